From an optimization exercise on the open Yosys and OpenROAD flow, aimed at small area, a short achievable clock period and few clock cycles; shortcuts taken in it are not production practice.
The RTL was checked by simulation tests, not by an equivalence proof against the original design.
Order is by start time. A run may have started before the one above it ended, and the first run may already hold edits.
Some runs may be left out. An edit can pass the tests and still lose a function that they never use.

==> flow/design.v <==
module nib_law (
    input  wire        clk,
    input  wire        rst,           
    input  wire        start,         
    input  wire        op_init,       
    input  wire        keep_hist,     
    input  wire        clear,         
    input  wire        outer,         
    input  wire        ff_en,
    input  wire [3:0]  outer_shift,   
    input  wire [3:0]  inner_shift,   
    input  wire [31:0] b0,
    input  wire [31:0] b1,
    input  wire [31:0] b2,
    input  wire [31:0] a1,
    input  wire [31:0] a2,
    input  wire [31:0] kp,
    input  wire [31:0] ki,
    input  wire [31:0] ff_gain,
    input  wire [31:0] d_min,
    input  wire [31:0] d_max,
    input  wire [31:0] lo,
    input  wire [31:0] hi,
    input  wire [31:0] e_o,           
    input  wire [31:0] i_set,         
    input  wire [31:0] i_n,           
    input  wire [31:0] v,             
    input  wire [31:0] vbus,          
    input  wire [19:0] period,        
    output wire        ready,
    output reg         done,
    output reg  [31:0] d_out,
    output reg  [19:0] on_out,
    output reg  [31:0] iref_out,
    output reg  [31:0] integ_out,
    output reg  [9:0]  flags
);
    localparam signed [31:0] QMAX = 32'sh7FFF_FFFF;
    localparam signed [31:0] QMIN = 32'sh8000_0000;
    localparam signed [31:0] BUS_FLOOR_V = 32'sd100000;
    localparam [3:0] S_IDLE = 4'd0,
                     S_FF   = 4'd1,    
                     S_E    = 4'd2,    
                     S_PRE  = 4'd3,
                     S_INT  = 4'd4,
                     S_O    = 4'd5,
                     S_EI   = 4'd6,
                     S_B0   = 4'd7,
                     S_B1   = 4'd8,
                     S_B2   = 4'd9,
                     S_A1   = 4'd10,
                     S_A2   = 4'd11,
                     S_WAIT = 4'd12,   
                     S_ON   = 4'd13;   
    reg [3:0] state;
    assign ready = (state == S_IDLE);
    reg        r_init, r_keep, r_outer, r_ff_en;
    reg [3:0]  r_osh, r_ish;
    reg signed [31:0] r_b0, r_b1, r_b2, r_a1, r_a2, r_kp, r_ki, r_ffg;
    reg signed [31:0] r_dmin, r_dmax, r_lo, r_hi;
    reg signed [31:0] r_eo, r_iset, r_in, r_v, r_vbus;
    reg [19:0] r_period;
    reg signed [31:0] integ, e1, e2, y1, y2;
    reg        isp;           
    reg signed [31:0] e_r, pre_r, iref_r, ei_r, y_r, dd_r;
    reg signed [66:0] acc;
    reg        asat;          
    reg        oal;           
    function signed [31:0] sat48;
        input signed [47:0] x;
        begin
            if (x > $signed({{16{1'b0}}, QMAX}))
                sat48 = QMAX;
            else if (x < $signed({{16{1'b1}}, QMIN}))
                sat48 = QMIN;
            else
                sat48 = x[31:0];
        end
    endfunction
    function at_bound48;
        input signed [47:0] x;
        begin
            at_bound48 = (x >= $signed({{16{1'b0}}, QMAX})) ||
                         (x <= $signed({{16{1'b1}}, QMIN}));
        end
    endfunction
    function signed [31:0] clamp;
        input signed [31:0] x, l, h;
        begin
            if (x < l)      clamp = l;
            else if (x > h) clamp = h;
            else            clamp = x;
        end
    endfunction
    reg  signed [31:0] mul_a, mul_b;
    reg                acc_clr;      
    reg                mul_neg;      
    reg  signed [31:0] add_q;        
    always @* begin
        mul_a   = 32'sd0;
        mul_b   = 32'sd0;
        acc_clr = 1'b1;
        mul_neg = 1'b0;
        add_q   = 32'sd0;
        case (state)
            S_FF:  begin mul_a = r_ffg; mul_b = r_v; end
            S_PRE: begin mul_a = r_kp;  mul_b = e_r; add_q = integ; end
            S_INT: begin mul_a = r_ki;  mul_b = e_r; add_q = integ; end
            S_O:   begin mul_a = r_kp;  mul_b = e_r; add_q = integ; end
            S_B0:  begin mul_a = r_b0;  mul_b = ei_r; end
            S_B1:  begin mul_a = r_b1;  mul_b = e1;   acc_clr = 1'b0; end
            S_B2:  begin mul_a = r_b2;  mul_b = e2;   acc_clr = 1'b0; end
            S_A1:  begin mul_a = r_a1;  mul_b = y1;   acc_clr = 1'b0; mul_neg = 1'b1; end
            S_A2:  begin mul_a = r_a2;  mul_b = y2;   acc_clr = 1'b0; mul_neg = 1'b1; end
            S_ON:  begin mul_a = dd_r;  mul_b = $signed({12'd0, r_period}); end
            default: ;
        endcase
    end
    wire signed [63:0] prod = mul_a * mul_b;
    wire signed [66:0] sum  = (acc_clr ? 67'sd0 : acc)
                            + (mul_neg ? -{{3{prod[63]}}, prod} : {{3{prod[63]}}, prod})
                            + {{5{add_q[31]}}, add_q, 30'd0};
    wire signed [66:0] sum_r = sum + (sum[66] ? 67'sd536870911 : 67'sd536870912);
    wire signed [36:0] rnd   = sum_r[66:30];    
    wire signed [47:0] rnd48 = {{11{rnd[36]}}, rnd};
    wire signed [31:0] rnd_sat = sat48(rnd48);
    wire               rnd_at  = at_bound48(rnd48);
    reg         div_busy, div_done;
    reg  [5:0]  div_cnt;
    reg  [32:0] div_rem;
    reg  [31:0] div_lo;       
    reg  [31:0] div_q;
    reg  [32:0] div_den;
    reg         div_neg, div_ovf;
    reg         bus_floor_r;
    wire signed [31:0] vb     = (r_vbus < BUS_FLOOR_V) ? BUS_FLOOR_V : r_vbus;
    wire        [63:0] n_mag  = prod[63] ? -prod : prod;      
    wire        [64:0] n2     = {n_mag, 1'b0} + {33'd0, vb};
    wire        [32:0] den2   = {vb, 1'b0};
    wire               n2_ovf = (n2[64:32] >= den2);
    wire        [33:0] rem_sh = {div_rem, div_lo[31]};
    wire        [34:0] rem_df = {1'b0, rem_sh} - {2'b0, div_den};
    reg signed [31:0] ff_val;
    reg               ff_val_at;
    always @* begin
        if (div_neg) begin
            if (div_ovf || div_q > 32'h8000_0000) begin
                ff_val = QMIN; ff_val_at = 1'b1;
            end else begin
                ff_val = -$signed(div_q);
                ff_val_at = (div_q == 32'h8000_0000);
            end
        end else begin
            if (div_ovf || div_q >= 32'h7FFF_FFFF) begin
                ff_val = QMAX; ff_val_at = 1'b1;
            end else begin
                ff_val = $signed(div_q);
                ff_val_at = 1'b0;
            end
        end
    end
    wire signed [47:0] e_sh   = {{16{r_eo[31]}}, r_eo} <<< r_osh;
    wire signed [32:0] ei_dif = {iref_r[31], iref_r} - {r_in[31], r_in};
    wire signed [47:0] ei_sh  = {{15{ei_dif[32]}}, ei_dif} <<< r_ish;
    wire signed [31:0] ff_use = r_ff_en ? ff_val : 32'sd0;
    wire signed [47:0] draw_x = {{16{y_r[31]}}, y_r} + {{16{ff_use[31]}}, ff_use};
    wire signed [31:0] d_raw  = sat48(draw_x);
    wire signed [31:0] d_cl   = clamp(d_raw, r_dmin, r_dmax);
    wire signed [47:0] y1_x   = {{16{d_cl[31]}}, d_cl} - {{16{ff_use[31]}}, ff_use};
    wire signed [31:0] start_d = clamp(r_ff_en ? ff_val : r_dmin, r_dmin, r_dmax);
    wire ff_ready = !r_ff_en || div_done;
    always @(posedge clk) begin
        if (rst) begin
            state     <= S_IDLE;
            done      <= 1'b0;
            integ     <= 32'sd0;
            e1        <= 32'sd0;
            e2        <= 32'sd0;
            y1        <= 32'sd0;
            y2        <= 32'sd0;
            isp       <= 1'b0;
            flags     <= 10'd0;
            div_busy  <= 1'b0;
            div_done  <= 1'b0;
        end else begin
            done <= 1'b0;
            if (div_busy) begin
                if (rem_df[34]) begin
                    div_rem <= rem_sh[32:0];
                    div_q   <= {div_q[30:0], 1'b0};
                end else begin
                    div_rem <= rem_df[32:0];
                    div_q   <= {div_q[30:0], 1'b1};
                end
                div_lo  <= {div_lo[30:0], 1'b0};
                div_cnt <= div_cnt - 6'd1;
                if (div_cnt == 6'd1) begin
                    div_busy <= 1'b0;
                    div_done <= 1'b1;
                end
            end
            case (state)
                S_IDLE: if (start) begin
                    r_init   <= op_init;
                    r_keep   <= keep_hist;
                    r_outer  <= outer;
                    r_ff_en  <= ff_en;
                    r_osh    <= outer_shift;
                    r_ish    <= inner_shift;
                    r_b0     <= b0;
                    r_b1     <= b1;
                    r_b2     <= b2;
                    r_a1     <= a1;
                    r_a2     <= a2;
                    r_kp     <= kp;
                    r_ki     <= ki;
                    r_ffg    <= ff_gain;
                    r_dmin   <= d_min;
                    r_dmax   <= d_max;
                    r_lo     <= lo;
                    r_hi     <= hi;
                    r_eo     <= e_o;
                    r_iset   <= i_set;
                    r_in     <= i_n;
                    r_v      <= v;
                    r_vbus   <= vbus;
                    r_period <= period;
                    if (clear)
                        flags[5:0] <= 6'd0;
                    div_done <= 1'b0;
                    asat     <= 1'b0;
                    oal      <= 1'b0;
                    state    <= S_FF;
                end
                S_FF: begin
                    if (r_ff_en) begin
                        div_busy    <= 1'b1;
                        div_cnt     <= 6'd32;
                        div_rem     <= n2[64:32];
                        div_lo      <= n2[31:0];
                        div_q       <= 32'd0;
                        div_den     <= den2;
                        div_neg     <= (prod != 64'sd0) && (r_ffg[31] ^ r_v[31]);
                        div_ovf     <= n2_ovf;
                        bus_floor_r <= (r_vbus < BUS_FLOOR_V);
                    end else begin
                        bus_floor_r <= 1'b0;
                    end
                    state <= r_init ? S_WAIT : S_E;
                end
                S_E: begin
                    if (r_outer) begin
                        e_r  <= sat48(e_sh);
                        asat <= asat | at_bound48(e_sh);
                        state <= S_PRE;
                    end else begin
                        iref_r <= r_iset;
                        state  <= S_EI;
                    end
                end
                S_PRE: begin
                    pre_r <= rnd_sat;
                    asat  <= asat | rnd_at;
                    state <= S_INT;
                end
                S_INT: begin
                    if (r_lo < pre_r && pre_r < r_hi && !isp) begin
                        integ <= rnd_sat;
                        asat  <= asat | rnd_at;
                    end
                    state <= S_O;
                end
                S_O: begin
                    iref_r <= clamp(rnd_sat, r_lo, r_hi);
                    asat   <= asat | rnd_at;
                    state  <= S_EI;
                end
                S_EI: begin
                    if (r_outer)
                        oal <= (iref_r == r_lo) || (iref_r == r_hi);
                    ei_r  <= sat48(ei_sh);
                    asat  <= asat | at_bound48(ei_sh);
                    state <= S_B0;
                end
                S_B0: begin acc <= sum; state <= S_B1; end
                S_B1: begin acc <= sum; state <= S_B2; end
                S_B2: begin acc <= sum; state <= S_A1; end
                S_A1: begin acc <= sum; state <= S_A2; end
                S_A2: begin
                    y_r   <= rnd_sat;
                    asat  <= asat | rnd_at;
                    state <= S_WAIT;
                end
                S_WAIT: if (ff_ready) begin
                    if (r_init) begin
                        dd_r <= start_d;
                        if (!r_keep) begin
                            e1  <= 32'sd0;
                            e2  <= 32'sd0;
                            y1  <= 32'sd0;
                            y2  <= 32'sd0;
                            isp <= 1'b0;
                        end
                        integ    <= clamp(r_in, r_lo, r_hi);
                        iref_out <= 32'sd0;
                    end else begin
                        dd_r <= d_cl;
                        e2   <= e1;
                        e1   <= ei_r;
                        y2   <= y1;
                        y1   <= sat48(y1_x);
                        isp  <= (d_cl != d_raw);
                        iref_out <= iref_r;
                        flags[9] <= oal;
                        flags[8] <= (d_cl != d_raw);
                        if (oal)            flags[3] <= 1'b1;
                        if (d_raw < r_dmin) flags[2] <= 1'b1;
                        if (d_raw > r_dmax) flags[1] <= 1'b1;
                        if (bus_floor_r)    flags[5] <= 1'b1;
                        if (asat || at_bound48(draw_x) || at_bound48(y1_x) ||
                            (r_ff_en && ff_val_at))
                            flags[0] <= 1'b1;
                    end
                    state <= S_ON;
                end
                S_ON: begin
                    d_out     <= dd_r;
                    on_out    <= rnd_sat[19:0];
                    integ_out <= integ;
                    done      <= 1'b1;
                    state     <= S_IDLE;
                end
                default: state <= S_IDLE;
            endcase
        end
    end
endmodule
==> flow/config.mk <==
export PLATFORM = sky130hd
export DESIGN_NAME = nib_law
export DESIGN_NICKNAME = nib_law
export VERILOG_FILES = /design/flow/design.v
export SDC_FILE = /design/flow/constraint.sdc
export NUM_CORES = 4
export LEC_CHECK = 0
export CAP_MARGIN = 20
export CORE_MARGIN = 2
export CORE_UTILIZATION = 30
export PLACE_DENSITY = 0.5
export SLEW_MARGIN = 20
==> flow/constraint.sdc <==
create_clock -name core_clock -period 22.0 [get_ports {clk}]
set_input_delay 4.4000 -clock core_clock [delete_from_list [all_inputs] [get_ports {clk}]]
set_output_delay 4.4000 -clock core_clock [all_outputs]
set_load 0.01 [all_outputs]
==> flow/run.sh <==
#!/bin/bash
# synth_recipe.tcl (not shown) runs the flow's synth.tcl, then flattens the netlist and writes it again
# the make line also repeats each setting of config.mk as NAME=value (left out here)
make -C /OpenROAD-flow-scripts/flow DESIGN_CONFIG=/design/flow/config.mk WORK_HOME=/design/flow/orfs CLKGATE_MAP_FILE= SYNTH_SCRIPT=/design/flow/synth_recipe.tcl finish
==> results of run 1 <==
==> synth_stat cells, drive strengths merged (177+ instances only) <==
master / instances
inv: 1632
xnor2: 363
nand4: 184
a22oi: 297
edfxtp: 1091
fa: 1124
o21ai: 599
a21oi: 675
nor3: 177
ha: 819
nand2: 1258
mux2i: 224
nor2: 1248
a21o: 290
clkbuf: 533
==> cells by family after synthesis <==
group                      count (synthesis)
and+or+nand+nor                         3786
AOI/OAI and AO/OA                       2673
buffers and inverters                   2238
adders and majority gates               1953
DFF                                     1266
xor gates and xnor gates                 512
muxes                                    315
other                                      1
==> final cells by class <==
| type | instances | area (um^2) | share of cell area |
|---|---|---|---|
| diodes | 26 | 65.06 | 0.0004502 |
| clock buffers | 186 | 4218 | 0.02918 |
| clock inverters | 110 | 1129 | 0.007808 |
| inverters | 1633 | 6135 | 0.04244 |
| multi-input cells | 9244 | 76670 | 0.5305 |
| flip-flops and latches | 1266 | 36280 | 0.2510 |
| well taps | 5265 | 6588 | 0.04558 |
| repair buffers | 1478 | 13450 | 0.09306 |
==> critical path: cells and delay by family, from the launching register on <==
family	cells	cell delay, ns
multiplexers	2	0.49
adder cells (fa/ha/maj)	13	5.69
AND/OR/NAND/NOR	22	4.76
flip-flops	1	0.42
XOR/XNOR	2	0.35
AO/OA/AOI/OAI	33	5.64
buffers and inverters	22	3.45
==> path summary, 6_finish.rpt <==
kind / startpoint / to / slack [ns]
min reg2reg: r_iset[28]$_DFFE_PP_ / iref_r[28]$_DFFE_PP_ / 0.48
max reg2reg: state[1]$_SDFFE_PP0P_ / iref_r[26]$_DFFE_PP_ / 0.85
max: state[1]$_SDFFE_PP0P_ / iref_r[26]$_DFFE_PP_ / 0.85
min: r_iset[28]$_DFFE_PP_ / iref_r[28]$_DFFE_PP_ / 0.48
==> stage by stage <==
| stage | instance area [um^2] | hold WS [ns] | worst slack (ns) |
|---|---|---|---|
| 2_1_floorplan | 120800 | 0.4167 | 0.05659 |
| 3_3_place_gp | 138300 | 0.4732 | -0.5545 |
| 3_5_place_dp | 138300 | 0.4827 | -0.6592 |
| 4_1_cts | 143700 | 0.4661 | 0.02581 |
| 5_1_grt | 144500 | 0.5098 | -0.08069 |
| 6_report | 144500 | 0.4798 | 0.8505 |
==> per-layer routing <==
| metal | vias up | part of all wire | GRT usage |
|---|---|---|---|
| li1 | 45920 | - | - |
| met1 | 50890 | 0.42 | 0.3370 |
| met2 | 4001 | 0.45 | 0.3990 |
| met3 | 852 | 0.070 | 0.03942 |
| met4 | 12 | 0.067 | 0.1409 |
| met5 | - | 0.00034 | 0.002245 |
==> repair_timing <==
action,4_1_cts,5_1_grt
setup buffers,3,28
pin swaps,1,21
gates cloned,0,4
gates resized for setup,11,112
hold buffers,0,0
endpoints found under the setup margin,32,32
==> flow_summary.ini, run 1 <==
[status]
outcome = finished clean

[grt]
grt_pass1_vias = 99490
grt_pass1_wl_um = 745800
grt_max_degree = 150
overflow = 0
grt_use_total = 0.2550
antenna_found_initial = 35

[floorplan]
core_mm2 = 0.4000
fp.dieW_um = 638.3
pin_count = 708
fp.dieArea_mm2 = 0.4074
fp.dieH_um = 638.3
start_util = 0.3017
rows = 232

[finish]
final_util = 0.3613
regMostFlops = acc
final_common_cell = inv_1
instances_no_fill = 19210
layout_common_cells = 1629 x inv_1, 1253 x nand2_1, 1236 x nor2_1, 1121 x fa_1, 1091 x edfxtp_1
drive_gt1_frac = 0.09981
fin_nets = 16310
area_growth_pct = 19.75
top_regs = acc: 67 flops, div_rem: 33 flops
largest_register_ffs = 67
fill_cells = 40750

[timing]
fin_crit_sh = 0.9613
worst_pin_slew_ns = 1.227
fmax_mhz = 47.28
relSlewSlack = 0.1758
slew_violations = 0
finalHoldViolCount = 0
setup_violations = 0
fin_setup_tns_ns = 0
period_needed_ns = 21.15
finClkSkew_ns = 0.1269

[synth]
synth.area.mux_share = 0.03024
synth_top_area_share = 0.2714
synth_comb_area_leader = adder cells
ys_warn_count = 1
synth_cell_types = 125
synth_area_leader_cell = edfxtp_1
syn_inst = 12740
synth-main-ff-cell = edfxtp_1
synth_enable_flop_cells = 1091
synth-xor-area-share = 0.03734
synthArstFlopShare = 0
synth_compound_gate_area_share = 0.1440
avgSynthCellArea_um2 = 9.471
synth_seq_cells = 1266
synthSimpleGateAreaFrac = 0.1438
synth_area_mm2 = 0.1207
ys_top_cells_by_area = edfxtp_1 27%, fa_1 19%, ha_1 8.5%
synth-seq-area-share = 0.3005
synth_fa_ha_area_frac = 0.2722

[critical_path]
crit_slowest_cell = or4b_4
arrival_ns = 21.75
rr_worst_depth = 94
cp_slowest_stage_delay_ns = 0.62
worstSetupPathType = reg2reg
path_common_cell = buf_4
crit_path_start_kind = flip-flop
crit_required_ns = 22.60
endpoint_kind = flip-flop
crit_fanout = 17

[place]
place_congestion = 1.022
io_buffers = 704
hpwl_um = 440200
place_inst = 18850

[drt]
wl_um = 535800
drc = 0
drt_iter0_markers = 10200
viasPerCell = 5.293
dr_total_vias = 101700
antenna_left = 0
dr.pass1.iters = 8
drt-wirelength-per-cell_um = 27.90

[run]
maxCapViolCount = 0

[cts]
path_clk_slew_ns = 0.07
cts-root-buf = clkbuf_16
htree_levels = 4
clock_path_buffers = 4
clk-insertion-delay-late_ns = 0.95
cts.sinks = 1266
cts_tree = built
numCtsBuffers = 161

[min_path]
min_path_type = reg2reg
hold-path-cell-count = 2
Testbench counts, summed over its fixed seeds: cycles 109,584.
Power of run 1 is left out: the tool's default activity adds up to more than one toggle a clock period on the data nets, which glitch-free logic cannot reach.
==> run 2: changes to the inputs <==
==> flow/design.v (replaced) <==
module nib_law (
    input  wire        clk,
    input  wire        rst,           
    input  wire        start,         
    input  wire        op_init,       
    input  wire        keep_hist,     
    input  wire        clear,         
    input  wire        outer,         
    input  wire        ff_en,
    input  wire [3:0]  outer_shift,   
    input  wire [3:0]  inner_shift,   
    input  wire [31:0] b0,
    input  wire [31:0] b1,
    input  wire [31:0] b2,
    input  wire [31:0] a1,
    input  wire [31:0] a2,
    input  wire [31:0] kp,
    input  wire [31:0] ki,
    input  wire [31:0] ff_gain,
    input  wire [31:0] d_min,
    input  wire [31:0] d_max,
    input  wire [31:0] lo,
    input  wire [31:0] hi,
    input  wire [31:0] e_o,           
    input  wire [31:0] i_set,         
    input  wire [31:0] i_n,           
    input  wire [31:0] v,             
    input  wire [31:0] vbus,          
    input  wire [19:0] period,        
    output wire        ready,
    output reg         done,
    output wire [31:0] d_out,
    output wire [19:0] on_out,
    output wire [31:0] iref_out,
    output wire [31:0] integ_out,
    output reg  [9:0]  flags
);
    localparam signed [31:0] QMAX = 32'sh7FFF_FFFF;
    localparam signed [31:0] QMIN = 32'sh8000_0000;
    localparam signed [31:0] BUS_FLOOR_V = 32'sd100000;
    function signed [31:0] sat48;
        input signed [47:0] x;
        begin
            if (x > $signed({{16{1'b0}}, QMAX}))
                sat48 = QMAX;
            else if (x < $signed({{16{1'b1}}, QMIN}))
                sat48 = QMIN;
            else
                sat48 = x[31:0];
        end
    endfunction
    function at_bound48;
        input signed [47:0] x;
        begin
            at_bound48 = (x >= $signed({{16{1'b0}}, QMAX})) ||
                         (x <= $signed({{16{1'b1}}, QMIN}));
        end
    endfunction
    function signed [31:0] clamp;
        input signed [31:0] x, l, h;
        begin
            if (x < l)      clamp = l;
            else if (x > h) clamp = h;
            else            clamp = x;
        end
    endfunction
    function signed [47:0] rnd_h;
        input signed [47:0] h;
        input gt, eq;
        begin
            rnd_h = h + {47'd0, gt | (eq & ~h[47])};
        end
    endfunction
    reg        busy;
    reg [3:0]  cnt;
    assign ready = !busy;
    wire       acc_go = start && !busy;
    reg        r_init, r_keep, r_outer, r_ffen;
    reg [3:0]  r_ish;
    reg signed [31:0] r_b0, r_b1, r_b2, r_kp, r_ki;
    reg signed [32:0] r_na1, r_na2;       
    reg        [31:0] r_affg, r_av;       
    reg               r_dneg;             
    reg        [30:0] r_vb;               
    reg               r_bus_low;          
    reg signed [31:0] r_dmin, r_dmax, r_lo, r_hi;
    reg signed [31:0] r_e;                
    reg signed [31:0] r_in;
    reg        [19:0] r_period;
    reg signed [31:0] integ, e1, e2, y1, y2;
    reg        isp;           
    reg signed [31:0] iref;
    reg signed [33:0] h_kp, h_ki;         
    reg        g_kp, q_kp, g_ki, q_ki;    
    reg signed [31:0] y_r;
    reg signed [31:0] dd;                 
    reg        asat;
    reg        oal;
    reg signed [66:0] acc;
    assign d_out     = dd;
    assign iref_out  = iref;
    assign integ_out = integ;
    wire signed [47:0] e_sh_in = {{16{e_o[31]}}, e_o} <<< outer_shift;
    wire        [31:0] affg_in = ff_gain[31] ? -ff_gain : ff_gain;
    wire        [31:0] av_in   = v[31] ? -v : v;
    wire               blow_in = ($signed(vbus) < BUS_FLOOR_V);
    reg  signed [32:0] mul_a, mul_b;
    reg  signed [66:0] base;
    always @* begin
        mul_a = 33'sd0;
        mul_b = 33'sd0;
        base  = acc;
        case (cnt)
            4'd1: begin
                mul_a = {1'b0, r_affg}; mul_b = {1'b0, r_av};
                base  = {36'd0, r_vb[30:1]};
            end
            4'd2: begin mul_a = {r_kp[31], r_kp}; mul_b = {r_e[31], r_e}; base = 67'sd0; end
            4'd3: begin mul_a = {r_ki[31], r_ki}; mul_b = {r_e[31], r_e}; base = 67'sd0; end
            4'd4: begin mul_a = {r_b1[31], r_b1}; mul_b = {e1[31], e1};   base = 67'sd0; end
            4'd5: begin mul_a = {r_b2[31], r_b2}; mul_b = {e2[31], e2};   end
            4'd6: begin mul_a = r_na1;            mul_b = {y1[31], y1};   end
            4'd7: begin mul_a = r_na2;            mul_b = {y2[31], y2};   end
            4'd8: begin mul_a = {r_b0[31], r_b0}; mul_b = {r_e[31], r_e}; end
            default: begin
                mul_a = {dd[31], dd}; mul_b = {13'd0, r_period}; base = 67'sd0;
            end
        endcase
    end
    wire signed [66:0] mac = base + mul_a * mul_b;
    wire signed [66:0] acc_r   = acc + (acc[66] ? 67'sd536870911 : 67'sd536870912);
    wire signed [36:0] acc_rnd = acc_r[66:30];
    wire signed [47:0] acc_rnd48 = {{11{acc_rnd[36]}}, acc_rnd};
    assign on_out = acc_rnd[19:0];
    reg  [32:0] d_rem;
    reg  [31:0] d_lq;         
    reg         d_ovf;
    wire [32:0] den2   = {1'b0, r_vb, 1'b0};
    wire [32:0] rem0   = (cnt == 4'd2) ? acc[63:31] : d_rem;
    wire [31:0] lq0    = (cnt == 4'd2) ? {acc[30:0], r_vb[0]} : d_lq;
    reg  [32:0] rem_n;
    reg  [31:0] lq_n;
    reg  [33:0] rsh;
    reg  [34:0] rdf;
    integer k;
    always @* begin
        rem_n = rem0;
        lq_n  = lq0;
        for (k = 0; k < 4; k = k + 1) begin
            rsh = {rem_n, lq_n[31]};
            rdf = {1'b0, rsh} - {2'b0, den2};
            if (rdf[34]) begin
                rem_n = rsh[32:0];
                lq_n  = {lq_n[30:0], 1'b0};
            end else begin
                rem_n = rdf[32:0];
                lq_n  = {lq_n[30:0], 1'b1};
            end
        end
    end
    reg signed [31:0] ff_val;
    reg               ff_val_at;
    always @* begin
        if (r_dneg) begin
            if (d_ovf || d_lq > 32'h8000_0000) begin
                ff_val = QMIN; ff_val_at = 1'b1;
            end else begin
                ff_val = -$signed(d_lq);
                ff_val_at = (d_lq == 32'h8000_0000);
            end
        end else begin
            if (d_ovf || d_lq >= 32'h7FFF_FFFF) begin
                ff_val = QMAX; ff_val_at = 1'b1;
            end else begin
                ff_val = $signed(d_lq);
                ff_val_at = 1'b0;
            end
        end
    end
    wire signed [47:0] pre_x = rnd_h({{14{h_kp[33]}}, h_kp} + {{16{integ[31]}}, integ}, g_kp, q_kp);
    wire signed [47:0] ic_x  = rnd_h({{14{h_ki[33]}}, h_ki} + {{16{integ[31]}}, integ}, g_ki, q_ki);
    wire signed [31:0] pre_s = sat48(pre_x);
    wire               upd   = (r_lo < pre_s) && (pre_s < r_hi) && !isp;
    wire signed [31:0] o_s   = pre_s;
    wire signed [32:0] ei_dif = {iref[31], iref} - {r_in[31], r_in};
    wire signed [47:0] ei_sh  = {{15{ei_dif[32]}}, ei_dif} <<< r_ish;
    wire signed [31:0] ff_use = r_ffen ? ff_val : 32'sd0;
    wire signed [47:0] draw_x = {{16{y_r[31]}}, y_r} + {{16{ff_use[31]}}, ff_use};
    wire signed [31:0] d_raw  = sat48(draw_x);
    wire signed [31:0] d_cl   = clamp(d_raw, r_dmin, r_dmax);
    wire signed [47:0] y1_x   = {{16{d_cl[31]}}, d_cl} - {{16{ff_use[31]}}, ff_use};
    wire signed [31:0] start_d = clamp(r_ffen ? ff_val : r_dmin, r_dmin, r_dmax);
    wire eval_outer = r_outer && !r_init;
    always @(posedge clk) begin
        acc <= mac;
        if (busy && cnt >= 4'd2 && cnt <= 4'd9) begin
            d_rem <= rem_n;
            d_lq  <= lq_n;
        end
        if (cnt == 4'd2)
            d_ovf <= (acc[63:31] >= den2);
        if (rst) begin
            busy  <= 1'b0;
            cnt   <= 4'd0;
            done  <= 1'b0;
            integ <= 32'sd0;
            e1    <= 32'sd0;
            e2    <= 32'sd0;
            y1    <= 32'sd0;
            y2    <= 32'sd0;
            isp   <= 1'b0;
            flags <= 10'd0;
        end else begin
            done <= 1'b0;
            if (acc_go) begin
                busy      <= 1'b1;
                cnt       <= (op_init && !ff_en) ? 4'd10 : 4'd1;
                r_init    <= op_init;
                r_keep    <= keep_hist;
                r_outer   <= outer;
                r_ffen    <= ff_en;
                r_ish     <= inner_shift;
                r_b0      <= b0;
                r_b1      <= b1;
                r_b2      <= b2;
                r_na1     <= -{a1[31], a1};
                r_na2     <= -{a2[31], a2};
                r_kp      <= kp;
                r_ki      <= ki;
                r_affg    <= affg_in;
                r_av      <= av_in;
                r_dneg    <= (ff_gain != 32'd0) && (v != 32'd0) && (ff_gain[31] ^ v[31]);
                r_vb      <= blow_in ? BUS_FLOOR_V[30:0] : vbus[30:0];
                r_bus_low <= blow_in;
                r_dmin    <= d_min;
                r_dmax    <= d_max;
                r_lo      <= lo;
                r_hi      <= hi;
                r_e       <= sat48(e_sh_in);
                asat      <= outer && !op_init && at_bound48(e_sh_in);
                r_in      <= i_n;
                iref      <= op_init ? 32'sd0 : i_set;
                r_period  <= period;
                oal       <= 1'b0;
                if (clear)
                    flags[5:0] <= 6'd0;
            end else if (busy) begin
                cnt <= cnt + 4'd1;
                case (cnt)
                    4'd3: begin
                        h_kp <= acc[63:30];
                        g_kp <= (acc[29:0] > 30'h2000_0000);
                        q_kp <= (acc[29:0] == 30'h2000_0000);
                    end
                    4'd4: begin
                        h_ki <= acc[63:30];
                        g_ki <= (acc[29:0] > 30'h2000_0000);
                        q_ki <= (acc[29:0] == 30'h2000_0000);
                    end
                    4'd5: if (eval_outer) begin
                        asat <= asat | at_bound48(pre_x) | (upd & at_bound48(ic_x));
                        if (upd)
                            integ <= sat48(ic_x);
                    end
                    4'd6: if (eval_outer) begin
                        asat <= asat | at_bound48(pre_x);
                        iref <= clamp(o_s, r_lo, r_hi);
                    end
                    4'd7: if (!r_init) begin
                        oal  <= r_outer && ((iref == r_lo) || (iref == r_hi));
                        r_e  <= sat48(ei_sh);
                        asat <= asat | at_bound48(ei_sh);
                    end
                    4'd9: if (!r_init) begin
                        y_r  <= sat48(acc_rnd48);
                        asat <= asat | at_bound48(acc_rnd48);
                    end
                    4'd10: begin
                        if (r_init) begin
                            dd <= start_d;
                            if (!r_keep) begin
                                e1  <= 32'sd0;
                                e2  <= 32'sd0;
                                y1  <= 32'sd0;
                                y2  <= 32'sd0;
                                isp <= 1'b0;
                            end
                            integ <= clamp(r_in, r_lo, r_hi);
                        end else begin
                            dd   <= d_cl;
                            e2   <= e1;
                            e1   <= r_e;
                            y2   <= y1;
                            y1   <= sat48(y1_x);
                            isp  <= (d_cl != d_raw);
                            flags[9] <= oal;
                            flags[8] <= (d_cl != d_raw);
                            if (oal)                  flags[3] <= 1'b1;
                            if (d_raw < r_dmin)       flags[2] <= 1'b1;
                            if (d_raw > r_dmax)       flags[1] <= 1'b1;
                            if (r_ffen && r_bus_low)  flags[5] <= 1'b1;
                            if (asat || at_bound48(draw_x) || at_bound48(y1_x) ||
                                (r_ffen && ff_val_at))
                                flags[0] <= 1'b1;
                        end
                    end
                    4'd11: begin
                        done <= 1'b1;
                        busy <= 1'b0;
                        cnt  <= 4'd0;
                    end
                    default: ;
                endcase
            end
        end
    end
endmodule
==> flow_summary.ini, run 2 <==
[status]
outcome = finished clean

[synth]
synth_area_leader_cell = fa_1
synth_area_mm2 = 0.1153
synth-seq-area-share = 0.2448
synth_enable_flop_cells = 779
yosys-top-cells-count = 1730 x inv_1, 1426 x nand2_1, 1269 x fa_1
syn_inst = 12510
synthArstFlopShare = 0
synth_seq_cells = 1020
ys_warn_count = 1
synth_top_area_share = 0.2204
synth-main-ff-cell = edfxtp_1
synth_most_common_cell = inv_1
synth_cell_types = 109
ys_top_cells_by_area = fa_1 22%, edfxtp_1 20%, ha_1 9.1%
avgSynthCellArea_um2 = 9.216

[critical_path]
critPathBufInv = 8
crit_fanout = 15
arrival_ns = 21.34
cp_top_family = compound AO/OA/AOI/OAI gates
path_common_cell = a21boi_0
crit_required_ns = 22.54
worstSetupPathType = reg2reg
reg2reg_slack_ns = 1.20
crit_path_start_kind = flip-flop
cp_num_cells = 93
rr_worst_depth = 93
cp_slowest_stage_delay_ns = 0.42
endpoint_kind = flip-flop
crit_slowest_cell = a2111o_1

[grt]
grt_pass1_wl_um = 749300
grt_use_total = 0.2686
grt_pass1_vias = 99020
antenna_found_initial = 101
grt_max_degree = 127
overflow = 0

[finish]
final_common_cell = inv_1
final_util = 0.3522
top_regs = acc: 67 flops, h_ki: 34 flops, h_kp: 34 flops
area_growth_pct = 16.81
multi_input_area_mm2 = 0.07926
final_cell_area_mm2 = 0.1346
fill_cells = 39620
drive_gt1_frac = 0.06862
fin_nets = 15840
layout_common_cells = 1730 x inv_1, 1423 x nand2_1, 1268 x fa_1, 967 x nor2_1, 837 x ha_1
largest_register_ffs = 67
regMostFlops = acc
seqCellArea_mm2 = 0.02822

[floorplan]
pin_count = 708
core_mm2 = 0.3823
fp.dieArea_mm2 = 0.3892
fp.dieH_um = 623.8
start_util = 0.3015
rows = 227
fp.dieW_um = 623.8

[drt]
drt_iter0_markers = 10050
drc = 0
antenna_left = 0
drt-wirelength-per-cell_um = 28.96
dr_total_vias = 99490
dr.pass1.iters = 6
wl_um = 531800
viasPerCell = 5.419

[timing]
slew_violations = 0
fin_crit_sh = 0.9453
setup_violations = 0
worst_pin_slew_ns = 1.240
hold_slack_ns = 0.4765
fmax_mhz = 48.09
rsz0062_at_grt = false
finClkSkew_ns = 0.1232
finalHoldViolCount = 0
period_needed_ns = 20.80
relSlewSlack = 0.1680

[min_path]
hold-path-cell-count = 2
min_path_type = reg2reg

[cts]
holdBufCountCts = 0
htree_levels = 4
cts.sinks = 1020
clk-insertion-delay-late_ns = 0.90
cts_tree = built
cts-root-buf = clkbuf_16
path_clk_slew_ns = 0.06
numCtsBuffers = 137
clock_path_buffers = 4

[place]
hpwl_um = 431000
post_dp_cell_area_mm2 = 0.1298
io_buffers = 704
place_congestion = 1.007

[run]
maxCapViolCount = 0
## run 2: changes by cell type in the layout (fill, tap and decap cells not counted), sizes merged, moves of 97 or more
cell,change
a21o,-108
a21oi,-167
buf,-438
edfxtp,-312
fa,+145
inv,+97
mux2,+109
nand2,+170
nor2,-270
o21ai,-139
## run 2: worst paths after layout
path	startpoint	to
setup reg to reg	cnt[0]$_SDFFE_PP0N_	d_rem[22]$_DFFE_PP_
hold / removal	y1[3]$_SDFFE_PP0P_	y1[3]$_SDFFE_PP0P_
hold reg to reg	y1[3]$_SDFFE_PP0P_	y1[3]$_SDFFE_PP0P_
setup / recovery	cnt[0]$_SDFFE_PP0N_	d_rem[22]$_DFFE_PP_
## run 2: timing repair
action	in CTS	in global routing
pin swaps	0	1
setup buffers	0	0
gates cloned	0	0
setup endpoints to repair	31	33
gates resized for setup	4	22
## run 2: cell type report
cell class	count	share of cell area
Multi-Input combinational cell	9225	0.5887
Sequential cell	1020	0.2096
Timing Repair Buffer	1036	0.07133
Inverter	1735	0.04837
Tap cell	5038	0.04682
Clock buffer	165	0.02794
Clock inverter	81	0.006171
Antenna cell	60	0.001115
## run 2: logic make-up after synthesis
group	synth area share
adders and majority gates	0.3140
and+or+nand+nor	0.1553
muxes	0.03202
xor gates and xnor gates	0.04537
AOI/OAI and AO/OA	0.1345
buffers and inverters	0.07400
other	0.00003254
DFF	0.2448
## run 2: layer usage
metal  GRT usage  up-vias  wire, um
met2      0.4252     4244    239600
li1            -    44070         -
met5   0.0007408        -       269
met4      0.1429       36     32430
met3     0.04923      915     40870
met1      0.3478    50230    218500
## run 2: tightest hold or removal path, cell delays in order, from the launching register on
cell	delay, ns
dfxtp_1	0.32
nand2_1	0.06
a21oi_1	0.05
## run 2: metrics by stage
step / std cells / setup TNS, ns / worst slack (ns)
after floorplan: 12510 / 0 / 1.699
after global placement: 18050 / -0.009205 / -0.004812
after detailed placement: 18050 / 0 / 0.09406
after CTS: 18300 / 0 / 0.03126
after global routing: 18340 / 0 / 0.009997
final: 18360 / 0 / 1.204
Testbench counts for the RTL of run 2, summed over its fixed seeds: cycles 38,282.
Power of run 2 is left out for the same reason.
==> run 3: changes to the inputs <==
==> flow/design.v (replaced) <==
module nib_law (
    input  wire        clk,
    input  wire        rst,           
    input  wire        start,         
    input  wire        op_init,       
    input  wire        keep_hist,     
    input  wire        clear,         
    input  wire        outer,         
    input  wire        ff_en,
    input  wire [3:0]  outer_shift,   
    input  wire [3:0]  inner_shift,   
    input  wire [31:0] b0,
    input  wire [31:0] b1,
    input  wire [31:0] b2,
    input  wire [31:0] a1,
    input  wire [31:0] a2,
    input  wire [31:0] kp,
    input  wire [31:0] ki,
    input  wire [31:0] ff_gain,
    input  wire [31:0] d_min,
    input  wire [31:0] d_max,
    input  wire [31:0] lo,
    input  wire [31:0] hi,
    input  wire [31:0] e_o,           
    input  wire [31:0] i_set,         
    input  wire [31:0] i_n,           
    input  wire [31:0] v,             
    input  wire [31:0] vbus,          
    input  wire [19:0] period,        
    output wire        ready,
    output reg         done,
    output wire [31:0] d_out,
    output wire [19:0] on_out,
    output wire [31:0] iref_out,
    output wire [31:0] integ_out,
    output reg  [9:0]  flags
);
    localparam signed [31:0] QMAX = 32'sh7FFF_FFFF;
    localparam signed [31:0] QMIN = 32'sh8000_0000;
    localparam signed [31:0] BUS_FLOOR_V = 32'sd100000;
    localparam [3:0] P_FF = 4'd0, P_KP = 4'd1, P_KI = 4'd2, P_B1 = 4'd3,
                     P_B2 = 4'd4, P_A1 = 4'd5, P_A2 = 4'd6, P_B0 = 4'd7,
                     P_FIN = 4'd8, P_ON = 4'd9;
    function signed [31:0] sat48;
        input signed [47:0] x;
        begin
            if (x > $signed({{16{1'b0}}, QMAX}))
                sat48 = QMAX;
            else if (x < $signed({{16{1'b1}}, QMIN}))
                sat48 = QMIN;
            else
                sat48 = x[31:0];
        end
    endfunction
    function at_bound48;
        input signed [47:0] x;
        begin
            at_bound48 = (x >= $signed({{16{1'b0}}, QMAX})) ||
                         (x <= $signed({{16{1'b1}}, QMIN}));
        end
    endfunction
    function signed [31:0] clamp;
        input signed [31:0] x, l, h;
        begin
            if (x < l)      clamp = l;
            else if (x > h) clamp = h;
            else            clamp = x;
        end
    endfunction
    function signed [47:0] rnd_h;
        input signed [47:0] h;
        input gt, eq;
        begin
            rnd_h = h + {47'd0, gt | (eq & ~h[47])};
        end
    endfunction
    reg        busy;
    reg [3:0]  pc;
    assign ready = !busy;
    wire       acc_go = start && !busy;
    reg        r_init, r_keep, r_outer, r_ffen;
    reg [3:0]  r_ish;
    reg signed [31:0] r_b0, r_b1, r_b2, r_kp, r_ki;
    reg signed [32:0] r_na1, r_na2;       
    reg        [31:0] r_affg, r_av;       
    reg               r_dneg;             
    reg        [32:0] r_vd;               
    reg        [3:0]  r_s;                
    reg               r_bus_low;          
    reg signed [31:0] r_dmin, r_dmax, r_lo, r_hi;
    reg signed [31:0] r_e;                
    reg signed [31:0] r_in;
    reg        [19:0] r_period;
    reg signed [31:0] integ, e1, e2, y1, y2;
    reg        isp;           
    reg signed [31:0] iref;
    reg signed [33:0] h_kp;               
    reg        g_kp, q_kp;                
    reg signed [31:0] dd;                 
    reg        asat;
    reg        oal;
    reg signed [66:0] acc;
    assign d_out     = dd;
    assign iref_out  = iref;
    assign integ_out = integ;
    wire eval_outer = r_outer && !r_init;
    wire signed [47:0] e_sh_in = {{16{e_o[31]}}, e_o} <<< outer_shift;
    wire        [31:0] affg_in = ff_gain[31] ? -ff_gain : ff_gain;
    wire        [31:0] av_in   = v[31] ? -v : v;
    wire               blow_in = ($signed(vbus) < BUS_FLOOR_V);
    wire        [30:0] vb_in   = blow_in ? BUS_FLOOR_V[30:0] : vbus[30:0];
    reg         [3:0]  s_in;
    integer j;
    always @* begin
        s_in = 4'd15;
        for (j = 16; j <= 30; j = j + 1)
            if (vb_in[j]) s_in = 31 - j;
    end
    reg  signed [32:0] mul_a, mul_b;
    reg  signed [66:0] base;
    always @* begin
        case (pc)
            P_FF: begin
                mul_a = {1'b0, r_affg}; mul_b = {1'b0, r_av};
                base  = {37'd0, r_vd[30:1]};
            end
            P_KP: begin mul_a = {r_kp[31], r_kp}; mul_b = {r_e[31], r_e}; base = 67'sd0; end
            P_KI: begin mul_a = {r_ki[31], r_ki}; mul_b = {r_e[31], r_e}; base = 67'sd0; end
            P_B1: begin mul_a = {r_b1[31], r_b1}; mul_b = {e1[31], e1};   base = 67'sd536870912; end
            P_B2: begin mul_a = {r_b2[31], r_b2}; mul_b = {e2[31], e2};   base = acc; end
            P_A1: begin mul_a = r_na1;            mul_b = {y1[31], y1};   base = acc; end
            P_A2: begin mul_a = r_na2;            mul_b = {y2[31], y2};   base = acc; end
            P_B0: begin mul_a = {r_b0[31], r_b0}; mul_b = {r_e[31], r_e}; base = acc; end
            P_FIN: begin mul_a = 33'sd0; mul_b = 33'sd0; base = acc; end       
            default: begin
                mul_a = {dd[31], dd}; mul_b = {13'd0, r_period};
                base  = dd[31] ? 67'sd536870911 : 67'sd536870912;
            end
        endcase
    end
    wire signed [66:0] mac = base + mul_a * mul_b;
    assign on_out = acc[49:30];
    reg  [35:0] d_s, d_c;
    reg  [30:0] d_tp, d_n;
    reg         d_ovf, d_run, d_cv, d_ok;
    reg  [2:0]  d_cnt;
    reg         prev_ff;                  
    wire [64:0] x_n2   = {acc[63:0], r_vd[0]};
    wire [63:0] x_sh   = x_n2[63:0] << r_s;
    wire [32:0] den_ld = {r_vd[31:0], 1'b0} << r_s;
    wire [32:0] den    = prev_ff ? den_ld : r_vd;
    reg  [35:0] s_n, c_n, av, bv, addv;
    reg  [30:0] tp_n, n_n;
    reg  [3:0]  est;
    integer k;
    always @* begin
        s_n  = d_s;
        c_n  = d_c;
        tp_n = d_tp;
        n_n  = d_n;
        for (k = 0; k < 4; k = k + 1) begin
            av   = {s_n[34:0], tp_n[30]};
            bv   = {c_n[34:0], 1'b0};
            est  = av[35:32] + bv[35:32];
            if (!est[3]) begin                        
                addv = ~{3'd0, den};
                bv[0] = 1'b1;
                tp_n = {tp_n[29:0], 1'b1};
                n_n  = {n_n[29:0], 1'b0};
            end else if (est == 4'b1111) begin        
                addv = 36'd0;
                tp_n = {tp_n[29:0], 1'b0};
                n_n  = {n_n[29:0], 1'b0};
            end else begin                            
                addv = {3'd0, den};
                tp_n = {tp_n[29:0], 1'b0};
                n_n  = {n_n[29:0], 1'b1};
            end
            s_n = av ^ bv ^ addv;
            c_n = (av & bv) | (av & addv) | (bv & addv);
            c_n = {c_n[34:0], 1'b0};
            if (k == 0 && prev_ff) begin
                s_n  = {3'd0, x_sh[63:31]};
                c_n  = 36'd0;
                tp_n = x_sh[30:0];
                n_n  = 31'd0;
            end
        end
    end
    wire [35:0] d_rem  = d_s + d_c;
    wire [30:0] d_q    = d_tp + ~d_n + {30'd0, ~d_rem[35]};
    reg signed [31:0] ff_val;
    reg               ff_val_at;
    always @* begin
        if (d_ovf) begin
            ff_val = r_dneg ? QMIN : QMAX; ff_val_at = 1'b1;
        end else if (r_dneg) begin
            ff_val = -$signed({1'b0, d_q}); ff_val_at = 1'b0;
        end else if (&d_q) begin
            ff_val = QMAX; ff_val_at = 1'b1;
        end else begin
            ff_val = {1'b0, d_q}; ff_val_at = 1'b0;
        end
    end
    reg signed [31:0] ff_r;
    reg               ff_at_r;
    wire signed [47:0] pre_x = rnd_h({{14{h_kp[33]}}, h_kp} + {{16{integ[31]}}, integ}, g_kp, q_kp);
    wire signed [47:0] ic_x  = rnd_h({{14{acc[63]}}, acc[63:30]} + {{16{integ[31]}}, integ},
                                     acc[29:0] > 30'h2000_0000, acc[29:0] == 30'h2000_0000);
    wire signed [31:0] pre_s = sat48(pre_x);
    wire               upd   = (r_lo < pre_s) && (pre_s < r_hi) && !isp;
    wire signed [32:0] ei_dif = {iref[31], iref} - {r_in[31], r_in};
    wire signed [47:0] ei_sh  = {{15{ei_dif[32]}}, ei_dif} <<< r_ish;
    wire signed [36:0] y_h    = acc[66:30];
    wire               y_tneg = (acc[29:0] == 30'd0) && (y_h[36] || y_h == 37'sd0);
    wire               y_hi   = (y_h >= $signed({5'd0, QMAX}));
    wire               y_lo   = y_tneg ? (y_h <= $signed({5'h1f, QMIN}) + 37'sd1)
                                       : (y_h <= $signed({5'h1f, QMIN}));
    wire signed [31:0] y_a    = y_hi ? QMAX : y_lo ? QMIN : y_h[31:0];
    wire               y_t    = y_tneg && !y_hi && !y_lo;
    wire signed [31:0] ff_use = r_ffen ? ff_r : 32'sd0;
    wire signed [32:0] draw_x = {y_a[31], y_a} + {ff_use[31], ff_use} - {32'd0, y_t};
    wire signed [31:0] d_raw  = sat48({{15{draw_x[32]}}, draw_x});
    wire               d_lt   = (d_raw < r_dmin);
    wire               d_gt   = (d_raw > r_dmax);
    wire signed [31:0] d_cl   = d_lt ? r_dmin : d_gt ? r_dmax : d_raw;
    wire signed [47:0] y1_x   = {{16{dd[31]}}, dd} - {{16{ff_use[31]}}, ff_use};
    wire signed [31:0] start_d = clamp(r_ffen ? ff_r : r_dmin, r_dmin, r_dmax);
    wire fin_ok = !r_ffen || d_ok;
    always @(posedge clk) begin
        acc <= mac;
        prev_ff <= busy && (pc == P_FF) && !acc_go;
        if (prev_ff)
            d_ovf <= (acc[63:30] >= {1'b0, r_vd[31:0], 1'b0});
        if (prev_ff)
            r_vd <= den_ld;
        if (prev_ff || d_run) begin
            d_s  <= s_n;
            d_c  <= c_n;
            d_tp <= tp_n;
            d_n  <= n_n;
        end
        if (d_cv) begin
            ff_r    <= ff_val;
            ff_at_r <= ff_val_at;
        end
        if (rst) begin
            busy  <= 1'b0;
            pc    <= P_ON;
            done  <= 1'b0;
            integ <= 32'sd0;
            e1    <= 32'sd0;
            e2    <= 32'sd0;
            y1    <= 32'sd0;
            y2    <= 32'sd0;
            isp   <= 1'b0;
            flags <= 10'd0;
            d_run <= 1'b0;
            d_cv  <= 1'b0;
            d_ok  <= 1'b0;
            d_cnt <= 3'd0;
            prev_ff <= 1'b0;
        end else begin
            done <= 1'b0;
            d_cv <= 1'b0;
            if (prev_ff) begin
                d_run <= 1'b1;
                d_cnt <= 3'd1;
            end else if (d_run) begin
                d_cnt <= d_cnt + 3'd1;
                if (d_cnt == 3'd7) begin
                    d_run <= 1'b0;
                    d_cv  <= 1'b1;
                end
            end else if (d_cv) begin
                d_ok  <= 1'b1;
            end
            if (acc_go) begin
                busy      <= 1'b1;
                pc        <= ff_en ? P_FF : op_init ? P_FIN : outer ? P_KP : P_B1;
                r_init    <= op_init;
                r_keep    <= keep_hist;
                r_outer   <= outer;
                r_ffen    <= ff_en;
                r_ish     <= inner_shift;
                r_b0      <= b0;
                r_b1      <= b1;
                r_b2      <= b2;
                r_na1     <= -{a1[31], a1};
                r_na2     <= -{a2[31], a2};
                r_kp      <= kp;
                r_ki      <= ki;
                r_affg    <= affg_in;
                r_av      <= av_in;
                r_dneg    <= (ff_gain != 32'd0) && (v != 32'd0) && (ff_gain[31] ^ v[31]);
                r_vd      <= {2'd0, vb_in};
                r_s       <= s_in;
                r_bus_low <= blow_in;
                r_dmin    <= d_min;
                r_dmax    <= d_max;
                r_lo      <= lo;
                r_hi      <= hi;
                r_e       <= sat48(e_sh_in);
                asat      <= outer && !op_init && at_bound48(e_sh_in);
                r_in      <= i_n;
                iref      <= op_init ? 32'sd0 : i_set;
                r_period  <= period;
                oal       <= 1'b0;
                d_ok      <= 1'b0;
                d_run     <= 1'b0;
                d_cv      <= 1'b0;
                d_cnt     <= 3'd0;
                if (clear)
                    flags[5:0] <= 6'd0;
            end else if (busy) begin
                case (pc)
                    P_FF:  pc <= r_init ? P_FIN : r_outer ? P_KP : P_B1;
                    P_KP:  pc <= P_KI;
                    P_KI: begin
                        h_kp <= acc[63:30];
                        g_kp <= (acc[29:0] > 30'h2000_0000);
                        q_kp <= (acc[29:0] == 30'h2000_0000);
                        pc   <= P_B1;
                    end
                    P_B1: begin
                        if (eval_outer) begin
                            asat <= asat | at_bound48(pre_x) | (upd & at_bound48(ic_x));
                            if (upd)
                                integ <= sat48(ic_x);
                        end
                        pc <= P_B2;
                    end
                    P_B2: begin
                        if (eval_outer) begin
                            asat <= asat | at_bound48(pre_x);
                            iref <= clamp(pre_s, r_lo, r_hi);
                        end
                        pc <= P_A1;
                    end
                    P_A1: begin
                        oal  <= r_outer && ((iref == r_lo) || (iref == r_hi));
                        r_e  <= sat48(ei_sh);
                        asat <= asat | at_bound48(ei_sh);
                        pc   <= P_A2;
                    end
                    P_A2:  pc <= P_B0;
                    P_B0:  pc <= P_FIN;
                    P_FIN: if (fin_ok) begin
                        if (r_init) begin
                            dd <= start_d;
                            if (!r_keep) begin
                                e1  <= 32'sd0;
                                e2  <= 32'sd0;
                                y1  <= 32'sd0;
                                y2  <= 32'sd0;
                                isp <= 1'b0;
                            end
                            integ <= clamp(r_in, r_lo, r_hi);
                        end else begin
                            dd   <= d_cl;
                            e2   <= e1;
                            e1   <= r_e;
                            y2   <= y1;
                            isp  <= d_lt | d_gt;
                            flags[9] <= oal;
                            flags[8] <= d_lt | d_gt;
                            if (oal)                  flags[3] <= 1'b1;
                            if (d_lt)                 flags[2] <= 1'b1;
                            if (d_gt)                 flags[1] <= 1'b1;
                            if (r_ffen && r_bus_low)  flags[5] <= 1'b1;
                            if (asat || y_hi || y_lo || at_bound48({{15{draw_x[32]}}, draw_x}) ||
                                (r_ffen && ff_at_r))
                                flags[0] <= 1'b1;
                        end
                        pc <= P_ON;
                    end
                    default: begin        
                        if (!r_init) begin
                            y1 <= sat48(y1_x);
                            if (at_bound48(y1_x))
                                flags[0] <= 1'b1;
                        end
                        done <= 1'b1;
                        busy <= 1'b0;
                    end
                endcase
            end
        end
    end
endmodule
==> flow_summary.ini, run 3 <==
[critical_path]
crit_required_ns = 22.74
reg2reg_from = pc[3]$_SDFFE_PP1P_
startpoint = pc[3]$_SDFFE_PP1P_
endpoint = acc[63]$_DFF_P_
cp_top_family = adder cells
cp_num_cells = 38
critPathBufInv = 10
path_common_cell = fa_1
cp_slowest_stage_delay_ns = 0.99
worstSetupPathType = reg2reg
reg2reg_slack_ns = 8.07
rr_worst_depth = 38
endpoint_kind = flip-flop
worst_r2r_endpoint = acc[63]$_DFF_P_
crit_fanout = 37
crit_path_start_kind = flip-flop
crit_slowest_cell = o21a_1
arrival_ns = 14.67

[synth]
synth_cell_types = 123
synth_most_common_cell = inv_1
synth_area_mm2 = 0.1230
synth_top_area_share = 0.2284
syn_inst = 13160
synth-main-ff-cell = edfxtp_1
synth_area_leader_cell = fa_1
avgSynthCellArea_um2 = 9.347
synth-seq-area-share = 0.2374
synth_enable_flop_cells = 785
synth_seq_cells = 1066
ys_top_cells_by_area = fa_1 23%, edfxtp_1 19%, ha_1 8.2%
yosys-top-cells-count = 1821 x inv_1, 1542 x nand2_1, 1403 x fa_1
synthArstFlopShare = 0
ys_warn_count = 1

[cts]
clk-insertion-delay-late_ns = 0.89
htree_levels = 4
post_cts_buffers = 0
clock_path_buffers = 4
cts.sinks = 1066
post_cts_resized = 0
cts_tree = built
numCtsBuffers = 141
holdBufCountCts = 0
cts-root-buf = clkbuf_16
path_clk_slew_ns = 0.07

[place]
io_buffers = 704
hpwl_um = 447300
place_congestion = 0.9683
place_ws_ns = 8.411

[timing]
hold_slack_ns = 0.4649
fmax_mhz = 71.79
relSlewSlack = 0.1694
timing.final.ws_setup_ns = 8.071
finalHoldViolCount = 0
setup_violations = 0
slew_violations = 0
rsz0062_at_grt = false
fin_setup_tns_ns = 0
period_needed_ns = 13.93
fin_crit_sh = 0.6331
worst_pin_slew_ns = 1.241
finClkSkew_ns = 0.07468

[drt]
dr_total_vias = 105100
drt-wirelength-per-cell_um = 28.97
dr.pass1.iters = 12
viasPerCell = 5.470
wl_um = 556600
drc = 0
drt_iter0_markers = 12060
antenna_left = 0

[floorplan]
core_mm2 = 0.4090
fp.dieW_um = 644.3
rows = 235
fp.dieArea_mm2 = 0.4151
start_util = 0.3007
pin_count = 708
fp.dieH_um = 644.3

[grt]
grt_use_total = 0.2619
grt_pass1_vias = 103200
grt_max_degree = 113
overflow = 0
antenna_found_initial = 78
grt_pass1_wl_um = 784800

[finish]
final_common_cell = inv_1
final_util = 0.3461
largest_register_ffs = 67
fin_nets = 16400
fill_cells = 42240
regMostFlops = acc
top_regs = acc: 67 flops, d_s: 36 flops, d_c: 35 flops
layout_common_cells = 1819 x inv_1, 1539 x nand2_1, 1403 x fa_1, 806 x ha_1, 785 x edfxtp_1
area_growth_pct = 15.08
drive_gt1_frac = 0.06315

[run]
maxCapViolCount = 0

[min_path]
min_path_type = reg2reg

[status]
outcome = finished clean
[run 3: worst min-delay path by stage]
stage | startpoint | end | slack, ns | depth (start not counted)
6_report | flags[0]$_SDFFE_PP0P_ | flags[0]$_SDFFE_PP0P_ | 0.46 | 2
4_1_cts | flags[0]$_SDFFE_PP0P_ | flags[0]$_SDFFE_PP0P_ | 0.47 | 2
5_1_grt | flags[0]$_SDFFE_PP0P_ | flags[0]$_SDFFE_PP0P_ | 0.49 | 2
3_5_place_dp | flags[0]$_SDFFE_PP0P_ | flags[0]$_SDFFE_PP0P_ | 0.46 | 2
3_3_place_gp | flags[0]$_SDFFE_PP0P_ | flags[0]$_SDFFE_PP0P_ | 0.45 | 2
2_1_floorplan | prev_ff$_SDFF_PP0_ | d_ovf$_DFFE_PP_ | 0.43 | 0
[run 3: cell type report]
| class | instances | area, um^2 | area share |
|---|---|---|---|
| tap | 5451 | 6820 | 0.04819 |
| clock buffer | 168 | 3712 | 0.02623 |
| antenna | 48 | 120.1 | 0.0008486 |
| multi-input combinational | 9582 | 84840 | 0.5994 |
| sequential | 1066 | 29220 | 0.2065 |
| inverter | 1827 | 6868 | 0.04852 |
| timing repair buffer | 989 | 9213 | 0.06509 |
| clock inverter | 81 | 743.2 | 0.005251 |
[run 3: logic make-up after synthesis]
family / synth area share
AOI/OAI and AO/OA: 0.1417
xor gates and xnor gates: 0.03465
adders and majority gates: 0.3117
buffers and inverters: 0.07789
DFF: 0.2374
muxes: 0.05408
other: 0.00003049
and+or+nand+nor: 0.1426
[run 3: worst min-delay path, stage by stage, from the launching register on]
cell	delay, ns
dfxtp_1	0.31
inv_1	0.05
o32ai_1	0.05
[run 3: routing by layer]
layer | GRT usage | up-vias | wire [um]
li1 | - | 46080 | -
met1 | 0.3530 | 53130 | 235000
met2 | 0.4002 | 4914 | 241000
met3 | 0.05446 | 919 | 48450
met4 | 0.1247 | 46 | 31830
met5 | 0 | - | 302
[run 3: stage by stage]
step                      area [um^2]  cells
final                          141500  19210
after global routing           141500  19190
after CTS                      141400  19160
after detailed placement       136900  18910
after global placement         136900  18910
after floorplan                123000  13160
Testbench counts for the RTL of run 3, summed over its fixed seeds: cycles 40,549.
Power of run 3 is left out for the same reason.
==> run 4: changes to the inputs <==
--- a/flow/design.v
+++ b/flow/design.v
@@ -80,9 +80,8 @@
     wire       acc_go = start && !busy;
     reg        r_init, r_keep, r_outer, r_ffen;
     reg [3:0]  r_ish;
-    reg signed [31:0] r_b0, r_b1, r_b2, r_kp, r_ki;
-    reg signed [32:0] r_na1, r_na2;       
-    reg        [31:0] r_affg, r_av;       
+    reg signed [31:0] r_b0, r_b1, r_b2, r_a1, r_a2, r_kp, r_ki;
+    reg signed [31:0] r_ffg, r_v;
     reg               r_dneg;             
     reg        [32:0] r_vd;               
     reg        [3:0]  r_s;                
@@ -99,14 +98,12 @@
     reg signed [31:0] dd;                 
     reg        asat;
     reg        oal;
-    reg signed [66:0] acc;
+    reg [66:0] acc;
     assign d_out     = dd;
     assign iref_out  = iref;
     assign integ_out = integ;
     wire eval_outer = r_outer && !r_init;
     wire signed [47:0] e_sh_in = {{16{e_o[31]}}, e_o} <<< outer_shift;
-    wire        [31:0] affg_in = ff_gain[31] ? -ff_gain : ff_gain;
-    wire        [31:0] av_in   = v[31] ? -v : v;
     wire               blow_in = ($signed(vbus) < BUS_FLOOR_V);
     wire        [30:0] vb_in   = blow_in ? BUS_FLOOR_V[30:0] : vbus[30:0];
     reg         [3:0]  s_in;
@@ -117,19 +114,22 @@
             if (vb_in[j]) s_in = 31 - j;
     end
     reg  signed [32:0] mul_a, mul_b;
+    reg                mneg;
     reg  signed [66:0] base;
     always @* begin
+        mneg = 1'b0;
         case (pc)
-            P_FF: begin
-                mul_a = {1'b0, r_affg}; mul_b = {1'b0, r_av};
+            P_FF: begin      
+                mul_a = {r_ffg[31], r_ffg}; mul_b = {r_v[31], r_v};
+                mneg  = r_ffg[31] ^ r_v[31];
                 base  = {37'd0, r_vd[30:1]};
             end
             P_KP: begin mul_a = {r_kp[31], r_kp}; mul_b = {r_e[31], r_e}; base = 67'sd0; end
             P_KI: begin mul_a = {r_ki[31], r_ki}; mul_b = {r_e[31], r_e}; base = 67'sd0; end
             P_B1: begin mul_a = {r_b1[31], r_b1}; mul_b = {e1[31], e1};   base = 67'sd536870912; end
             P_B2: begin mul_a = {r_b2[31], r_b2}; mul_b = {e2[31], e2};   base = acc; end
-            P_A1: begin mul_a = r_na1;            mul_b = {y1[31], y1};   base = acc; end
-            P_A2: begin mul_a = r_na2;            mul_b = {y2[31], y2};   base = acc; end
+            P_A1: begin mul_a = {r_a1[31], r_a1}; mul_b = {y1[31], y1};   base = acc; mneg = 1'b1; end
+            P_A2: begin mul_a = {r_a2[31], r_a2}; mul_b = {y2[31], y2};   base = acc; mneg = 1'b1; end
             P_B0: begin mul_a = {r_b0[31], r_b0}; mul_b = {r_e[31], r_e}; base = acc; end
             P_FIN: begin mul_a = 33'sd0; mul_b = 33'sd0; base = acc; end       
             default: begin
@@ -138,72 +138,119 @@
             end
         endcase
     end
-    wire signed [66:0] mac = base + mul_a * mul_b;
+    reg  [66:0] mac;
+    reg  [34:0] pp;
+    reg  [2:0]  bb;
+    reg         b_neg, b_one, b_two;
+    integer m;
+    always @* begin
+        mac = base;
+        for (m = 0; m < 17; m = m + 1) begin
+            bb    = {(2*m+1 <= 32) ? mul_b[2*m+1] : mul_b[32], mul_b[2*m], (m == 0) ? 1'b0 : mul_b[2*m-1]};
+            b_neg = bb[2] ^ mneg;
+            b_one = bb[1] ^ bb[0];
+            b_two = (bb == 3'b100) || (bb == 3'b011);
+            pp    = b_one ? {{2{mul_a[32]}}, mul_a} : b_two ? {mul_a[32], mul_a, 1'b0} : 35'd0;
+            pp    = pp ^ {35{b_neg}};
+            mac   = mac + ({32'd0, ~pp[34], pp[33:0]} << (2*m)) + ({66'd0, b_neg} << (2*m));
+        end
+        for (m = 0; m < 17; m = m + 1)
+            mac = mac - (67'd1 << (34 + 2*m));
+    end
     assign on_out = acc[49:30];
     reg  [35:0] d_s, d_c;
+    reg  [3:0]  d_est;
     reg  [30:0] d_tp, d_n;
-    reg         d_ovf, d_run, d_cv, d_ok;
+    reg         d_ovf, d_run, d_fin, d_ok;
     reg  [2:0]  d_cnt;
     reg         prev_ff;                  
+    reg  [30:0] ff_q;                     
     wire [64:0] x_n2   = {acc[63:0], r_vd[0]};
     wire [63:0] x_sh   = x_n2[63:0] << r_s;
     wire [32:0] den_ld = {r_vd[31:0], 1'b0} << r_s;
     wire [32:0] den    = prev_ff ? den_ld : r_vd;
+    wire [35:0] add_p  = ~{3'd0, den};
+    wire [35:0] add_n  = {3'd0, den};
+    function [3:0] est_next;
+        input [35:0] av, bv, addv;
+        reg [35:0] sx, cx;
+        begin
+            sx = av ^ bv ^ addv;
+            cx = (av & bv) | (av & addv) | (bv & addv);
+            est_next = sx[34:31] + cx[33:30];
+        end
+    endfunction
     reg  [35:0] s_n, c_n, av, bv, addv;
     reg  [30:0] tp_n, n_n;
-    reg  [3:0]  est;
+    reg  [3:0]  est, e_p, e_z, e_n;
+    reg         q_p, q_z;
+    reg  [35:0] s_2, c_2;                 
+    reg  [1:0]  qp_2, qn_2;               
     integer k;
     always @* begin
         s_n  = d_s;
         c_n  = d_c;
         tp_n = d_tp;
         n_n  = d_n;
-        for (k = 0; k < 4; k = k + 1) begin
+        est  = d_est;
+        s_2  = 36'd0;
+        c_2  = 36'd0;
+        qp_2 = 2'd0;
+        qn_2 = 2'd0;
+        for (k = 0; k < 5; k = k + 1) begin
             av   = {s_n[34:0], tp_n[30]};
             bv   = {c_n[34:0], 1'b0};
-            est  = av[35:32] + bv[35:32];
-            if (!est[3]) begin                        
-                addv = ~{3'd0, den};
+            e_p  = est_next(av, bv, add_p);
+            e_z  = est_next(av, bv, 36'd0);
+            e_n  = est_next(av, bv, add_n);
+            q_p  = !est[3];
+            q_z  = (est == 4'b1111);
+            if (q_p) begin                            
+                addv  = add_p;
                 bv[0] = 1'b1;
-                tp_n = {tp_n[29:0], 1'b1};
-                n_n  = {n_n[29:0], 1'b0};
-            end else if (est == 4'b1111) begin        
-                addv = 36'd0;
-                tp_n = {tp_n[29:0], 1'b0};
-                n_n  = {n_n[29:0], 1'b0};
+                est   = e_p;
+            end else if (q_z) begin                   
+                addv  = 36'd0;
+                est   = e_z;
             end else begin                            
-                addv = {3'd0, den};
-                tp_n = {tp_n[29:0], 1'b0};
-                n_n  = {n_n[29:0], 1'b1};
+                addv  = add_n;
+                est   = e_n;
             end
+            tp_n = {tp_n[29:0], q_p};
+            n_n  = {n_n[29:0], !q_p && !q_z};
             s_n = av ^ bv ^ addv;
             c_n = (av & bv) | (av & addv) | (bv & addv);
             c_n = {c_n[34:0], 1'b0};
+            if (k < 2) begin
+                qp_2[1-k] = q_p;
+                qn_2[1-k] = !q_p && !q_z;
+            end
+            if (k == 1) begin
+                s_2 = s_n;
+                c_2 = c_n;
+            end
             if (k == 0 && prev_ff) begin
                 s_n  = {3'd0, x_sh[63:31]};
                 c_n  = 36'd0;
                 tp_n = x_sh[30:0];
                 n_n  = 31'd0;
+                est  = {2'b00, x_sh[63:62]};
             end
         end
     end
-    wire [35:0] d_rem  = d_s + d_c;
-    wire [30:0] d_q    = d_tp + ~d_n + {30'd0, ~d_rem[35]};
-    reg signed [31:0] ff_val;
-    reg               ff_val_at;
-    always @* begin
-        if (d_ovf) begin
-            ff_val = r_dneg ? QMIN : QMAX; ff_val_at = 1'b1;
-        end else if (r_dneg) begin
-            ff_val = -$signed({1'b0, d_q}); ff_val_at = 1'b0;
-        end else if (&d_q) begin
-            ff_val = QMAX; ff_val_at = 1'b1;
-        end else begin
-            ff_val = {1'b0, d_q}; ff_val_at = 1'b0;
-        end
-    end
-    reg signed [31:0] ff_r;
-    reg               ff_at_r;
+    wire [35:0] d_rem  = s_2 + c_2;
+    wire [28:0] d_z    = d_tp[28:0] + ~d_n[28:0];
+    wire [28:0] d_z1   = d_z + 29'd1;
+    wire [2:0]  d_u    = 3'd4 + {qp_2[1], 1'b0} + {2'd0, qp_2[0]}
+                              - {qn_2[1], 1'b0} - {2'd0, qn_2[0]} - {2'd0, d_rem[35]};
+    wire [30:0] d_q    = {d_u[2] ? d_z1 : d_z, d_u[1:0]};
+    wire        ff_sat = d_ovf || (!r_dneg && (&ff_q));
+    wire [31:0] ff_x   = !r_ffen ? 32'd0 :
+                         ff_sat  ? (r_dneg ? QMIN : QMAX) :
+                                   ({1'b0, ff_q} ^ {32{r_dneg}});
+    wire        ff_ci  = r_ffen && !ff_sat && r_dneg;
+    wire signed [31:0] ff_use = ff_x + {31'd0, ff_ci};
+    reg  signed [31:0] ff_r;              
     wire signed [47:0] pre_x = rnd_h({{14{h_kp[33]}}, h_kp} + {{16{integ[31]}}, integ}, g_kp, q_kp);
     wire signed [47:0] ic_x  = rnd_h({{14{acc[63]}}, acc[63:30]} + {{16{integ[31]}}, integ},
                                      acc[29:0] > 30'h2000_0000, acc[29:0] == 30'h2000_0000);
@@ -218,14 +265,13 @@
                                        : (y_h <= $signed({5'h1f, QMIN}));
     wire signed [31:0] y_a    = y_hi ? QMAX : y_lo ? QMIN : y_h[31:0];
     wire               y_t    = y_tneg && !y_hi && !y_lo;
-    wire signed [31:0] ff_use = r_ffen ? ff_r : 32'sd0;
-    wire signed [32:0] draw_x = {y_a[31], y_a} + {ff_use[31], ff_use} - {32'd0, y_t};
+    wire signed [32:0] draw_x = {y_a[31], y_a} + {ff_x[31], ff_x} + {32'd0, ff_ci} - {32'd0, y_t};
     wire signed [31:0] d_raw  = sat48({{15{draw_x[32]}}, draw_x});
     wire               d_lt   = (d_raw < r_dmin);
     wire               d_gt   = (d_raw > r_dmax);
     wire signed [31:0] d_cl   = d_lt ? r_dmin : d_gt ? r_dmax : d_raw;
-    wire signed [47:0] y1_x   = {{16{dd[31]}}, dd} - {{16{ff_use[31]}}, ff_use};
-    wire signed [31:0] start_d = clamp(r_ffen ? ff_r : r_dmin, r_dmin, r_dmax);
+    wire signed [47:0] y1_x   = {{16{dd[31]}}, dd} - {{16{ff_r[31]}}, ff_r};
+    wire signed [31:0] start_d = clamp(r_ffen ? ff_use : r_dmin, r_dmin, r_dmax);
     wire fin_ok = !r_ffen || d_ok;
     always @(posedge clk) begin
         acc <= mac;
@@ -235,15 +281,14 @@
         if (prev_ff)
             r_vd <= den_ld;
         if (prev_ff || d_run) begin
+            d_est <= est;
             d_s  <= s_n;
             d_c  <= c_n;
             d_tp <= tp_n;
             d_n  <= n_n;
         end
-        if (d_cv) begin
-            ff_r    <= ff_val;
-            ff_at_r <= ff_val_at;
-        end
+        if (d_fin)
+            ff_q <= d_q;
         if (rst) begin
             busy  <= 1'b0;
             pc    <= P_ON;
@@ -256,23 +301,23 @@
             isp   <= 1'b0;
             flags <= 10'd0;
             d_run <= 1'b0;
-            d_cv  <= 1'b0;
+            d_fin <= 1'b0;
             d_ok  <= 1'b0;
             d_cnt <= 3'd0;
             prev_ff <= 1'b0;
         end else begin
             done <= 1'b0;
-            d_cv <= 1'b0;
+            d_fin <= 1'b0;
             if (prev_ff) begin
                 d_run <= 1'b1;
                 d_cnt <= 3'd1;
             end else if (d_run) begin
                 d_cnt <= d_cnt + 3'd1;
-                if (d_cnt == 3'd7) begin
+                if (d_cnt == 3'd5) begin
                     d_run <= 1'b0;
-                    d_cv  <= 1'b1;
+                    d_fin <= 1'b1;
                 end
-            end else if (d_cv) begin
+            end else if (d_fin) begin
                 d_ok  <= 1'b1;
             end
             if (acc_go) begin
@@ -286,12 +331,12 @@
                 r_b0      <= b0;
                 r_b1      <= b1;
                 r_b2      <= b2;
-                r_na1     <= -{a1[31], a1};
-                r_na2     <= -{a2[31], a2};
+                r_a1      <= a1;
+                r_a2      <= a2;
                 r_kp      <= kp;
                 r_ki      <= ki;
-                r_affg    <= affg_in;
-                r_av      <= av_in;
+                r_ffg     <= ff_gain;
+                r_v       <= v;
                 r_dneg    <= (ff_gain != 32'd0) && (v != 32'd0) && (ff_gain[31] ^ v[31]);
                 r_vd      <= {2'd0, vb_in};
                 r_s       <= s_in;
@@ -308,7 +353,7 @@
                 oal       <= 1'b0;
                 d_ok      <= 1'b0;
                 d_run     <= 1'b0;
-                d_cv      <= 1'b0;
+                d_fin     <= 1'b0;
                 d_cnt     <= 3'd0;
                 if (clear)
                     flags[5:0] <= 6'd0;
@@ -346,6 +391,7 @@
                     P_A2:  pc <= P_B0;
                     P_B0:  pc <= P_FIN;
                     P_FIN: if (fin_ok) begin
+                        ff_r <= ff_use;
                         if (r_init) begin
                             dd <= start_d;
                             if (!r_keep) begin
@@ -369,7 +415,7 @@
                             if (d_gt)                 flags[1] <= 1'b1;
                             if (r_ffen && r_bus_low)  flags[5] <= 1'b1;
                             if (asat || y_hi || y_lo || at_bound48({{15{draw_x[32]}}, draw_x}) ||
-                                (r_ffen && ff_at_r))
+                                (r_ffen && ff_sat))
                                 flags[0] <= 1'b1;
                         end
                         pc <= P_ON;
==> flow_summary.ini, run 4 <==
[cts]
holdBufCountCts = 0
clock_path_buffers = 4
numCtsBuffers = 142
cts.sinks = 1092
post_cts_resized = 0
cts_tree = built
htree_levels = 4
clk-insertion-delay-late_ns = 0.88
post_cts_buffers = 0
cts-root-buf = clkbuf_16
path_clk_slew_ns = 0.06

[finish]
area_growth_pct = 16.19
largest_register_ffs = 67
final_common_cell = inv_1
final_util = 0.3507
fin_nets = 14780
drive_gt1_frac = 0.07087
top_regs = acc: 67 flops, d_s: 34 flops, h_kp: 34 flops
layout_common_cells = 1084 x inv_1, 1065 x a21oi_1, 877 x ha_1, 811 x edfxtp_1, 769 x nor2_1
regMostFlops = acc

[synth]
synthArstFlopShare = 0
synth_seq_cells = 1092
ys_warn_count = 1
synth_area_leader_cell = edfxtp_1
avgSynthCellArea_um2 = 9.206
synth-seq-area-share = 0.2664
synth_enable_flop_cells = 811
yosys-top-cells-count = 1086 x inv_1, 1066 x a21oi_1, 886 x ha_1
syn_inst = 12220
synth-main-ff-cell = edfxtp_1
synth_cell_types = 108
synth_area_mm2 = 0.1125
synth_top_area_share = 0.2164
ys_top_cells_by_area = edfxtp_1 22%, fa_1 13%, ha_1 9.9%
synth_most_common_cell = inv_1

[place]
hpwl_um = 389300
place_congestion = 0.9476
io_buffers = 704

[min_path]
whs_endpoint = y1[8]$_SDFFE_PP0P_
hold-path-cell-count = 2
min_path_type = reg2reg
holdCritStartpoint = y1[8]$_SDFFE_PP0P_

[timing]
fmax_mhz = 73.41
finalHoldViolCount = 0
fin_setup_tns_ns = 0
relSlewSlack = 0.1953
slew_violations = 0
period_needed_ns = 13.62
fin_crit_sh = 0.6192
setup_violations = 0
rsz0062_at_grt = false
worst_pin_slew_ns = 1.207
finClkSkew_ns = 0.08807

[critical_path]
rr_worst_depth = 48
reg2reg_from = r_s[0]$_SDFFCE_PP1P_
critPathBufInv = 8
worstSetupPathType = reg2reg
crit_fanout = 80
endpoint_kind = flip-flop
cp_slowest_stage_delay_ns = 0.91
crit_slowest_cell = buf_4
crit_required_ns = 22.59
arrival_ns = 14.21
crit_path_start_kind = flip-flop
reg2reg_slack_ns = 8.38
cp_top_family = compound AO/OA/AOI/OAI gates
path_common_cell = a21o_1
worst_r2r_endpoint = ff_q[29]$_DFFE_PP_

[drt]
wl_um = 499100
viasPerCell = 5.549
drt_iter0_markers = 10680
drt-wirelength-per-cell_um = 28.20
dr.pass1.iters = 6
dr_total_vias = 98220
antenna_left = 0
drc = 0

[floorplan]
fp.dieH_um = 616.4
pin_count = 708
start_util = 0.3019
rows = 224
fp.dieArea_mm2 = 0.3800
fp.dieW_um = 616.4
core_mm2 = 0.3728

[run]
maxCapViolCount = 0

[grt]
grt_max_degree = 85
grt_pass1_wl_um = 710200
grt_use_total = 0.2554
overflow = 0
grt_pass1_vias = 94320
antenna_found_initial = 50

[status]
outcome = finished clean
## run 4: worst register-to-register path, delay by kind of cell, from the launching register on
kind                       cells  cell delay (ns)
AOI/OAI and AO/OA             15             3.04
xor gates and xnor gates       3             0.44
adders and majority gates      8             2.96
buffers and inverters          8             2.87
DFF                            1             0.32
muxes                          2             0.87
and+or+nand+nor               12             2.86
## run 4: metal layers
metal,part of all wire,track usage,wire (um),vias to the layer above
li1,-,-,-,44580
met1,0.42,0.3398,209700,48550
met2,0.45,0.4024,223400,4295
met3,0.085,0.05371,42360,755
met4,0.047,0.1036,23440,36
met5,0.00047,0,233,-
## run 4: how the worst max path moves through the flow
stage	from	to	slack, ns	cells past startpoint
after floorplan	start	r_vd[0]$_DFF_P_	2.75	6
after global placement	r_s[0]$_SDFFCE_PP1P_	ff_q[29]$_DFFE_PP_	8.32	49
after detailed placement	r_s[0]$_SDFFCE_PP1P_	ff_q[29]$_DFFE_PP_	8.31	49
after CTS	r_s[0]$_SDFFCE_PP1P_	ff_q[29]$_DFFE_PP_	8.22	49
after global routing	r_s[0]$_SDFFCE_PP1P_	ff_q[29]$_DFFE_PP_	7.28	49
final	r_s[0]$_SDFFCE_PP1P_	ff_q[29]$_DFFE_PP_	8.38	48
## run 4: cell type report
class | instances | area, um^2
fill | 38350 | 242000
clock inverter | 63 | 710.7
sequential | 1092 | 29980
tap | 4972 | 6221
antenna | 14 | 35.03
multi-input combinational | 9254 | 76180
inverter | 1102 | 4149
clock buffer | 192 | 4089
timing repair buffer | 1010 | 9365
## run 4: metrics by stage
step / hold WS (ns) / cell area (um^2) / worst slack [ns] / cells
floorplan: 0.4317 / 112500 / 2.749 / 12220
global placement: 0.4504 / 125800 / 8.321 / 17430
detailed placement: 0.4583 / 125800 / 8.307 / 17430
CTS: 0.4665 / 130600 / 8.215 / 17680
global route: 0.4830 / 130700 / 7.275 / 17690
finish: 0.4717 / 130700 / 8.378 / 17700
## run 4: kinds of logic after synthesis
family	share of synthesized area
AO/OA/AOI/OAI	0.1797
AND/OR/NAND/NOR	0.1306
adder cells (fa/ha/maj)	0.2276
buffers and inverters	0.06358
flip-flops	0.2664
other	0.00003333
multiplexers	0.05414
XOR/XNOR	0.07795
Testbench counts for the RTL of run 4, summed over its fixed seeds: cycles 34,611.
Power of run 4 is left out for the same reason.
==> run 5: changes to the inputs <==
--- a/flow/design.v
+++ b/flow/design.v
@@ -81,7 +81,6 @@
     reg        r_init, r_keep, r_outer, r_ffen;
     reg [3:0]  r_ish;
     reg signed [31:0] r_b0, r_b1, r_b2, r_a1, r_a2, r_kp, r_ki;
-    reg signed [31:0] r_ffg, r_v;
     reg               r_dneg;             
     reg        [32:0] r_vd;               
     reg        [3:0]  r_s;                
@@ -120,8 +119,8 @@
         mneg = 1'b0;
         case (pc)
             P_FF: begin      
-                mul_a = {r_ffg[31], r_ffg}; mul_b = {r_v[31], r_v};
-                mneg  = r_ffg[31] ^ r_v[31];
+                mul_a = {d_tp[31], d_tp}; mul_b = {d_n[31], d_n};
+                mneg  = d_tp[31] ^ d_n[31];
                 base  = {37'd0, r_vd[30:1]};
             end
             P_KP: begin mul_a = {r_kp[31], r_kp}; mul_b = {r_e[31], r_e}; base = 67'sd0; end
@@ -160,11 +159,10 @@
     assign on_out = acc[49:30];
     reg  [35:0] d_s, d_c;
     reg  [3:0]  d_est;
-    reg  [30:0] d_tp, d_n;
+    reg  [31:0] d_tp, d_n;               
     reg         d_ovf, d_run, d_fin, d_ok;
     reg  [2:0]  d_cnt;
     reg         prev_ff;                  
-    reg  [30:0] ff_q;                     
     wire [64:0] x_n2   = {acc[63:0], r_vd[0]};
     wire [63:0] x_sh   = x_n2[63:0] << r_s;
     wire [32:0] den_ld = {r_vd[31:0], 1'b0} << r_s;
@@ -190,8 +188,8 @@
     always @* begin
         s_n  = d_s;
         c_n  = d_c;
-        tp_n = d_tp;
-        n_n  = d_n;
+        tp_n = d_tp[30:0];
+        n_n  = d_n[30:0];
         est  = d_est;
         s_2  = 36'd0;
         c_2  = 36'd0;
@@ -244,18 +242,19 @@
     wire [2:0]  d_u    = 3'd4 + {qp_2[1], 1'b0} + {2'd0, qp_2[0]}
                               - {qn_2[1], 1'b0} - {2'd0, qn_2[0]} - {2'd0, d_rem[35]};
     wire [30:0] d_q    = {d_u[2] ? d_z1 : d_z, d_u[1:0]};
+    wire [30:0] ff_q   = d_tp[30:0];
     wire        ff_sat = d_ovf || (!r_dneg && (&ff_q));
     wire [31:0] ff_x   = !r_ffen ? 32'd0 :
                          ff_sat  ? (r_dneg ? QMIN : QMAX) :
                                    ({1'b0, ff_q} ^ {32{r_dneg}});
     wire        ff_ci  = r_ffen && !ff_sat && r_dneg;
     wire signed [31:0] ff_use = ff_x + {31'd0, ff_ci};
-    reg  signed [31:0] ff_r;              
     wire signed [47:0] pre_x = rnd_h({{14{h_kp[33]}}, h_kp} + {{16{integ[31]}}, integ}, g_kp, q_kp);
     wire signed [47:0] ic_x  = rnd_h({{14{acc[63]}}, acc[63:30]} + {{16{integ[31]}}, integ},
                                      acc[29:0] > 30'h2000_0000, acc[29:0] == 30'h2000_0000);
     wire signed [31:0] pre_s = sat48(pre_x);
     wire               upd   = (r_lo < pre_s) && (pre_s < r_hi) && !isp;
+    wire signed [31:0] lh_cl = clamp(r_init ? r_in : pre_s, r_lo, r_hi);
     wire signed [32:0] ei_dif = {iref[31], iref} - {r_in[31], r_in};
     wire signed [47:0] ei_sh  = {{15{ei_dif[32]}}, ei_dif} <<< r_ish;
     wire signed [36:0] y_h    = acc[66:30];
@@ -267,11 +266,11 @@
     wire               y_t    = y_tneg && !y_hi && !y_lo;
     wire signed [32:0] draw_x = {y_a[31], y_a} + {ff_x[31], ff_x} + {32'd0, ff_ci} - {32'd0, y_t};
     wire signed [31:0] d_raw  = sat48({{15{draw_x[32]}}, draw_x});
-    wire               d_lt   = (d_raw < r_dmin);
-    wire               d_gt   = (d_raw > r_dmax);
-    wire signed [31:0] d_cl   = d_lt ? r_dmin : d_gt ? r_dmax : d_raw;
-    wire signed [47:0] y1_x   = {{16{dd[31]}}, dd} - {{16{ff_r[31]}}, ff_r};
-    wire signed [31:0] start_d = clamp(r_ffen ? ff_use : r_dmin, r_dmin, r_dmax);
+    wire signed [31:0] d_x    = !r_init ? d_raw : r_ffen ? ff_use : r_dmin;
+    wire               d_lt   = (d_x < r_dmin);
+    wire               d_gt   = (d_x > r_dmax);
+    wire signed [31:0] d_cl   = d_lt ? r_dmin : d_gt ? r_dmax : d_x;
+    wire signed [47:0] y1_x   = {{16{dd[31]}}, dd} - {{16{ff_use[31]}}, ff_use};
     wire fin_ok = !r_ffen || d_ok;
     always @(posedge clk) begin
         acc <= mac;
@@ -284,11 +283,11 @@
             d_est <= est;
             d_s  <= s_n;
             d_c  <= c_n;
-            d_tp <= tp_n;
-            d_n  <= n_n;
+            d_tp <= {1'b0, tp_n};
+            d_n  <= {1'b0, n_n};
         end
         if (d_fin)
-            ff_q <= d_q;
+            d_tp <= {1'b0, d_q};              
         if (rst) begin
             busy  <= 1'b0;
             pc    <= P_ON;
@@ -335,8 +334,8 @@
                 r_a2      <= a2;
                 r_kp      <= kp;
                 r_ki      <= ki;
-                r_ffg     <= ff_gain;
-                r_v       <= v;
+                d_tp      <= ff_gain;
+                d_n       <= v;
                 r_dneg    <= (ff_gain != 32'd0) && (v != 32'd0) && (ff_gain[31] ^ v[31]);
                 r_vd      <= {2'd0, vb_in};
                 r_s       <= s_in;
@@ -378,7 +377,7 @@
                     P_B2: begin
                         if (eval_outer) begin
                             asat <= asat | at_bound48(pre_x);
-                            iref <= clamp(pre_s, r_lo, r_hi);
+                            iref <= lh_cl;
                         end
                         pc <= P_A1;
                     end
@@ -391,9 +390,8 @@
                     P_A2:  pc <= P_B0;
                     P_B0:  pc <= P_FIN;
                     P_FIN: if (fin_ok) begin
-                        ff_r <= ff_use;
                         if (r_init) begin
-                            dd <= start_d;
+                            dd <= d_cl;
                             if (!r_keep) begin
                                 e1  <= 32'sd0;
                                 e2  <= 32'sd0;
@@ -401,7 +399,7 @@
                                 y2  <= 32'sd0;
                                 isp <= 1'b0;
                             end
-                            integ <= clamp(r_in, r_lo, r_hi);
+                            integ <= lh_cl;
                         end else begin
                             dd   <= d_cl;
                             e2   <= e1;
--- a/flow/config.mk
+++ b/flow/config.mk
@@ -7,6 +7,6 @@
 export LEC_CHECK = 0
 export CAP_MARGIN = 20
 export CORE_MARGIN = 2
-export CORE_UTILIZATION = 30
-export PLACE_DENSITY = 0.5
+export CORE_UTILIZATION = 55
+export PLACE_DENSITY = 0.7
 export SLEW_MARGIN = 20
==> flow_summary.ini, run 5 <==
[finish]
fin_nets = 14300
largest_register_ffs = 67
layout_common_cells = 1069 x inv_1, 818 x ha_1, 762 x a21oi_1, 724 x fa_1, 716 x nand2_1
drive_gt1_frac = 0.06551
regMostFlops = acc
final_common_cell = inv_1
fill_cells = 16270
top_regs = acc: 67 flops, d_s: 34 flops, h_kp: 34 flops
area_growth_pct = 12.85

[timing]
period_needed_ns = 13.88
finalHoldViolCount = 0
worst_pin_slew_ns = 1.282
rsz0062_at_grt = false
setup_violations = 0
slew_violations = 0
fmax_mhz = 72.05
finClkSkew_ns = 0.05614
fin_crit_sh = 0.6309
fin_setup_tns_ns = 0
relSlewSlack = 0.1454

[cts]
cts.sinks = 969
numCtsBuffers = 112
clk-insertion-delay-late_ns = 0.82
post_cts_resized = 0
htree_levels = 3
clock_path_buffers = 3
path_clk_slew_ns = 0.06
cts_tree = built
post_cts_buffers = 0
holdBufCountCts = 0
cts-root-buf = clkbuf_16

[floorplan]
core_mm2 = 0.1948
pin_count = 708
start_util = 0.5532
fp.dieH_um = 446.6
fp.dieArea_mm2 = 0.1995
fp.dieW_um = 446.6
rows = 162

[drt]
dr_total_vias = 103700
viasPerCell = 6.938
drc = 0
dr.pass1.iters = 9
antenna_left = 0
wl_um = 480000
drt_iter0_markers = 16040
drt-wirelength-per-cell_um = 32.11

[synth]
synth-main-ff-cell = edfxtp_1
syn_inst = 11880
avgSynthCellArea_um2 = 9.073
synth_area_mm2 = 0.1078
ys_warn_count = 1
synthArstFlopShare = 0
ys_top_cells_by_area = edfxtp_1 17%, fa_1 13%, ha_1 9.5%
yosys-top-cells-count = 1071 x inv_1, 819 x ha_1, 768 x a21oi_1
synth_cell_types = 100
synth-seq-area-share = 0.2380
synth_top_area_share = 0.1739
synth_most_common_cell = inv_1
synth_area_leader_cell = edfxtp_1
synth_seq_cells = 969
synth_enable_flop_cells = 624

[grt]
grt_pass1_vias = 100300
grt_max_degree = 146
grt_use_total = 0.4706
overflow = 0
antenna_found_initial = 45
grt_pass1_wl_um = 688300

[critical_path]
path_common_cell = a21o_1
rr_worst_depth = 54
crit_slowest_cell = buf_4
reg2reg_from = r_s[0]$_SDFFCE_PP1P_
cp_slowest_stage_delay_ns = 0.74
crit_path_start_kind = flip-flop
worstSetupPathType = reg2reg
crit_fanout = 48
reg2reg_slack_ns = 8.12
endpoint_kind = flip-flop
crit_required_ns = 22.63
worst_r2r_endpoint = d_tp[22]$_DFF_P_
arrival_ns = 14.51

[min_path]
holdCritStartpoint = flags[9]$_SDFFE_PP0P_
min_path_type = reg2reg
hold-path-cell-count = 2
whs_endpoint = flags[9]$_SDFFE_PP0P_

[run]
maxCapViolCount = 0

[place]
place_congestion = 1.079
io_buffers = 704
hpwl_um = 369300

[status]
outcome = finished clean
-- run 5: changes by cell type in the layout (fill, tap and decap cells not counted), sizes merged, moves of 42 or more --
cell    before  now
a22oi      349  661
a21oi     1067  768
nor3       479  221
edfxtp     811  624
nor2       788  720
ha         886  819
dfxtp      281  345
clkbuf     193  143
mux2i      288  333
a211oi     177  135
-- run 5: logic make-up (layout without fill, tap and decap cells) --
| family | Yosys count | in the layout | synth area share |
|---|---|---|---|
| adders and majority gates | 1550 | 1550 | 0.2302 |
| AOI/OAI and AO/OA | 3169 | 3169 | 0.1965 |
| xor gates and xnor gates | 1001 | 1001 | 0.08150 |
| other | 1 | 55 | 0.00003480 |
| buffers and inverters | 1888 | 2282 | 0.06675 |
| muxes | 512 | 512 | 0.06012 |
| and+or+nand+nor | 2787 | 2787 | 0.1269 |
| DFF | 969 | 969 | 0.2380 |
-- run 5: layout make-up --
cell class	instances	area [um^2]	share of cell area
diodes	52	130.1	0.001070
clock buffers	142	3039	0.02499
clock inverters	71	782.0	0.006430
inverters	1087	4088	0.03361
multi-input cells	9022	75460	0.6205
flip-flops and latches	969	25650	0.2110
well taps	2624	3283	0.02700
repair buffers	982	9174	0.07544
-- run 5: critical path, delay by kind of cell (launching register included) --
family                     cells  cell delay, ns
muxes                          2            0.83
AOI/OAI and AO/OA             19            3.04
and+or+nand+nor               13            2.81
buffers and inverters          9            2.75
DFF                            1            0.32
adders and majority gates      7            2.90
xor gates and xnor gates       4            0.94
-- run 5: worst max path at each step --
stage,start,to,depth (start not counted)
after floorplan,start,r_a1[0]$_DFFE_PP_,6
after CTS,r_s[0]$_SDFFCE_PP1P_,d_tp[22]$_DFF_P_,54
final,r_s[0]$_SDFFCE_PP1P_,d_tp[22]$_DFF_P_,54
after detailed placement,r_s[0]$_SDFFCE_PP1P_,d_tp[22]$_DFF_P_,54
after global placement,r_s[0]$_SDFFCE_PP1P_,d_est[3]$_DFFE_PN_,49
after global routing,r_s[0]$_SDFFCE_PP1P_,d_tp[22]$_DFF_P_,54
-- run 5: per-stage QoR --
stage / setup slack [ns] / util / hold WS, ns / instances / instance area, um^2
after floorplan: 4.258 / - / 0.4321 / 11880 / 107800
after global placement: 8.446 / 0.6033 / 0.4496 / 14680 / 117500
after detailed placement: 8.380 / 0.6037 / 0.4589 / 14680 / 117600
after CTS: 8.289 / 0.6233 / 0.4730 / 14890 / 121400
after global routing: 6.922 / 0.6239 / 0.4901 / 14920 / 121500
final: 8.120 / 0.6243 / 0.4717 / 14950 / 121600
-- run 5: metal layers --
metal | wire, um | GRT usage | vias up | part of all wire
met3 | 64320 | 0.1426 | 1893 | 0.13
met4 | 42510 | 0.3509 | 16 | 0.089
met2 | 201600 | 0.6816 | 8391 | 0.42
li1 | - | - | 43360 | -
met1 | 171500 | 0.5909 | 50060 | 0.36
met5 | 98 | 0 | - | 0.00020
Testbench counts for the RTL of run 5, summed over its fixed seeds: cycles 34,611.
Power of run 5 is left out for the same reason.
==> run 6: changes to the inputs <==
--- a/flow/design.v
+++ b/flow/design.v
@@ -103,6 +103,7 @@
     assign integ_out = integ;
     wire eval_outer = r_outer && !r_init;
     wire signed [47:0] e_sh_in = {{16{e_o[31]}}, e_o} <<< outer_shift;
+    wire signed [31:0] e_in    = sat48(e_sh_in);
     wire               blow_in = ($signed(vbus) < BUS_FLOOR_V);
     wire        [30:0] vb_in   = blow_in ? BUS_FLOOR_V[30:0] : vbus[30:0];
     reg         [3:0]  s_in;
@@ -112,31 +113,17 @@
         for (j = 16; j <= 30; j = j + 1)
             if (vb_in[j]) s_in = 31 - j;
     end
+    reg  [3:0]         pc_nx;
+    reg  signed [32:0] a_nx, b_nx;
+    reg                n_nx;
+    reg  [3:0]         bs_nx;             
     reg  signed [32:0] mul_a, mul_b;
     reg                mneg;
-    reg  signed [66:0] base;
-    always @* begin
-        mneg = 1'b0;
-        case (pc)
-            P_FF: begin      
-                mul_a = {d_tp[31], d_tp}; mul_b = {d_n[31], d_n};
-                mneg  = d_tp[31] ^ d_n[31];
-                base  = {37'd0, r_vd[30:1]};
-            end
-            P_KP: begin mul_a = {r_kp[31], r_kp}; mul_b = {r_e[31], r_e}; base = 67'sd0; end
-            P_KI: begin mul_a = {r_ki[31], r_ki}; mul_b = {r_e[31], r_e}; base = 67'sd0; end
-            P_B1: begin mul_a = {r_b1[31], r_b1}; mul_b = {e1[31], e1};   base = 67'sd536870912; end
-            P_B2: begin mul_a = {r_b2[31], r_b2}; mul_b = {e2[31], e2};   base = acc; end
-            P_A1: begin mul_a = {r_a1[31], r_a1}; mul_b = {y1[31], y1};   base = acc; mneg = 1'b1; end
-            P_A2: begin mul_a = {r_a2[31], r_a2}; mul_b = {y2[31], y2};   base = acc; mneg = 1'b1; end
-            P_B0: begin mul_a = {r_b0[31], r_b0}; mul_b = {r_e[31], r_e}; base = acc; end
-            P_FIN: begin mul_a = 33'sd0; mul_b = 33'sd0; base = acc; end       
-            default: begin
-                mul_a = {dd[31], dd}; mul_b = {13'd0, r_period};
-                base  = dd[31] ? 67'sd536870911 : 67'sd536870912;
-            end
-        endcase
-    end
+    reg  [3:0]         bsel;
+    wire signed [66:0] base = ({67{bsel[0]}} & acc)
+                            | ({67{bsel[1]}} & {37'd0, r_vd[30:1]})
+                            | ({67{bsel[2]}} & 67'sd536870912)
+                            | ({67{bsel[3]}} & (dd[31] ? 67'sd536870911 : 67'sd536870912));
     reg  [66:0] mac;
     reg  [34:0] pp;
     reg  [2:0]  bb;
@@ -159,23 +146,29 @@
     assign on_out = acc[49:30];
     reg  [35:0] d_s, d_c;
     reg  [3:0]  d_est;
-    reg  [31:0] d_tp, d_n;               
+    reg  [31:0] d_tp, d_n;
     reg         d_ovf, d_run, d_fin, d_ok;
     reg  [2:0]  d_cnt;
     reg         prev_ff;                  
     wire [64:0] x_n2   = {acc[63:0], r_vd[0]};
     wire [63:0] x_sh   = x_n2[63:0] << r_s;
-    wire [32:0] den_ld = {r_vd[31:0], 1'b0} << r_s;
-    wire [32:0] den    = prev_ff ? den_ld : r_vd;
+    reg  [32:0] den;                      
     wire [35:0] add_p  = ~{3'd0, den};
     wire [35:0] add_n  = {3'd0, den};
     function [3:0] est_next;
         input [35:0] av, bv, addv;
         reg [35:0] sx, cx;
+        reg [3:0]  x, y;
+        reg        c0, c1, c2;
         begin
             sx = av ^ bv ^ addv;
             cx = (av & bv) | (av & addv) | (bv & addv);
-            est_next = sx[34:31] + cx[33:30];
+            x  = sx[34:31];
+            y  = cx[33:30];
+            c0 = x[0] & y[0];
+            c1 = (x[1] & y[1]) | ((x[1] ^ y[1]) & c0);
+            c2 = (x[2] & y[2]) | ((x[2] ^ y[2]) & c1);
+            est_next = {x[3] ^ y[3] ^ c2, x[2] ^ y[2] ^ c1, x[1] ^ y[1] ^ c0, x[0] ^ y[0]};
         end
     endfunction
     reg  [35:0] s_n, c_n, av, bv, addv;
@@ -203,16 +196,14 @@
             e_n  = est_next(av, bv, add_n);
             q_p  = !est[3];
             q_z  = (est == 4'b1111);
+            est  = ({4{q_p}} & e_p) | ({4{q_z}} & e_z) | ({4{!q_p && !q_z}} & e_n);
             if (q_p) begin                            
                 addv  = add_p;
                 bv[0] = 1'b1;
-                est   = e_p;
             end else if (q_z) begin                   
                 addv  = 36'd0;
-                est   = e_z;
             end else begin                            
                 addv  = add_n;
-                est   = e_n;
             end
             tp_n = {tp_n[29:0], q_p};
             n_n  = {n_n[29:0], !q_p && !q_z};
@@ -238,10 +229,13 @@
     end
     wire [35:0] d_rem  = s_2 + c_2;
     wire [28:0] d_z    = d_tp[28:0] + ~d_n[28:0];
-    wire [28:0] d_z1   = d_z + 29'd1;
-    wire [2:0]  d_u    = 3'd4 + {qp_2[1], 1'b0} + {2'd0, qp_2[0]}
-                              - {qn_2[1], 1'b0} - {2'd0, qn_2[0]} - {2'd0, d_rem[35]};
-    wire [30:0] d_q    = {d_u[2] ? d_z1 : d_z, d_u[1:0]};
+    wire [28:0] d_z1   = d_tp[28:0] - d_n[28:0];
+    wire [2:0]  d_u0   = 3'd4 + {qp_2[1], 1'b0} + {2'd0, qp_2[0]}
+                              - {qn_2[1], 1'b0} - {2'd0, qn_2[0]};
+    wire [2:0]  d_u1   = d_u0 - 3'd1;
+    wire [30:0] d_q0   = {d_u0[2] ? d_z1 : d_z, d_u0[1:0]};
+    wire [30:0] d_q1   = {d_u1[2] ? d_z1 : d_z, d_u1[1:0]};
+    wire [30:0] d_q    = d_rem[35] ? d_q1 : d_q0;
     wire [30:0] ff_q   = d_tp[30:0];
     wire        ff_sat = d_ovf || (!r_dneg && (&ff_q));
     wire [31:0] ff_x   = !r_ffen ? 32'd0 :
@@ -272,13 +266,66 @@
     wire signed [31:0] d_cl   = d_lt ? r_dmin : d_gt ? r_dmax : d_x;
     wire signed [47:0] y1_x   = {{16{dd[31]}}, dd} - {{16{ff_use[31]}}, ff_use};
     wire fin_ok = !r_ffen || d_ok;
+    always @* begin
+        pc_nx = pc;
+        if (acc_go)
+            pc_nx = ff_en ? P_FF : op_init ? P_FIN : outer ? P_KP : P_B1;
+        else if (busy)
+            case (pc)
+                P_FF:  pc_nx = r_init ? P_FIN : r_outer ? P_KP : P_B1;
+                P_KP:  pc_nx = P_KI;
+                P_KI:  pc_nx = P_B1;
+                P_B1:  pc_nx = P_B2;
+                P_B2:  pc_nx = P_A1;
+                P_A1:  pc_nx = P_A2;
+                P_A2:  pc_nx = P_B0;
+                P_B0:  pc_nx = P_FIN;
+                P_FIN: pc_nx = fin_ok ? P_ON : P_FIN;
+                default: pc_nx = P_ON;
+            endcase
+    end
+    always @* begin
+        n_nx  = 1'b0;
+        bs_nx = 4'b0000;
+        case (pc_nx)
+            P_FF: begin      
+                a_nx  = {ff_gain[31], ff_gain}; b_nx = {v[31], v};
+                n_nx  = ff_gain[31] ^ v[31];
+                bs_nx = 4'b0010;
+            end
+            P_KP: begin
+                a_nx = acc_go ? {kp[31], kp} : {r_kp[31], r_kp};
+                b_nx = acc_go ? {e_in[31], e_in} : {r_e[31], r_e};
+            end
+            P_KI: begin a_nx = {r_ki[31], r_ki}; b_nx = {r_e[31], r_e}; end
+            P_B1: begin
+                a_nx  = acc_go ? {b1[31], b1} : {r_b1[31], r_b1};
+                b_nx  = {e1[31], e1};
+                bs_nx = 4'b0100;
+            end
+            P_B2: begin a_nx = {r_b2[31], r_b2}; b_nx = {e2[31], e2}; bs_nx = 4'b0001; end
+            P_A1: begin a_nx = {r_a1[31], r_a1}; b_nx = {y1[31], y1}; bs_nx = 4'b0001; n_nx = 1'b1; end
+            P_A2: begin a_nx = {r_a2[31], r_a2}; b_nx = {y2[31], y2}; bs_nx = 4'b0001; n_nx = 1'b1; end
+            P_B0: begin a_nx = {r_b0[31], r_b0}; b_nx = {r_e[31], r_e}; bs_nx = 4'b0001; end
+            P_FIN: begin a_nx = 33'sd0; b_nx = 33'sd0; bs_nx = 4'b0001; end       
+            default: begin   
+                a_nx  = (pc == P_FIN) ? {d_cl[31], d_cl} : {dd[31], dd};
+                b_nx  = {13'd0, r_period};
+                bs_nx = 4'b1000;
+            end
+        endcase
+    end
     always @(posedge clk) begin
-        acc <= mac;
+        acc   <= mac;
+        mul_a <= a_nx;
+        mul_b <= b_nx;
+        mneg  <= n_nx;
+        bsel  <= bs_nx;
         prev_ff <= busy && (pc == P_FF) && !acc_go;
         if (prev_ff)
             d_ovf <= (acc[63:30] >= {1'b0, r_vd[31:0], 1'b0});
-        if (prev_ff)
-            r_vd <= den_ld;
+        if (pc == P_FF)
+            den <= {r_vd[31:0], 1'b0} << r_s;
         if (prev_ff || d_run) begin
             d_est <= est;
             d_s  <= s_n;
@@ -334,8 +381,6 @@
                 r_a2      <= a2;
                 r_kp      <= kp;
                 r_ki      <= ki;
-                d_tp      <= ff_gain;
-                d_n       <= v;
                 r_dneg    <= (ff_gain != 32'd0) && (v != 32'd0) && (ff_gain[31] ^ v[31]);
                 r_vd      <= {2'd0, vb_in};
                 r_s       <= s_in;
@@ -344,7 +389,7 @@
                 r_dmax    <= d_max;
                 r_lo      <= lo;
                 r_hi      <= hi;
-                r_e       <= sat48(e_sh_in);
+                r_e       <= e_in;
                 asat      <= outer && !op_init && at_bound48(e_sh_in);
                 r_in      <= i_n;
                 iref      <= op_init ? 32'sd0 : i_set;
==> flow_summary.ini, run 6 <==
[finish]
fill_cells = 16750
fin_nets = 14510
area_growth_pct = 11.97
regMostFlops = acc
top_regs = acc: 67 flops, d_s: 34 flops, h_kp: 34 flops
multi_input_area_mm2 = 0.07503
final_common_cell = inv_1
layout_common_cells = 1096 x inv_1, 882 x nand2_1, 845 x a21oi_1, 810 x nor2_1, 786 x ha_1
largest_register_ffs = 67
seqCellArea_mm2 = 0.02880
drive_gt1_frac = 0.06137

[critical_path]
crit_fanout = 36
reg2reg_slack_ns = 9.47
endpoint_kind = flip-flop
worst_r2r_endpoint = integ[1]$_SDFFE_PP0P_
path_common_cell = nor4_1
worstSetupPathType = reg2reg
crit_path_start_kind = flip-flop
cp_slowest_stage_delay_ns = 0.85
rr_worst_depth = 37
crit_slowest_cell = nor4_1
crit_required_ns = 22.65
arrival_ns = 13.18
reg2reg_from = integ[0]$_SDFFE_PP0P_

[timing]
fin_crit_sh = 0.5694
finClkSkew_ns = 0.09223
hold_slack_ns = 0.4584
period_needed_ns = 12.53
fmax_mhz = 79.83
relSlewSlack = 0.1424
setup_violations = 0
finalHoldViolCount = 0
worst_pin_slew_ns = 1.270
rsz0062_at_grt = false
fin_setup_tns_ns = 0
slew_violations = 0

[drt]
wl_um = 465900
viasPerCell = 6.750
antenna_left = 0
drt_iter0_markers = 15620
drc = 0
dr.pass1.iters = 10
dr_total_vias = 102600
drt-wirelength-per-cell_um = 30.66

[cts]
post_cts_resized = 0
htree_levels = 3
clk-insertion-delay-late_ns = 0.88
cts.sinks = 1064
cts_tree = built
post_cts_buffers = 0
path_clk_slew_ns = 0.06
holdBufCountCts = 0
cts-root-buf = clkbuf_16
clock_path_buffers = 3
numCtsBuffers = 120

[floorplan]
rows = 164
pin_count = 708
fp.dieH_um = 453.0
start_util = 0.5543
fp.dieW_um = 453.0
fp.dieArea_mm2 = 0.2052
core_mm2 = 0.2001

[status]
outcome = finished clean

[synth]
syn_inst = 12180
yosys-top-cells-count = 1098 x inv_1, 885 x nand2_1, 847 x a21oi_1
synth_area_mm2 = 0.1109
synth_enable_flop_cells = 747
ys_warn_count = 1
avgSynthCellArea_um2 = 9.103
synth_seq_cells = 1064
ys_top_cells_by_area = edfxtp_1 20%, fa_1 14%, ha_1 8.9%
synth_most_common_cell = inv_1
synth_top_area_share = 0.2023
synth-main-ff-cell = edfxtp_1
synth_area_leader_cell = edfxtp_1
synth_cell_types = 109
synth-seq-area-share = 0.2595
synthArstFlopShare = 0

[grt]
overflow = 0
grt_pass1_wl_um = 669900
grt_pass1_vias = 98550
grt_use_total = 0.4413
grt_max_degree = 162
antenna_found_initial = 73

[run]
maxCapViolCount = 0

[place]
io_buffers = 704
hpwl_um = 357500
place_congestion = 1.081

[min_path]
holdCritStartpoint = flags[3]$_SDFFE_PP0P_
whs_endpoint = flags[3]$_SDFFE_PP0P_
hold-path-cell-count = 2
min_path_type = reg2reg
run 6: cell count changes after synthesis, sizes merged, moves of 42 or more:
cell    previous run  this run
edfxtp           624       747
and2              66       111
a22oi            661       585
nor3             221       179
mux2i            333       254
a21oi            768       849
o21ai            510       632
nand2            720       885
xor2             362       320
nor2             720       837
run 6: layout make-up:
class | count | share of cell area
tap | 2656 | 0.02676
sequential | 1064 | 0.2320
timing repair buffer | 924 | 0.07034
inverter | 1114 | 0.03370
multi-input combinational | 9153 | 0.6042
clock inverter | 76 | 0.006157
antenna | 58 | 0.001169
clock buffer | 151 | 0.02570
run 6: critical path, delay by kind of cell, from the launching register on:
family	cells	cell delay, ns
AND/OR/NAND/NOR	15	6.11
AO/OA/AOI/OAI	15	4.24
adder cells (fa/ha/maj)	4	1.16
flip-flops	1	0.38
multiplexers	1	0.30
buffers and inverters	2	0.16
run 6: worst max path at each step:
stage / startpoint / cells after the start / slack [ns] / endpoint
global placement: den[31]$_DFFE_PP_ / 37 / 10.13 / d_est[3]$_DFFE_PP_
CTS: integ[0]$_SDFFE_PP0P_ / 37 / 10.00 / integ[1]$_SDFFE_PP0P_
floorplan: start / 4 / 4.79 / r_a1[0]$_DFFE_PP_
detailed placement: integ[0]$_SDFFE_PP0P_ / 37 / 10.05 / integ[1]$_SDFFE_PP0P_
finish: integ[0]$_SDFFE_PP0P_ / 37 / 9.47 / integ[1]$_SDFFE_PP0P_
global route: integ[10]$_SDFFE_PP0P_ / 35 / 8.84 / integ[1]$_SDFFE_PP0P_
run 6: stage by stage:
stage	worst slack [ns]	area, um^2	util	cells
5_1_grt	8.839	124100	0.6204	15170
3_5_place_dp	10.05	120000	0.5997	14910
4_1_cts	10.00	123900	0.6194	15140
2_1_floorplan	4.786	110900	-	12190
3_3_place_gp	10.13	120000	0.5996	14910
6_report	9.474	124200	0.6206	15200
run 6: kinds of logic (layout without fill, tap and decap cells):
family | after synthesis | in the layout | share of synthesized area
buffers and inverters | 1968 | 2265 | 0.06816
xor gates and xnor gates | 948 | 948 | 0.07487
AOI/OAI and AO/OA | 3168 | 3168 | 0.1883
muxes | 430 | 430 | 0.05075
other | 1 | 61 | 0.00003381
DFF | 1064 | 1064 | 0.2595
adders and majority gates | 1551 | 1551 | 0.2266
and+or+nand+nor | 3053 | 3053 | 0.1318
run 6: routing by layer:
metal | track usage | up-vias | part of all wire
met3 | 0.1608 | 1583 | 0.14
li1 | - | 43760 | -
met2 | 0.6260 | 7667 | 0.41
met4 | 0.2398 | 16 | 0.070
met1 | 0.5827 | 49540 | 0.38
met5 | 0.006996 | - | 0.00067
Testbench counts for the RTL of run 6, summed over its fixed seeds: cycles 34,611.
Power of run 6 is left out for the same reason.
==> run 7: changes to the inputs <==
--- a/flow/config.mk
+++ b/flow/config.mk
@@ -7,6 +7,6 @@
 export LEC_CHECK = 0
 export CAP_MARGIN = 20
 export CORE_MARGIN = 2
-export CORE_UTILIZATION = 55
-export PLACE_DENSITY = 0.7
+export CORE_UTILIZATION = 30
+export PLACE_DENSITY = 0.5
 export SLEW_MARGIN = 20
==> flow_summary.ini, run 7 <==
[critical_path]
rr_worst_depth = 41
reg2reg_from = integ[0]$_SDFFE_PP0P_
worstSetupPathType = reg2reg
crit_required_ns = 22.63
cp_slowest_stage_delay_ns = 0.84
reg2reg_slack_ns = 9.96
crit_slowest_cell = nand3_1
endpoint_kind = flip-flop
path_common_cell = o21ai_0
worst_r2r_endpoint = iref[9]$_DFFE_PP_
arrival_ns = 12.67
startpoint = integ[0]$_SDFFE_PP0P_
critPathBufInv = 2
cp_top_family = compound AO/OA/AOI/OAI gates
cp_num_cells = 41
crit_path_start_kind = flip-flop
crit_fanout = 63
endpoint = iref[9]$_DFFE_PP_

[cts]
numCtsBuffers = 143
htree_levels = 4
cts_tree = built
post_cts_buffers = 0
post_cts_resized = 0
clk-insertion-delay-late_ns = 0.86
clock_path_buffers = 4
path_clk_slew_ns = 0.06
cts-root-buf = clkbuf_16
holdBufCountCts = 0
cts.sinks = 1064

[place]
post_dp_cell_area_mm2 = 0.1231
io_buffers = 704
hpwl_um = 384000
place_congestion = 0.9539

[timing]
setup_violations = 0
period_needed_ns = 12.04
slew_violations = 0
fmax_mhz = 83.07
finalHoldViolCount = 0
rsz0062_at_grt = false
fin_crit_sh = 0.5472
finClkSkew_ns = 0.08426
worst_pin_slew_ns = 1.248
relSlewSlack = 0.1618
fin_setup_tns_ns = 0

[synth]
synthArstFlopShare = 0
synth_area_leader_cell = edfxtp_1
synth_most_common_cell = inv_1
synth_enable_flop_cells = 747
synth_cell_types = 109
yosys-top-cells-count = 1098 x inv_1, 885 x nand2_1, 847 x a21oi_1
ys_warn_count = 1
syn_inst = 12180
synth_top_area_share = 0.2023
avgSynthCellArea_um2 = 9.103
synth_area_mm2 = 0.1109
synth_seq_cells = 1064
ys_top_cells_by_area = edfxtp_1 20%, fa_1 14%, ha_1 8.9%
synth-seq-area-share = 0.2595
synth-main-ff-cell = edfxtp_1

[grt]
antenna_found_initial = 57
grt_use_total = 0.2549
use_met1 = 0.3371
busiest_layer = met2
met2_usage = 0.3935
grt_pass1_vias = 93880
grt_pass1_wl_um = 699200
grt_max_degree = 142
overflow = 0
grtUsageMet3 = 0.05267

[finish]
area_growth_pct = 15.22
layout_common_cells = 1096 x inv_1, 882 x nand2_1, 844 x a21oi_1, 810 x nor2_1, 786 x ha_1
final_cell_area_mm2 = 0.1278
regMostFlops = acc
drive_gt1_frac = 0.06451
largest_register_ffs = 67
top_regs = acc: 67 flops, d_s: 34 flops, h_kp: 34 flops
fill_cells = 38110
final_common_cell = inv_1
fin_nets = 14550

[drt]
antenna_left = 0
drc = 0
drt_iter0_markers = 10810
dr_total_vias = 97540
dr.pass1.iters = 8
viasPerCell = 5.573
drt-wirelength-per-cell_um = 28.03
wl_um = 490600

[floorplan]
pin_count = 708
fp.dieArea_mm2 = 0.3745
fp.dieH_um = 612.0
rows = 223
fp.dieW_um = 612.0
core_mm2 = 0.3686
start_util = 0.3009

[status]
outcome = finished clean

[min_path]
min_path_type = reg2reg

[run]
maxCapViolCount = 0
-- run 7: cell counts after synthesis --
No cell type changed its count.
-- run 7: kinds of logic (layout without fill, tap and decap cells) --
logic type      after synthesis  after routing  synth area share
buf+inv                    1968           2308           0.06816
mux                         430            430           0.05075
other cells                   1             31        0.00003381
compound gates             3168           3168            0.1883
simple gates               3053           3053            0.1318
xor+xnor                    948            948           0.07487
flops                      1064           1064            0.2595
fa+ha+maj                  1551           1551            0.2266
-- run 7: routing by layer --
layer	part of all wire	vias up
met5	0.00038	-
met4	0.059	28
met3	0.086	785
met2	0.44	4461
met1	0.42	48430
li1	-	43840
-- run 7: how the worst min path moves through the flow --
stage | cells past startpoint | end | slack [ns] | start
after global routing | 2 | flags[3]$_SDFFE_PP0P_ | 0.48 | flags[3]$_SDFFE_PP0P_
final | 2 | flags[3]$_SDFFE_PP0P_ | 0.46 | flags[3]$_SDFFE_PP0P_
after CTS | 2 | flags[3]$_SDFFE_PP0P_ | 0.46 | flags[3]$_SDFFE_PP0P_
after detailed placement | 2 | flags[3]$_SDFFE_PP0P_ | 0.45 | flags[3]$_SDFFE_PP0P_
after floorplan | 0 | d_ovf$_DFFE_PP_ | 0.43 | prev_ff$_SDFF_PP0_
after global placement | 2 | flags[3]$_SDFFE_PP0P_ | 0.44 | flags[3]$_SDFFE_PP0P_
-- run 7: through the flow --
step	util	std cells	hold WS, ns	worst slack (ns)
after floorplan	-	12190	0.4324	4.786
after global placement	0.3338	17220	0.4389	9.992
after detailed placement	0.3339	17220	0.4534	10.10
after CTS	0.3464	17480	0.4601	10.03
after global routing	0.3465	17480	0.4762	8.990
final	0.3467	17500	0.4592	9.962
-- run 7: tightest hold or removal path: stages (launching register included) --
cell and delay [ns]:
dfxtp_1 0.31, inv_1 0.05, a21oi_1 0.05
-- run 7: cell type report --
class / instances / area, um^2 / share of cell area
Inverter: 1114 / 4184 / 0.03274
Timing Repair Buffer: 942 / 8891 / 0.06958
Sequential cell: 1064 / 28800 / 0.2254
Tap cell: 4950 / 6193 / 0.04847
Clock inverter: 71 / 726.9 / 0.005689
Clock buffer: 181 / 3896 / 0.03049
Antenna cell: 28 / 70.07 / 0.0005483
Multi-Input combinational cell: 9153 / 75020 / 0.5871
Power of run 7 is left out for the same reason.
==> run 8: changes to the inputs <==
--- a/flow/design.v
+++ b/flow/design.v
@@ -243,9 +243,18 @@
                                    ({1'b0, ff_q} ^ {32{r_dneg}});
     wire        ff_ci  = r_ffen && !ff_sat && r_dneg;
     wire signed [31:0] ff_use = ff_x + {31'd0, ff_ci};
-    wire signed [47:0] pre_x = rnd_h({{14{h_kp[33]}}, h_kp} + {{16{integ[31]}}, integ}, g_kp, q_kp);
-    wire signed [47:0] ic_x  = rnd_h({{14{acc[63]}}, acc[63:30]} + {{16{integ[31]}}, integ},
-                                     acc[29:0] > 30'h2000_0000, acc[29:0] == 30'h2000_0000);
+    wire signed [47:0] integ_x  = {{16{integ[31]}}, integ};
+    wire signed [47:0] integ_x1 = integ_x + 48'sd1;
+    wire signed [47:0] kp_x     = {{14{h_kp[33]}}, h_kp};
+    wire signed [47:0] ki_x     = {{14{acc[63]}}, acc[63:30]};
+    wire signed [47:0] pre_0 = kp_x + integ_x;
+    wire signed [47:0] pre_1 = kp_x + integ_x1;
+    wire signed [47:0] ic_0  = ki_x + integ_x;
+    wire signed [47:0] ic_1  = ki_x + integ_x1;
+    wire               ki_g  = acc[29:0] > 30'h2000_0000;
+    wire               ki_q  = acc[29:0] == 30'h2000_0000;
+    wire signed [47:0] pre_x = (g_kp | (q_kp & ~pre_0[47])) ? pre_1 : pre_0;
+    wire signed [47:0] ic_x  = (ki_g | (ki_q & ~ic_0[47])) ? ic_1 : ic_0;
     wire signed [31:0] pre_s = sat48(pre_x);
     wire               upd   = (r_lo < pre_s) && (pre_s < r_hi) && !isp;
     wire signed [31:0] lh_cl = clamp(r_init ? r_in : pre_s, r_lo, r_hi);
--- a/flow/config.mk
+++ b/flow/config.mk
@@ -7,6 +7,6 @@
 export LEC_CHECK = 0
 export CAP_MARGIN = 20
 export CORE_MARGIN = 2
-export CORE_UTILIZATION = 30
-export PLACE_DENSITY = 0.5
+export CORE_UTILIZATION = 55
+export PLACE_DENSITY = 0.7
 export SLEW_MARGIN = 20
==> flow_summary.ini, run 8 <==
[cts]
holdBufCountCts = 0
clock_path_buffers = 3
clk-insertion-delay-late_ns = 0.88
cts.sinks = 1064
post_cts_buffers = 0
post_cts_resized = 0
htree_levels = 3
numCtsBuffers = 120
path_clk_slew_ns = 0.06
cts-root-buf = clkbuf_16
cts_tree = built

[synth]
ys_top_cells_by_area = edfxtp_1 20%, fa_1 14%, ha_1 9.4%
synth_most_common_cell = inv_1
synth_seq_cells = 1064
synth-main-ff-cell = edfxtp_1
synth_enable_flop_cells = 747
synthSimpleGateAreaFrac = 0.1247
synth_compound_gate_area_share = 0.1901
synth_top_area_share = 0.1983
syn_inst = 12390
synth_comb_area_leader = adder cells
synth-xor-area-share = 0.07702
synth_area_leader_cell = edfxtp_1
synth_area_mm2 = 0.1131
ys_warn_count = 1
synth-seq-area-share = 0.2544
avgSynthCellArea_um2 = 9.130
yosys-top-cells-count = 1149 x inv_1, 869 x nand2_1, 863 x a21oi_1
synth_fa_ha_area_frac = 0.2302
synthArstFlopShare = 0
synth_cell_types = 108
synth.area.mux_share = 0.05635

[min_path]
min_path_type = reg2reg

[critical_path]
crit_required_ns = 22.49
path_common_cell = fa_1
crit_slowest_cell = edfxtp_1
crit_path_start_kind = flip-flop
cp_top_family = adder cells
cp_slowest_stage_delay_ns = 0.83
worstSetupPathType = reg2reg
endpoint_kind = flip-flop
critPathBufInv = 7
arrival_ns = 12.96
crit_fanout = 42

[drt]
drt-wirelength-per-cell_um = 30.28
wl_um = 467900
dr_total_vias = 104500
drc = 0
dr.pass1.iters = 12
antenna_left = 0
drt_iter0_markers = 15960
viasPerCell = 6.765

[timing]
finalHoldViolCount = 0
timing.final.ws_setup_ns = 9.531
relSlewSlack = 0.1904
rsz0062_at_grt = false
slew_violations = 0
fin_setup_tns_ns = 0
worst_pin_slew_ns = 1.206
fmax_mhz = 80.20
finClkSkew_ns = 0.1479
setup_violations = 0
period_needed_ns = 12.47
fin_crit_sh = 0.5668

[grt]
use_met1 = 0.5807
met2_usage = 0.6216
grtUsageMet3 = 0.1369
grt_pass1_vias = 100200
busiest_layer = met2
overflow = 0
grt_pass1_wl_um = 675200
antenna_found_initial = 61
grt_use_total = 0.4325
grt_max_degree = 110

[floorplan]
pin_count = 708
fp.dieW_um = 457.5
core_mm2 = 0.2046
rows = 166
fp.dieArea_mm2 = 0.2093
fp.dieH_um = 457.5
start_util = 0.5530

[status]
outcome = finished clean

[finish]
top_regs = acc: 67 flops, d_s: 34 flops, h_kp: 34 flops
fill_cells = 17160
seqCellArea_mm2 = 0.02880
fin_nets = 14800
largest_register_ffs = 67
multi_input_area_mm2 = 0.07728
area_growth_pct = 12.03
drive_gt1_frac = 0.06433
layout_common_cells = 1147 x inv_1, 867 x nand2_1, 859 x a21oi_1, 851 x ha_1, 765 x fa_1
regMostFlops = acc
final_common_cell = inv_1

[place]
place_ws_ns = 9.507
place_congestion = 1.067
io_buffers = 704
hpwl_um = 361600

[run]
maxCapViolCount = 0
[run 8: cell type report]
class                      count  area share
clock buffer                 163     0.02671
sequential                  1064      0.2272
antenna                       48   0.0009478
timing repair buffer         918     0.06844
multi-input combinational   9342      0.6098
inverter                    1161     0.03441
clock inverter                67    0.005943
tap                         2688     0.02654
[run 8: metal layers]
metal,vias up,wire (um)
met5,-,394
met1,50770,180400
li1,44630,-
met2,7676,193700
met3,1426,63450
met4,28,29860
[run 8: logic make-up (layout without fill, tap and decap cells)]
family                     after synthesis  in the layout
buffers and inverters                 1987           2309
muxes                                  491            491
other                                    1             51
AOI/OAI and AO/OA                     3272           3272
xor gates and xnor gates               994            994
and+or+nand+nor                       2958           2958
adders and majority gates             1624           1624
DFF                                   1064           1064
[run 8: per-stage QoR]
stage                     instance area, um^2  cells    util  hold slack (ns)
final                                  126700  15450  0.6195           0.4623
after global routing                   126700  15430  0.6193           0.4872
after CTS                              126600  15400  0.6186           0.4634
after detailed placement               122400  15170  0.5984           0.4490
after global placement                 122400  15170  0.5984           0.4493
after floorplan                        113100  12390       -           0.4324
[run 8: path summary, 6_finish.rpt]
check / start / end / slack, ns / cells past startpoint
worst min register to register: r_period[14]$_DFFE_PP_ / mul_b[14]$_DFF_P_ / 0.46 / 1
worst max-delay path: den[31]$_DFFE_PP_ / d_est[3]$_DFFE_PP_ / 9.53 / 36
worst min-delay path: r_period[14]$_DFFE_PP_ / mul_b[14]$_DFF_P_ / 0.46 / 1
worst max register to register: den[31]$_DFFE_PP_ / d_est[3]$_DFFE_PP_ / 9.53 / 36
Testbench counts for the RTL of run 8, summed over its fixed seeds: cycles 34,611.
Power of run 8 is left out for the same reason.
==> run 9: changes to the inputs <==
--- a/flow/config.mk
+++ b/flow/config.mk
@@ -7,6 +7,6 @@
 export LEC_CHECK = 0
 export CAP_MARGIN = 20
 export CORE_MARGIN = 2
-export CORE_UTILIZATION = 55
-export PLACE_DENSITY = 0.7
+export CORE_UTILIZATION = 30
+export PLACE_DENSITY = 0.5
 export SLEW_MARGIN = 20
==> flow_summary.ini, run 9 <==
[finish]
area_growth_pct = 15.34
top_regs = acc: 67 flops, d_s: 34 flops, h_kp: 34 flops
layout_common_cells = 1145 x inv_1, 865 x nand2_1, 859 x a21oi_1, 850 x ha_1, 765 x fa_1
drive_gt1_frac = 0.06792
largest_register_ffs = 67
final_common_cell = inv_1
fin_nets = 14860
regMostFlops = acc

[critical_path]
critPathBufInv = 9
arrival_ns = 13.17
crit_required_ns = 22.62
worstSetupPathType = reg2reg
cp_top_family = adder cells
cp_slowest_stage_delay_ns = 0.77
path_common_cell = fa_1
crit_fanout = 42
crit_slowest_cell = edfxtp_1
endpoint_kind = flip-flop
crit_path_start_kind = flip-flop

[place]
io_buffers = 704
place_congestion = 0.9619
hpwl_um = 398900

[timing]
fmax_mhz = 79.65
worst_pin_slew_ns = 1.191
period_needed_ns = 12.55
slew_violations = 0
rsz0062_at_grt = false
relSlewSlack = 0.1833
finClkSkew_ns = 0.09062
fin_setup_tns_ns = 0
fin_crit_sh = 0.5707
finalHoldViolCount = 0
setup_violations = 0

[grt]
use_met1 = 0.3556
overflow = 0
grt_pass1_wl_um = 729200
grtUsageMet3 = 0.05393
grt_use_total = 0.2623
antenna_found_initial = 96
grt_max_degree = 111
met2_usage = 0.4078
busiest_layer = met2
grt_pass1_vias = 95740

[floorplan]
fp.dieW_um = 618.1
core_mm2 = 0.3755
start_util = 0.3012
fp.dieArea_mm2 = 0.3820
rows = 225
pin_count = 708
fp.dieH_um = 618.1

[cts]
cts_tree = built
htree_levels = 4
cts.sinks = 1064
numCtsBuffers = 144
holdBufCountCts = 0
cts-root-buf = clkbuf_16
clk-insertion-delay-late_ns = 0.90
path_clk_slew_ns = 0.06
clock_path_buffers = 4
post_cts_resized = 0
post_cts_buffers = 0

[synth]
ys_top_cells_by_area = edfxtp_1 20%, fa_1 14%, ha_1 9.4%
syn_inst = 12390
synth_area_mm2 = 0.1131
synth-seq-area-share = 0.2544
synth_most_common_cell = inv_1
synth_top_area_share = 0.1983
ys_warn_count = 1
synth-main-ff-cell = edfxtp_1
synth_seq_cells = 1064
synth_enable_flop_cells = 747
synth_cell_types = 108
synthArstFlopShare = 0
avgSynthCellArea_um2 = 9.130
synth_area_leader_cell = edfxtp_1
yosys-top-cells-count = 1149 x inv_1, 869 x nand2_1, 863 x a21oi_1

[drt]
dr.pass1.iters = 8
drt_iter0_markers = 11510
wl_um = 516500
drc = 0
antenna_left = 0
drt-wirelength-per-cell_um = 29.00
viasPerCell = 5.594
dr_total_vias = 99630

[min_path]
min_path_type = reg2reg

[run]
maxCapViolCount = 0

[status]
outcome = finished clean
## run 9: cell counts after synthesis
No cell type changed its count.
## run 9: path summary, 6_finish.rpt
path,to,slack (ns),cells after the start,from
max,d_est[3]$_DFFE_PP_,9.45,38,den[31]$_DFFE_PP_
min,flags[3]$_SDFFE_PP0P_,0.46,2,flags[3]$_SDFFE_PP0P_
min reg2reg,flags[3]$_SDFFE_PP0P_,0.46,2,flags[3]$_SDFFE_PP0P_
max reg2reg,d_est[3]$_DFFE_PP_,9.45,38,den[31]$_DFFE_PP_
## run 9: kinds of logic after synthesis
group,Yosys count,share of synthesized area
AO/OA/AOI/OAI,3272,0.1901
XOR/XNOR,994,0.07702
adder cells (fa/ha/maj),1624,0.2302
buffers and inverters,1987,0.06722
flip-flops,1064,0.2544
multiplexers,491,0.05635
other,1,0.00003315
AND/OR/NAND/NOR,2958,0.1247
## run 9: worst register-to-register path: cells and delay by family (launching register included)
family	cells	cell delay (ns)
mux	1	0.16
flops	1	0.77
compound gates	6	0.82
simple gates	5	1.88
buf+inv	9	2.61
fa+ha+maj	14	5.67
xor+xnor	3	0.40
## run 9: routing by layer
layer / vias up / wire length [um]
met1: 49460 / 220200
met5: - / 391
met2: 4573 / 228000
met4: 50 / 23070
met3: 783 / 44800
li1: 44770 / -
## run 9: metrics by stage
stage	util	instances	hold WS [ns]	setup slack (ns)	cell area, um^2
after floorplan	-	12390	0.4324	4.236	113100
after global placement	0.3343	17510	0.4418	9.406	125600
after detailed placement	0.3343	17510	0.4512	9.352	125600
after CTS	0.3471	17770	0.4680	9.337	130400
after global routing	0.3473	17790	0.4951	8.639	130400
final	0.3474	17810	0.4601	9.445	130500
## run 9: cell type report
cell class / instances / area [um^2]
well taps: 4994 / 6248
repair buffers: 951 / 8915
clock buffers: 199 / 4016
flip-flops and latches: 1064 / 28790
fillers: 39020 / 245100
inverters: 1161 / 4360
diodes: 38 / 95.09
clock inverters: 62 / 778.2
multi-input cells: 9342 / 77270
Power of run 9 is left out for the same reason.

==> port drivers added, routing unchanged <==
In the flow no input, the clock included, has a driving cell. The finished layouts below were timed again as built, in two steps. Step 1: set_driving_cell puts a clkbuf_16 on clk and a buf_2 on each other input, an assumption about the parent block. Step 2, shift: input delay + t, output delay - t, t = (earliest + latest rising clock arrival at the registers) / 2. This alone moves slack from input paths to output paths. a / b / c = ideal ports / drivers / drivers and shift; a / b = the first two.
| run | shift t [ns] | slack for setup (ns) | latest minus earliest clock arrival (ns) | worst slew at a driven data input, ns |
|---|---|---|---|---|
| run 1 | 1.010 | 0.851 / 0.851 / 0.851 | 0.126 / 0.127 | 0.23 |
| run 2 | 0.942 | 1.204 / 1.204 / 1.204 | 0.123 / 0.123 | 0.23 |
| run 3 | 0.964 | 8.071 / 8.071 / 8.071 | 0.076 / 0.077 | 0.21 |
| run 4 | 0.935 | 8.378 / 8.378 / 8.378 | 0.088 / 0.089 | 0.20 |
| run 5 | 0.902 | 8.120 / 8.120 / 8.120 | 0.057 / 0.058 | 0.23 |
| run 6 | 0.912 | 9.474 / 9.474 / 9.474 | 0.096 / 0.097 | 0.18 |
| run 7 | 0.932 | 9.962 / 9.962 / 9.962 | 0.090 / 0.089 | 0.37 |
| run 8 | 0.889 | 9.531 / 9.531 / 9.531 | 0.148 / 0.148 | 0.19 |
| run 9 | 0.969 | 9.445 / 9.445 / 9.445 | 0.091 / 0.091 | 0.30 |
After both steps setup and hold are still met in every run listed.
